This is an optimization exercise on Yosys and OpenROAD, whose aim is small area, not a production implementation.
Only simulation tests tie the RTL to the original design; equivalence was not proved.
The runs stand in the order in which they began. Some may have run side by side, so a run need not build on the results above it, and the first need not be the original design.
The series may have gaps, and a smaller design here may also do less where the tests do not look.
Power and IR drop assume default switching activity.

==> design/flow/design.v <==
module cvt_lane (
    input  wire [31:0] a,         
    input  wire        src_int,   
    input  wire [3:0]  fmt,       
    input  wire [1:0]  rnd,       
    input  wire [23:0] r24,       
    output reg  [31:0] res,
    output reg  [4:0]  flags      
);
    localparam F_SAT = 4, F_INV = 3, F_OVF = 2, F_UNF = 1, F_INX = 0;
    reg        d_int;         
    reg [5:0]  d_ibits;       
    reg [4:0]  d_mw;          
    reg [3:0]  d_ew;          
    reg signed [9:0] d_bias;
    reg [31:0] d_maxenc;      
    reg        d_inf;         
    reg        d_nan;         
    always @(*) begin
        d_int = 1'b0; d_ibits = 6'd32;
        d_mw = 5'd23; d_ew = 4'd8; d_bias = 10'sd127;
        d_maxenc = 32'h7F7F_FFFF; d_inf = 1'b1; d_nan = 1'b1;
        case (fmt)
            4'h1: begin d_mw = 5'd23; d_ew = 4'd8; d_bias = 10'sd127; d_maxenc = 32'h7F7F_FFFF; end
            4'h2: begin d_mw = 5'd15; d_ew = 4'd8; d_bias = 10'sd127; d_maxenc = 32'h007F_7FFF; end
            4'h3: begin d_mw = 5'd10; d_ew = 4'd8; d_bias = 10'sd127; d_maxenc = 32'h0003_FBFF; end
            4'h4: begin d_mw = 5'd7;  d_ew = 4'd8; d_bias = 10'sd127; d_maxenc = 32'h0000_7F7F; end
            4'h5: begin d_mw = 5'd10; d_ew = 4'd5; d_bias = 10'sd15;  d_maxenc = 32'h0000_7BFF; end
            4'h6: begin d_mw = 5'd3;  d_ew = 4'd4; d_bias = 10'sd7;   d_maxenc = 32'h0000_007E; d_inf = 1'b0; end
            4'h7: begin d_mw = 5'd2;  d_ew = 4'd5; d_bias = 10'sd15;  d_maxenc = 32'h0000_007B; end
            4'h8: begin d_mw = 5'd2;  d_ew = 4'd3; d_bias = 10'sd3;   d_maxenc = 32'h0000_001F; d_inf = 1'b0; d_nan = 1'b0; end
            4'h9: begin d_mw = 5'd3;  d_ew = 4'd2; d_bias = 10'sd1;   d_maxenc = 32'h0000_001F; d_inf = 1'b0; d_nan = 1'b0; end
            4'hA: begin d_mw = 5'd1;  d_ew = 4'd2; d_bias = 10'sd1;   d_maxenc = 32'h0000_0007; d_inf = 1'b0; d_nan = 1'b0; end
            4'hB: begin d_int = 1'b1; d_ibits = 6'd32; end
            4'hC: begin d_int = 1'b1; d_ibits = 6'd16; end
            4'hD: begin d_int = 1'b1; d_ibits = 6'd8;  end
            4'hE: begin d_int = 1'b1; d_ibits = 6'd4;  end
            default: ;
        endcase
    end
    wire        f_sign = a[31];
    wire [7:0]  f_exp  = a[30:23];
    wire [22:0] f_man  = a[22:0];
    wire        f_nan  = (f_exp == 8'hFF) && (f_man != 23'd0);
    wire        f_inf  = (f_exp == 8'hFF) && (f_man == 23'd0);
    wire        s_sign = src_int ? a[31] : f_sign;
    wire        s_nan  = !src_int && f_nan;
    wire        s_inf  = !src_int && f_inf;
    wire [31:0] i_abs  = a[31] ? (~a + 32'd1) : a;
    reg [31:0]       sig32;
    reg signed [9:0] eb;
    always @(*) begin
        if (src_int) begin
            sig32 = i_abs;
            eb    = 10'sd31;
        end else if (f_exp != 8'd0) begin
            sig32 = {1'b1, f_man, 8'd0};
            eb    = $signed({2'b00, f_exp}) - 10'sd127;
        end else begin
            sig32 = {f_man, 9'd0};
            eb    = -10'sd127;
        end
    end
    wire s_zero = (sig32 == 32'd0) && !s_nan && !s_inf;
    reg [5:0] lz;
    integer i;
    always @(*) begin
        lz = 6'd32;
        for (i = 0; i < 32; i = i + 1)
            if (sig32[i]) lz = 31 - i;
    end
    wire [31:0]       nsig = sig32 << lz;
    wire signed [9:0] ue   = eb - $signed({4'd0, lz});    
    wire signed [9:0] emin   = 10'sd1 - d_bias;
    wire signed [9:0] ue_cl  = (ue < emin) ? emin : ue;    
    wire signed [9:0] lsbexp = d_int ? 10'sd0 : (ue_cl - $signed({5'd0, d_mw}));
    wire signed [10:0] sh_s  = 11'sd31 + lsbexp - ue;
    wire        int_big      = d_int && (sh_s < 0);        
    wire [5:0]  sh           = (sh_s < 0) ? 6'd0 : (sh_s > 63) ? 6'd63 : sh_s[5:0];
    wire [95:0] shifted = {nsig, 64'd0} >> sh;
    wire [31:0] q       = shifted[95:64];
    wire [23:0] frac24  = shifted[63:40];
    wire        sticky  = |shifted[39:0];
    wire        inexact = (|frac24) || sticky;
    wire [24:0] sr_sum = {1'b0, frac24} + {1'b0, r24};
    reg  inc;
    always @(*) begin
        case (rnd)
            2'b00:   inc = frac24[23] && ((|frac24[22:0]) || sticky || q[0]);
            2'b10:   inc = sr_sum[24];
            default: inc = 1'b0;
        endcase
    end
    wire [32:0] qr  = {1'b0, q} + {32'd0, inc};
    wire [32:0] qt  = {1'b0, q};             
    wire signed [10:0] ebase = $signed({ue_cl[9], ue_cl}) + $signed({d_bias[9], d_bias}) - 11'sd1;
    wire [63:0] ebase_sh = {{53{ebase[10]}}, ebase} << d_mw;
    wire [63:0] enc      = ebase_sh + {31'd0, qr};
    wire [63:0] enc_t    = ebase_sh + {31'd0, qt};
    wire        ebase_neg = ebase[10];
    wire        f_over   = !ebase_neg && ((enc > {32'd0, d_maxenc}) ||
                           ((rnd == 2'b10) && (enc_t == {32'd0, d_maxenc}) && inexact));
    wire [31:0] enc32    = enc[31:0];
    reg  [30:0] wide;
    reg  [7:0]  w_e;
    reg  [22:0] w_m;
    reg  [22:0] man_field;
    reg  [7:0]  e_field;
    reg  [4:0]  j;
    integer k;
    always @(*) begin
        e_field   = 8'd0;
        man_field = 23'd0;
        w_e       = 8'd0;
        w_m       = 23'd0;
        j         = 5'd0;
        for (k = 0; k < 23; k = k + 1)
            if (k < d_mw) man_field[k] = enc32[k];
        e_field   = enc32 >> d_mw;
        if (d_ew == 4'd8) begin
            wide = {e_field, man_field << (5'd23 - d_mw)};
        end else if (e_field != 8'd0) begin
            w_e  = e_field - d_bias[7:0] + 8'd127;
            w_m  = man_field << (5'd23 - d_mw);
            wide = {w_e, w_m};
        end else if (man_field != 23'd0) begin
            j = 5'd0;
            for (k = 0; k < 23; k = k + 1)
                if (man_field[k]) j = k;
            w_e  = emin[7:0] - {3'd0, d_mw} + {3'd0, j} + 8'd127;
            w_m  = man_field << (5'd23 - j);
            wide = {w_e, w_m};
        end else begin
            wide = 31'd0;
        end
    end
    wire [31:0] maxfin_res;
    reg  [30:0] maxwide;
    always @(*) begin
        case (fmt)
            4'h1: maxwide = 31'h7F7F_FFFF;
            4'h2: maxwide = 31'h7F7F_FF00;
            4'h3: maxwide = 31'h7F7F_E000;
            4'h4: maxwide = 31'h7F7F_0000;
            4'h5: maxwide = 31'h477F_E000;    
            4'h6: maxwide = 31'h43E0_0000;    
            4'h7: maxwide = 31'h4760_0000;    
            4'h8: maxwide = 31'h41E0_0000;    
            4'h9: maxwide = 31'h40F0_0000;    
            4'hA: maxwide = 31'h40C0_0000;    
            default: maxwide = 31'd0;
        endcase
    end
    wire [32:0] pos_lim = (33'd1 << (d_ibits - 6'd1)) - 33'd1;
    wire [32:0] neg_lim = (33'd1 << (d_ibits - 6'd1));
    wire        i_sat   = int_big || (s_sign ? (qr > neg_lim) : (qr > pos_lim));
    wire [31:0] i_lim   = s_sign ? (~neg_lim[31:0] + 32'd1) : pos_lim[31:0];
    wire [31:0] i_val   = s_sign ? (~qr[31:0] + 32'd1) : qr[31:0];
    always @(*) begin
        res   = 32'd0;
        flags = 5'd0;
        if (d_int) begin
            if (s_nan) begin
                res = 32'd0; flags[F_INV] = 1'b1;
            end else if (s_inf || i_sat) begin
                res = i_lim; flags[F_SAT] = 1'b1;
            end else begin
                res = i_val; flags[F_INX] = inexact;
            end
        end else begin
            if (s_nan) begin
                if (d_nan) res = 32'h7FC0_0000;
                else begin res = 32'd0; flags[F_INV] = 1'b1; end
            end else if (s_inf) begin
                if (d_inf) res = {s_sign, 31'h7F80_0000};
                else begin res = {s_sign, maxwide}; flags[F_OVF] = 1'b1; end
            end else if (s_zero) begin
                res = {s_sign, 31'd0};
            end else if (f_over) begin
                flags[F_OVF] = 1'b1; flags[F_INX] = 1'b1;
                if (d_inf && rnd != 2'b01) res = {s_sign, 31'h7F80_0000};
                else                       res = {s_sign, maxwide};
            end else begin
                res = {s_sign, wide};
                flags[F_INX] = inexact;
                flags[F_UNF] = inexact && (e_field == 8'd0) && (man_field != 23'd0);
            end
        end
    end
endmodule
module cw848_cvt4 (
    input  wire         clk,
    input  wire         rst,         
    input  wire         seed_wr,     
    input  wire [31:0]  seed,
    input  wire         in_valid,
    input  wire [3:0]   in_fmt,      
    input  wire [1:0]   in_rnd,      
    input  wire [3:0]   in_src,      
    input  wire [127:0] in_a,        
    output reg          out_valid,
    output reg          out_err,     
    output reg  [127:0] out_res,
    output reg  [19:0]  out_flags    
);
    localparam NL = 4;
    reg  [31:0] sr_state;
    reg  [31:0] sr_seed;
    wire [31:0] st_cur   = seed_wr ? seed : sr_state;
    wire [31:0] sd_cur   = seed_wr ? seed : sr_seed;
    wire        draw     = in_valid && (in_rnd == 2'b10);
    wire [31:0] s0       = (st_cur == 32'd0) ? sd_cur : st_cur;
    wire [31:0] s1       = s0 ^ (s0 << 13);
    wire [31:0] s2       = s1 ^ (s1 >> 17);
    wire [31:0] v_draw   = s2 ^ (s2 << 5);
    always @(posedge clk) begin
        if (rst) begin
            sr_state <= 32'd0;
            sr_seed  <= 32'd0;
        end else begin
            sr_seed  <= sd_cur;
            sr_state <= draw ? v_draw : st_cur;
        end
    end
    reg          s1_valid;
    reg  [3:0]   s1_fmt;
    reg  [1:0]   s1_rnd;
    reg  [3:0]   s1_src;
    reg  [127:0] s1_a;
    reg  [31:0]  s1_v;
    always @(posedge clk) begin
        if (rst) begin
            s1_valid <= 1'b0;
        end else begin
            s1_valid <= in_valid;
        end
        if (in_valid) begin
            s1_fmt <= in_fmt;
            s1_rnd <= in_rnd;
            s1_src <= in_src;
            s1_a   <= in_a;
            s1_v   <= v_draw;
        end
    end
    wire s1_bad = (s1_fmt == 4'h0) || (s1_fmt == 4'hF) || (s1_rnd == 2'b11) ||
                  !((s1_src == 4'h1) || (s1_src == 4'hB));
    wire [127:0] lane_res;
    wire [19:0]  lane_flags;
    genvar n;
    generate
        for (n = 0; n < NL; n = n + 1) begin : g_lane
            wire [31:0] rn = s1_v ^ (n * 32'h9E37_79B9);
            cvt_lane u_lane (
                .a       (s1_a[32*n +: 32]),
                .src_int (s1_src == 4'hB),
                .fmt     (s1_fmt),
                .rnd     (s1_rnd),
                .r24     (rn[23:0]),
                .res     (lane_res[32*n +: 32]),
                .flags   (lane_flags[5*n +: 5])
            );
        end
    endgenerate
    always @(posedge clk) begin
        if (rst) begin
            out_valid <= 1'b0;
            out_err   <= 1'b0;
            out_res   <= 128'd0;
            out_flags <= 20'd0;
        end else begin
            out_valid <= s1_valid;
            if (s1_valid) begin
                out_err   <= s1_bad;
                out_res   <= s1_bad ? 128'd0 : lane_res;
                out_flags <= s1_bad ? 20'd0  : lane_flags;
            end
        end
    end
endmodule
==> design/flow/run.sh <==
#!/bin/bash
# synth_recipe.tcl (not shown) runs the flow's synth.tcl, then flattens the netlist and writes it again
# the make line also repeats each setting of config.mk as NAME=value (left out here)
make -C /OpenROAD-flow-scripts/flow DESIGN_CONFIG=/design/flow/config.mk WORK_HOME=/design/flow/orfs CLKGATE_MAP_FILE= SYNTH_SCRIPT=/design/flow/synth_recipe.tcl finish
==> design/flow/config.mk <==
export PLATFORM = sky130hd
export DESIGN_NAME = cw848_cvt4
export DESIGN_NICKNAME = cw848_cvt4
export VERILOG_FILES = /design/flow/design.v
export SDC_FILE = /design/flow/constraint.sdc
export NUM_CORES = 4
export LEC_CHECK = 0
export CAP_MARGIN = 20
export CORE_MARGIN = 2
export CORE_UTILIZATION = 25
export PLACE_DENSITY = 0.35
export SLEW_MARGIN = 20
==> design/flow/constraint.sdc <==
create_clock -name core_clock -period 32.0 [get_ports {clk}]
set_input_delay 6.4000 -clock core_clock [delete_from_list [all_inputs] [get_ports {clk}]]
set_output_delay 6.4000 -clock core_clock [all_outputs]
set_load 0.01 [all_outputs]
==> summary.md, run 1 <==
| Metric | Value |
|---|---|
| Synth async-reset ratio | `0` |
| Worst-case clock buffer depth | `4` |
| Share of cells above drive strength 1 | `0.08014` |
| Core area | `445400 sq um` |
| Vias per cell | `6.222` |
| CP bufs+invs | `10` |
| GRT Overall Usage | `0.3190` |
| Worst EP arrival | `28.43 ns` |
| Metal-1 WL | `308900 um` |
| Commonest cells in the netlist | `1691 x nor2_1, 1689 x nand2_1, 1392 x a21oi_1` |
| Dpl hpwl | `610400 um` |
| Class of the worst hold path | `reg -> reg` |
| Vias | `139643` |
| Share of the clock period used by the worst path | `0.8631` |
| Max-cap violations | `0` |
| Hold-fix buffers, CTS | `0` |
| CTS tree | `built` |
| Final instance area | `125400 sq um` |
| Postcts setup bufs | `0` |
| Critical path's slowest cell | `fa_1` |
| Crit-path leading delay family | `compound AO/OA/AOI/OAI gates` |
| Drt drc | `0` |
| Setup violations, final | `0` |
| Slew Limit Fails | `0` |
| Most used DFF post-synth | `dfxtp_1` |
| Rel. slew slack | `0.1279` |
| Total routed wirelength | `759300 um` |
| Synth cell types | `145` |
| Placement Rows | `245` |
| Root buf cell | `clkbuf_16` |
| Crit Path Max Fanout | `42` |
| Initial DRC count | `18504` |
| Syn nets | `17659` |
| Register Area | `9916 sq um` |
| Vias in the first global route | `132170` |
| Aggregate global routing overflow | `0` |
| Dpl cells | `22289` |
| RSZ-0062 raised after global routing | `false` |
| Pin count of the biggest net entering global routing | `101` |
| Boundary Pins | `324` |
| CP max stage delay | `0.71 ns` |
| PortBufs | `323` |
| Ys Warns | `2` |
| Post-layout min period | `27.62 ns` |
| Nets@finish | `17572` |
| Fmax | `36.21 MHz` |
| Seq/Total Area, Yosys | `0.08837` |
| CTS Buf Count | `70` |
| PostCTS Resize Cnt | `0` |
| Multi-input combinational cell area | `96130 sq um` |
| Worst-Skew Late Latency | `0.90 ns` |
| Most used cell, CP | `o21ai_0` |
| Starting Density | `0.2513` |
| Die Footprint | `453000 sq um` |
| Clock tree sinks | `413` |
| Startpoint Class | `flop` |
| Critical path class | `reg -> reg` |
| Routed length on met2 | `334100 um` |
| Sum of negative setup slack | `0 ns` |
| Initial antenna violation count | `88` |
| Most frequent cell after synthesis | `nor2_1` |
| Post-synth EDFFs | `162` |
| Die Span Y | `673.1 um` |
| DR top layer | `met5` |
| Syn_area_per_cell | `6.774 sq um` |
| Max H-tree Level | `3` |
| Routed len/inst | `33.83 um` |
| Post-Synthesis Cells | `16521` |
| First-pass GRT wire length | `1048000 um` |
| Area growth from synthesis to layout | `12.07%` |
| Post-Syn Area | `111900 sq um` |
| Status | `timing/DRC/antenna clean` |
| Final Instance Count excl. Fillers | `22445` |
| Required time worst endpoint | `32.82 ns` |
| Final antenna-violating net count | `0` |
| #FFs+latches synth | `413` |
| Most area-hungry cell type in the Yosys netlist | `ha_1` |
| DP Area | `123000 sq um` |
| Initial DRT Pass Iterations | `7` |
| Post-synth top area share | `0.1024` |
| Clock-pin slew on the worst setup and hold paths | `0.06 ns` |
| Cells taking the most area after synthesis | `ha_1 10%, a21oi_1 6.2%, nor2_1 5.7%, nand2_1 5.7%, o21ai_0 5.2%` |
| Skew final | `0.1323 ns` |
| Routability Congestion | `1.020` |
| CP Capture Type | `flop` |
| Fillcell total | `49905` |
| Die W | `673.1 um` |
| Met3 WL | `63740 um` |
| Fin. Hold Viols | `0` |
| Worst-margin pin slew | `1.306 ns` |
[layout make-up]
class                           instances  share of cell area
Sequential cell                       413             0.07906
Clock inverter                         39            0.003442
Clock buffer                           82             0.01456
Tap cell                             5928             0.05914
Antenna cell                           34           0.0006784
Inverter                              557             0.01694
Timing Repair Buffer                  884             0.05976
Multi-Input combinational cell      14508              0.7664
[flip-flops by register name, indices dropped and copies added, names as in the netlist, 2 cells and up]
name	flops
out_res	128
s1_a	128
sr_seed	32
sr_state	32
s1_v	24
out_flags	20
g_lane.u_lane.maxwide	12
g_lane.u_lane.d_maxenc	11
g_lane.u_lane.d_ibits	4
s1_fmt	4
s1_src	4
g_lane.u_lane.d_bias	3
g_lane.u_lane.d_ew	3
g_lane.u_lane.d_mw	2
s1_rnd	2
[tightest hold or removal path: cells and delay by family, from the launching register on]
kind	cells	cell delay, ns
flops	1	0.31
compound gates	1	0.05
simple gates	1	0.05
[cells by family (layout without fill, tap and decap cells)]
| kind of cell | Yosys count | in the layout | share of synthesized area |
|---|---|---|---|
| other | 0 | 34 | 0 |
| and+or+nand+nor | 6308 | 6308 | 0.2724 |
| xor gates and xnor gates | 689 | 689 | 0.05392 |
| AOI/OAI and AO/OA | 5780 | 5780 | 0.3433 |
| buffers and inverters | 1600 | 1562 | 0.05816 |
| muxes | 767 | 767 | 0.07285 |
| DFF | 413 | 413 | 0.08837 |
| adders and majority gates | 964 | 964 | 0.1110 |
[worst paths after layout]
kind | cells past startpoint | slack [ns] | to | from
setup / recovery | 104 | 4.38 | out_res[60] | s1_a[32]
hold / removal | 2 | 0.47 | out_flags[0] | out_flags[0]
setup reg to reg | 104 | 4.38 | out_res[60] | s1_a[32]
hold reg to reg | 2 | 0.47 | out_flags[0] | out_flags[0]
[per-stage QoR]
stage / utilization / setup slack [ns] / hold WS, ns
floorplan: - / 9.021 / 0.4501
global placement: 0.2762 / 4.881 / 0.4526
detailed placement: 0.2762 / 5.021 / 0.4604
CTS: 0.2813 / 4.950 / 0.4706
global route: 0.2815 / 2.394 / 0.4888
finish: 0.2816 / 4.382 / 0.4661
[cells in the final DEF, fill, tap and decap left out, types with 151 or more instances in the layout]
| master | synthesis | routed |
|---|---|---|
| o211ai_1 | 252 | 252 |
| clkdlybuf4s50_1 | 0 | 320 |
| buf_4 | 37 | 558 |
| ha_1 | 916 | 915 |
| a21o_1 | 301 | 301 |
| nand2_1 | 1689 | 1688 |
| and3_1 | 151 | 151 |
| xor2_1 | 227 | 226 |
| inv_1 | 522 | 514 |
| edfxtp_1 | 162 | 162 |
| and2_1 | 171 | 171 |
| o21ai_0 | 1165 | 1155 |
| nor4_1 | 196 | 187 |
| nand3_1 | 603 | 603 |
| a211oi_1 | 312 | 310 |
| nor3_1 | 566 | 561 |
| nand4_1 | 250 | 250 |
| mux2i_1 | 581 | 579 |
| nand2b_1 | 196 | 196 |
| xnor2_1 | 462 | 457 |
| mux2_2 | 162 | 162 |
| o22ai_1 | 227 | 227 |
| a21oi_1 | 1392 | 1384 |
| a31oi_1 | 285 | 282 |
| dfxtp_1 | 251 | 242 |
| nor2b_1 | 185 | 182 |
| nor2_1 | 1691 | 1655 |
[per-layer routing]
metal,vias to the layer above,track usage
met5,-,0
met1,68229,0.4012
met3,1556,0.06129
met2,7281,0.5068
li1,62549,-
met4,28,0.1853
Power of run 1 is left out: the tool's default activity adds up to more than one toggle a clock period on the data nets, which glitch-free logic cannot reach.
==> run 2, diff against run 1 <==
==> design/flow/design.v (replaced) <==
module cvt_lane (
    input  wire [31:0] a,         
    input  wire        src_int,   
    input  wire [1:0]  rnd,       
    input  wire [23:0] r24,       
    input  wire        d_int,     
    input  wire [4:0]  d_base,    
    input  wire [7:0]  d_thr,     
    input  wire [7:0]  d_emaxb,   
    input  wire        d_e4m3,    
    input  wire        d_inf,     
    input  wire        d_nan,     
    input  wire [7:0]  d_upe,     
    input  wire [30:0] d_max,     
    input  wire [2:0]  d_isz,     
    output wire [31:0] res,
    output wire [4:0]  flags      
);
    wire        sign  = a[31];
    wire [7:0]  f_exp = a[30:23];
    wire [22:0] f_man = a[22:0];
    wire        f_e1  = &f_exp;
    wire        f_m0  = ~|f_man;
    wire        s_nan = !src_int && f_e1 && !f_m0;
    wire        s_inf = !src_int && f_e1 && f_m0;
    wire [31:0] mag = (a ^ {32{sign}}) + {31'd0, sign};
    wire        z4  = ~|mag[31:16];
    wire [31:0] n4  = z4 ? {mag[15:0], 16'd0} : mag;
    wire        z3  = ~|n4[31:24];
    wire [31:0] n3  = z3 ? {n4[23:0], 8'd0} : n4;
    wire        z2  = ~|n3[31:28];
    wire [31:0] n2  = z2 ? {n3[27:0], 4'd0} : n3;
    wire        z1  = ~|n2[31:30];
    wire [31:0] n1  = z1 ? {n2[29:0], 2'd0} : n2;
    wire        z0  = ~n1[31];
    wire [31:0] nrm = z0 ? {n1[30:0], 1'd0} : n1;
    wire        izero = ~nrm[31];                         
    wire [7:0]  ie8 = izero ? 8'd0 : (8'd158 - {3'd0, z4, z3, z2, z1, z0});
    wire [31:0] N   = src_int ? nrm : {|f_exp, f_man, 8'd0};
    wire [7:0]  E8  = src_int ? ie8 : f_exp;
    wire [7:0]  Ee  = (E8 == 8'd0) ? 8'd1 : E8;
    wire [8:0]  t    = {1'b0, d_thr} - {1'b0, Ee};             
    wire        tneg = t[8];
    wire [8:0]  ks   = (tneg ? 9'd0 : t) + {4'd0, d_base};
    wire [5:0]  k    = (ks > 9'd63) ? 6'd63 : ks[5:0];
    wire        big  = d_int && tneg;                         
    wire [55:0] win  = {N, 24'd0} >> k;
    wire [31:0] q    = win[55:24];
    wire [23:0] F    = win[23:0];
    wire [5:0]  kl   = (k > 6'd24) ? (k - 6'd24) : 6'd0;
    wire        sticky = |(N & ~(32'hFFFF_FFFF << kl));
    wire        inexact = (|F) || sticky;
    wire [24:0] srs = {1'b0, F} + {1'b0, r24};
    reg  inc;
    always @(*) begin
        case (rnd)
            2'b00:   inc = F[23] && ((|F[22:0]) || sticky || q[0]);
            2'b10:   inc = srs[24];
            default: inc = 1'b0;
        endcase
    end
    wire [30:0] P     = {E8, N[30:8]};
    wire [4:0]  kp    = k[4:0] - 5'd8;                        
    wire        tiny  = k[5];                                 
    wire [22:0] msk   = ~(23'h7F_FFFF << kp);
    wire [30:0] X     = P | {8'd0, msk};
    wire [30:0] Y     = X + {30'd0, inc};
    wire [30:0] Pr    = tiny ? (inc ? {d_upe, 23'd0} : 31'd0) : (Y & ~{8'd0, msk});
    wire        e_eq  = (E8 == d_emaxb);
    wire        e_gt  = (E8 > d_emaxb);
    wire        l_eq  = e_eq && (d_e4m3 ? (P[22] && P[21] && !P[20]) : (&X[22:0]));
    wire        l_gt  = e_gt || (d_e4m3 && e_eq && P[22] && P[21] && P[20]);
    wire        f_over = !tiny && (l_gt || (l_eq && ((rnd == 2'b00) ? inc : (rnd == 2'b10) ? inexact : 1'b0)));
    wire        f_unf = inexact && (|Pr) && (Pr[30:23] < d_thr);
    wire [31:0] iop  = q ^ {32{sign}};
    wire        icin = sign ^ inc;
    wire [32:0] isum = {1'b0, iop} + {32'd0, icin};
    wire        c3   = (&iop[2:0])  && icin;
    wire        c7   = (&iop[6:0])  && icin;
    wire        c15  = (&iop[14:0]) && icin;
    wire        c31  = (&iop[30:0]) && icin;
    reg         i_sat;
    reg  [31:0] i_lim;
    always @(*) begin
        case (d_isz)
            3'b100: begin
                i_sat = sign ? (q[31] && !c31) : (q[31] || c31);
                i_lim = sign ? 32'h8000_0000 : 32'h7FFF_FFFF;
            end
            3'b010: begin
                i_sat = sign ? ((|q[31:16]) || (q[15] && !c15)) : ((|q[31:15]) || c15);
                i_lim = sign ? 32'hFFFF_8000 : 32'h0000_7FFF;
            end
            3'b001: begin
                i_sat = sign ? ((|q[31:8]) || (q[7] && !c7)) : ((|q[31:7]) || c7);
                i_lim = sign ? 32'hFFFF_FF80 : 32'h0000_007F;
            end
            default: begin
                i_sat = sign ? ((|q[31:4]) || (q[3] && !c3)) : ((|q[31:3]) || c3);
                i_lim = sign ? 32'hFFFF_FFF8 : 32'h0000_0007;
            end
        endcase
    end
    reg [31:0] r;
    reg [4:0]  f;
    always @(*) begin
        r = 32'd0;
        f = 5'd0;
        if (d_int) begin
            if (s_nan) begin
                f[3] = 1'b1;
            end else if (s_inf || big || i_sat) begin
                r = i_lim; f[4] = 1'b1;
            end else begin
                r = isum[31:0]; f[0] = inexact;
            end
        end else begin
            if (s_nan) begin
                if (d_nan) r = 32'h7FC0_0000;
                else       f[3] = 1'b1;
            end else if (s_inf) begin
                if (d_inf) r = {sign, 31'h7F80_0000};
                else begin r = {sign, d_max}; f[2] = 1'b1; end
            end else if (f_over) begin
                f[2] = 1'b1; f[0] = 1'b1;
                if (d_inf && rnd != 2'b01) r = {sign, 31'h7F80_0000};
                else                       r = {sign, d_max};
            end else begin
                r = {sign, Pr};
                f[0] = inexact;
                f[1] = f_unf;
            end
        end
    end
    assign res   = r;
    assign flags = f;
endmodule
module cw848_cvt4 (
    input  wire         clk,
    input  wire         rst,         
    input  wire         seed_wr,     
    input  wire [31:0]  seed,
    input  wire         in_valid,
    input  wire [3:0]   in_fmt,      
    input  wire [1:0]   in_rnd,      
    input  wire [3:0]   in_src,      
    input  wire [127:0] in_a,        
    output reg          out_valid,
    output reg          out_err,     
    output reg  [127:0] out_res,
    output reg  [19:0]  out_flags    
);
    localparam NL = 4;
    reg  [31:0] sr_state;
    reg  [31:0] sr_seed;
    wire [31:0] st_cur   = seed_wr ? seed : sr_state;
    wire [31:0] sd_cur   = seed_wr ? seed : sr_seed;
    wire        draw     = in_valid && (in_rnd == 2'b10);
    wire [31:0] s0       = (st_cur == 32'd0) ? sd_cur : st_cur;
    wire [31:0] s1       = s0 ^ (s0 << 13);
    wire [31:0] s2       = s1 ^ (s1 >> 17);
    wire [31:0] v_draw   = s2 ^ (s2 << 5);
    always @(posedge clk) begin
        if (rst) begin
            sr_state <= 32'd0;
            sr_seed  <= 32'd0;
        end else begin
            sr_seed  <= sd_cur;
            sr_state <= draw ? v_draw : st_cur;
        end
    end
    reg          s1_valid;
    reg  [3:0]   s1_fmt;
    reg  [1:0]   s1_rnd;
    reg          s1_int;
    reg          s1_bad;
    reg  [127:0] s1_a;
    wire in_bad = (in_fmt == 4'h0) || (in_fmt == 4'hF) || (in_rnd == 2'b11) ||
                  !((in_src == 4'h1) || (in_src == 4'hB));
    always @(posedge clk) begin
        if (rst) s1_valid <= 1'b0;
        else     s1_valid <= in_valid;
        s1_fmt <= in_fmt;
        s1_rnd <= in_rnd;
        s1_int <= in_src[3];
        s1_bad <= in_bad;
        s1_a   <= in_a;
    end
    reg        d_int;
    reg [4:0]  d_base;
    reg [7:0]  d_thr;
    reg [7:0]  d_emaxb;
    reg        d_e4m3;
    reg        d_inf;
    reg        d_nan;
    reg [7:0]  d_upe;
    reg [30:0] d_max;
    reg [2:0]  d_isz;
    always @(*) begin
        d_int = 1'b0; d_base = 5'd8; d_thr = 8'd1; d_emaxb = 8'd254; d_e4m3 = 1'b0;
        d_inf = 1'b1; d_nan = 1'b1; d_upe = 8'd0; d_max = 31'h7F7F_FFFF; d_isz = 3'b100;
        case (s1_fmt)
            4'h1: begin d_base = 5'd8;  end
            4'h2: begin d_base = 5'd16; d_max = 31'h7F7F_FF00; end
            4'h3: begin d_base = 5'd21; d_max = 31'h7F7F_E000; end
            4'h4: begin d_base = 5'd24; d_max = 31'h7F7F_0000; end
            4'h5: begin d_base = 5'd21; d_thr = 8'd113; d_emaxb = 8'd142; d_upe = 8'd103; d_max = 31'h477F_E000; end
            4'h6: begin d_base = 5'd28; d_thr = 8'd121; d_emaxb = 8'd135; d_upe = 8'd118; d_max = 31'h43E0_0000;
                        d_e4m3 = 1'b1; d_inf = 1'b0; end
            4'h7: begin d_base = 5'd29; d_thr = 8'd113; d_emaxb = 8'd142; d_upe = 8'd111; d_max = 31'h4760_0000; end
            4'h8: begin d_base = 5'd29; d_thr = 8'd125; d_emaxb = 8'd131; d_upe = 8'd123; d_max = 31'h41E0_0000;
                        d_inf = 1'b0; d_nan = 1'b0; end
            4'h9: begin d_base = 5'd28; d_thr = 8'd127; d_emaxb = 8'd129; d_upe = 8'd124; d_max = 31'h40F0_0000;
                        d_inf = 1'b0; d_nan = 1'b0; end
            4'hA: begin d_base = 5'd30; d_thr = 8'd127; d_emaxb = 8'd129; d_upe = 8'd126; d_max = 31'h40C0_0000;
                        d_inf = 1'b0; d_nan = 1'b0; end
            4'hB: begin d_int = 1'b1; d_base = 5'd0; d_thr = 8'd158; d_isz = 3'b100; end
            4'hC: begin d_int = 1'b1; d_base = 5'd0; d_thr = 8'd158; d_isz = 3'b010; end
            4'hD: begin d_int = 1'b1; d_base = 5'd0; d_thr = 8'd158; d_isz = 3'b001; end
            4'hE: begin d_int = 1'b1; d_base = 5'd0; d_thr = 8'd158; d_isz = 3'b000; end
            default: ;
        endcase
    end
    wire [127:0] lane_res;
    wire [19:0]  lane_flags;
    genvar n;
    generate
        for (n = 0; n < NL; n = n + 1) begin : g_lane
            wire [31:0] rn = sr_state ^ (n * 32'h9E37_79B9);
            cvt_lane u_lane (
                .a       (s1_a[32*n +: 32]),
                .src_int (s1_int),
                .rnd     (s1_rnd),
                .r24     (rn[23:0]),
                .d_int   (d_int),
                .d_base  (d_base),
                .d_thr   (d_thr),
                .d_emaxb (d_emaxb),
                .d_e4m3  (d_e4m3),
                .d_inf   (d_inf),
                .d_nan   (d_nan),
                .d_upe   (d_upe),
                .d_max   (d_max),
                .d_isz   (d_isz),
                .res     (lane_res[32*n +: 32]),
                .flags   (lane_flags[5*n +: 5])
            );
        end
    endgenerate
    always @(posedge clk) begin
        if (rst) out_valid <= 1'b0;
        else     out_valid <= s1_valid;
        out_err   <= s1_bad;
        out_res   <= s1_bad ? 128'd0 : lane_res;
        out_flags <= s1_bad ? 20'd0  : lane_flags;
    end
endmodule
==> design/flow/config.mk (replaced) <==
export PLATFORM = sky130hd
export DESIGN_NAME = cw848_cvt4
export DESIGN_NICKNAME = cw848_cvt4
export VERILOG_FILES = /design/flow/design.v
export SDC_FILE = /design/flow/constraint.sdc
export NUM_CORES = 4
export LEC_CHECK = 0
export ABC_AREA = 1
export CAP_MARGIN = 20
export CORE_MARGIN = 2
export CORE_UTILIZATION = 45
export PLACE_DENSITY = 0.55
export SLEW_MARGIN = 20
==> run 2 against run 1 <==
Net effect:
- still clean on timing, DRC and antenna
- final area decreased by 48%
- routed wire length decreased by 61%
- cell count decreased by 42%
- hold slack got worse by 0.063 ns
- setup slack improved by 8.7 ns
- first-iteration DRC count decreased by 46%
- core utilization increased by 22 points
- synthesized cell count decreased by 33%
- die area decreased by 70%
- critical endpoint is now out_flags[11]
==> summary.md, run 2 <==
| Metric | Value |
|---|---|
| Status | `timing/DRC/antenna clean` |
| Setup violations, final | `0 (unchanged)` |
| Clock tree sinks | `378 (-8.5%)` |
| CP Capture Type | `flop` |
| #FFs+latches synth | `378 (-8.5%)` |
| Vias | `76554 (-45%)` |
| Postcts setup bufs | `0 (unchanged)` |
| Starting Density | `0.4539 (+0.2026)` |
| Max VDD drop | `0.05632 mV` |
| Boundary Pins | `324 (unchanged)` |
| Share of cells above drive strength 1 | `0.03751 (-0.04263)` |
| CP max stage delay | `0.92 ns (+0.21 ns)` |
| Area growth from synthesis to layout | `9.950%` |
| Post-layout min period | `18.95 ns (-8.673 ns)` |
| CTS Buf Count | `46 (-34%)` |
| Worst EP arrival | `19.55 ns (-8.88 ns)` |
| Seq/Total Area, Yosys | `0.1284 (+0.04006)` |
| CTS tree | `built` |
| Internal | `1906 uW` |
| Simple-gate share of the synthesized area | `0.5143 (+0.2419)` |
| Main combinational cell family by area after synthesis | `simple AND/OR/NAND/NOR gates` |
| Share of the clock period used by the worst path | `0.5920 (-0.2710)` |
| Metal-1 WL | `115600 um (-63%)` |
| Vias per cell | `5.927 (-4.7%)` |
| Most frequent cells in the layout | `3720 x nand2_1, 1477 x nand3_1, 1155 x inv_1, 1099 x nor2_1, 504 x o21ai_0` |
| Routed len/inst | `22.70 um (-33%)` |
| Adder-cell share of the synthesized area | `0.05410 (-0.05689)` |
| Root buf cell | `clkbuf_16` |
| Die Footprint | `133900 sq um (-70%)` |
| Die W | `365.9 um (-46%)` |
| Die Span Y | `365.9 um (-46%)` |
| Clk pwr share | `0.112` |
| Crit Path Max Fanout | `70 (+67%)` |
| PostCTS Resize Cnt | `0 (unchanged)` |
| DR top layer | `met5` |
| Initial antenna violation count | `19 (-78%)` |
| Most used cell, CP | `nand2_1` |
| Core area | `129800 sq um (-71%)` |
| Dpl hpwl | `236500 um (-61%)` |
| Worst-margin pin slew | `1.167 ns (-0.1394 ns)` |
| Commonest cells in the netlist | `3720 x nand2_1, 1477 x nand3_1, 1157 x inv_1` |
| Ys Warns | `2 (unchanged)` |
| Worst-case clock buffer depth | `3 (-1)` |
| Met3 WL | `31110 um (-51%)` |
| Synth cell types | `67 (-54%)` |
| Routability Congestion | `1.090 (+6.9%)` |
| Worst-Skew Late Latency | `0.70 ns (-0.20 ns)` |
| Slew Limit Fails | `0 (unchanged)` |
| Total routed wirelength | `293200 um (-61%)` |
| Fmax | `52.78 MHz (+46%)` |
| Most area-hungry cell type in the Yosys netlist | `nand2_1` |
| Syn nets | `11534 (-35%)` |
| Class of the worst hold path | `reg -> reg` |
| Lkg Pwr | `0.03328 uW` |
| Post-Syn Area | `58920 sq um (-47%)` |
| Max H-tree Level | `2 (-1)` |
| Placement Rows | `132 (-46%)` |
| Most used DFF post-synth | `dfxtp_1` |
| Startpoint Class | `flop` |
| Hold-fix buffers, CTS | `0 (unchanged)` |
| Crit. Startpoint | `s1_a[95]` |
| RSZ-0062 raised after global routing | `false` |
| Complex-gate fraction of the synthesized area | `0.1189 (-0.2244)` |
| Skew final | `0.04502 ns (-0.08731 ns)` |
| GRT Overall Usage | `0.4172 (+0.09811)` |
| Post-Synthesis Cells | `11110 (-33%)` |
| Sum of negative setup slack | `0 ns (unchanged)` |
| Required time worst endpoint | `32.60 ns (-0.22 ns)` |
| Sw power | `3089 uW` |
| Routed length on met2 | `125400 um (-62%)` |
| Pin count of the biggest net entering global routing | `72 (-29%)` |
| Mux cell area share after synthesis | `0.0001699 (-0.07268)` |
| Rel. slew slack | `0.2210 (+0.09308)` |
| Nets@finish | `11559 (-34%)` |
| First-pass GRT wire length | `433100 um (-59%)` |
| Post-synth EDFFs | `0 (-100%)` |
| Clock-pin slew on the worst setup and hold paths | `0.07 ns (about the same)` |
| Initial DRT Pass Iterations | `9 (+2)` |
| XOR/XNOR Fraction of Synth Area | `0.07243 (+0.01851)` |
| Fin. Hold Viols | `0 (unchanged)` |
| Commonest non-fill, non-tap cell in the layout | `nand2_1` |
| Vias in the first global route | `69907 (-47%)` |
| Cells taking the most area after synthesis | `nand2_1 24%, dfxtp_1 13%, nand3_1 13%, inv_1 7.4%, nor2_1 7.1%` |
| Final core occ | `0.4991 (+0.2175)` |
| Comb pwr share | `0.781` |
| Hold path start | `s1_valid` |
| Final antenna-violating net count | `0 (unchanged)` |
| Largest registers | `out_res (128), s1_a (128)` |
| Critical path's slowest cell | `dfxtp_2` |
| Syn_area_per_cell | `5.304 sq um (-22%)` |
| Critical path class | `reg -> reg` |
| Post-synth top area share | `0.2370 (+0.1346)` |
| Aggregate global routing overflow | `0 (unchanged)` |
| Sequential share of power | `0.107` |
| Max-cap violations | `0 (unchanged)` |
| Synth async-reset ratio | `0 (unchanged)` |
| PortBufs | `323 (unchanged)` |
| Drt drc | `0 (unchanged)` |
| Sw Share | `0.6184` |
| Most frequent cell after synthesis | `nand2_1` |
| Origin of the critical flop-to-flop path | `s1_a[95]` |
| Pwr Density | `77.09 nW/um^2` |
| Initial DRC count | `10061 (-46%)` |
-- run 2: metal layers --
metal  GRT usage  up-vias
met5           0        -
met4      0.2509       36
met3     0.08564      913
met2      0.6511     4392
met1      0.5277    35022
li1            -    36191
-- run 2: worst paths after layout --
| kind | endpoint | slack [ns] | depth (start not counted) |
|---|---|---|---|
| min reg2reg | out_valid | 0.40 | 2 |
| max | out_flags[11] | 13.06 | 106 |
| min | out_valid | 0.40 | 2 |
| max reg2reg | out_flags[11] | 13.06 | 106 |
-- run 2: kinds of logic after synthesis --
group,count (synthesis)
buf+inv,1658
compound gates,1284
mux,1
fa+ha+maj,250
xor+xnor,474
simple gates,7065
flops,378
-- run 2: critical path, delay by kind of cell (launching register included) --
family                     cells  cell delay, ns
xor gates and xnor gates       1            0.16
AOI/OAI and AO/OA             14            2.71
and+or+nand+nor               65            9.00
buffers and inverters         19            4.02
DFF                            1            0.92
adders and majority gates      7            1.93
-- run 2: power groups by stage --
stage	registers (uW)	logic, uW	clock network, uW
after floorplan	531	2630	0
after global placement	544	3720	0
after detailed placement	544	3730	0
after CTS	534	3750	564
after global routing	537	4250	581
final	536	3900	559
-- run 2: final cells by class --
cell class,instances,area [sq um]
repair buffers,429,4031
diodes,5,12.51
clock buffers,56,1249
fillers,14342,65030
inverters,1206,4529
multi-input cells,9074,44890
clock inverters,27,311.5
well taps,1742,2180
flip-flops and latches,378,7582
-- run 2: per-stage QoR --
| stage | setup WS (ns) | hold slack (ns) | instances | instance area (sq um) | total power, uW |
|---|---|---|---|---|---|
| finish | 13.06 | 0.4032 | 12917 | 64790 | 4995 |
| global route | 11.29 | 0.4271 | 12912 | 64770 | 5363 |
| CTS | 13.36 | 0.4039 | 12912 | 64740 | 4847 |
| detailed placement | 13.45 | 0.3956 | 12829 | 63180 | 4275 |
| global placement | 13.75 | 0.3970 | 12828 | 63160 | 4269 |
| floorplan | 19.78 | 0.3883 | 11110 | 58920 | 3156 |
==> run 3, diff against run 2 <==
--- a/design/flow/design.v
+++ b/design/flow/design.v
@@ -23,7 +23,16 @@
     wire        f_m0  = ~|f_man;
     wire        s_nan = !src_int && f_e1 && !f_m0;
     wire        s_inf = !src_int && f_e1 && f_m0;
-    wire [31:0] mag = (a ^ {32{sign}}) + {31'd0, sign};
+    wire [32:0] lo1;                                          
+    wire [31:0] mag;
+    assign lo1[0] = 1'b0;
+    genvar gi;
+    generate
+        for (gi = 0; gi < 32; gi = gi + 1) begin : g_mag
+            assign lo1[gi+1] = lo1[gi] | a[gi];
+            assign mag[gi]   = a[gi] ^ (sign & lo1[gi]);
+        end
+    endgenerate
     wire        z4  = ~|mag[31:16];
     wire [31:0] n4  = z4 ? {mag[15:0], 16'd0} : mag;
     wire        z3  = ~|n4[31:24];
@@ -50,35 +59,48 @@
     wire [5:0]  kl   = (k > 6'd24) ? (k - 6'd24) : 6'd0;
     wire        sticky = |(N & ~(32'hFFFF_FFFF << kl));
     wire        inexact = (|F) || sticky;
-    wire [24:0] srs = {1'b0, F} + {1'b0, r24};
+    wire [24:0] src_c;
+    assign src_c[0] = 1'b0;
+    generate
+        for (gi = 0; gi < 24; gi = gi + 1) begin : g_sr
+            assign src_c[gi+1] = (F[gi] & r24[gi]) | ((F[gi] | r24[gi]) & src_c[gi]);
+        end
+    endgenerate
     reg  inc;
     always @(*) begin
         case (rnd)
             2'b00:   inc = F[23] && ((|F[22:0]) || sticky || q[0]);
-            2'b10:   inc = srs[24];
+            2'b10:   inc = src_c[24];
             default: inc = 1'b0;
         endcase
     end
     wire [30:0] P     = {E8, N[30:8]};
     wire [4:0]  kp    = k[4:0] - 5'd8;                        
     wire        tiny  = k[5];                                 
-    wire [22:0] msk   = ~(23'h7F_FFFF << kp);
-    wire [30:0] X     = P | {8'd0, msk};
-    wire [30:0] Y     = X + {30'd0, inc};
-    wire [30:0] Pr    = tiny ? (inc ? {d_upe, 23'd0} : 31'd0) : (Y & ~{8'd0, msk});
+    wire [22:0] msk   = d_int ? 23'd0 : ~(23'h7F_FFFF << kp);
+    wire [31:0] op    = d_int ? (q ^ {32{sign}}) : {1'b0, P[30:23], P[22:0] | msk};
+    wire        cin   = d_int ? (sign ^ inc) : inc;
+    wire [32:0] cy;                                           
+    wire [31:0] Y;
+    assign cy[0] = cin;
+    generate
+        for (gi = 0; gi < 32; gi = gi + 1) begin : g_add
+            assign cy[gi+1] = cy[gi] & op[gi];
+            assign Y[gi]    = op[gi] ^ cy[gi];
+        end
+    endgenerate
+    wire [30:0] Pn    = Y[30:0] & ~{8'd0, msk};
+    wire [30:0] Pr    = tiny ? (inc ? {d_upe, 23'd0} : 31'd0) : Pn;
     wire        e_eq  = (E8 == d_emaxb);
     wire        e_gt  = (E8 > d_emaxb);
-    wire        l_eq  = e_eq && (d_e4m3 ? (P[22] && P[21] && !P[20]) : (&X[22:0]));
+    wire        l_eq  = e_eq && (d_e4m3 ? (P[22] && P[21] && !P[20]) : (&op[22:0]));
     wire        l_gt  = e_gt || (d_e4m3 && e_eq && P[22] && P[21] && P[20]);
     wire        f_over = !tiny && (l_gt || (l_eq && ((rnd == 2'b00) ? inc : (rnd == 2'b10) ? inexact : 1'b0)));
     wire        f_unf = inexact && (|Pr) && (Pr[30:23] < d_thr);
-    wire [31:0] iop  = q ^ {32{sign}};
-    wire        icin = sign ^ inc;
-    wire [32:0] isum = {1'b0, iop} + {32'd0, icin};
-    wire        c3   = (&iop[2:0])  && icin;
-    wire        c7   = (&iop[6:0])  && icin;
-    wire        c15  = (&iop[14:0]) && icin;
-    wire        c31  = (&iop[30:0]) && icin;
+    wire        c3   = cy[3];
+    wire        c7   = cy[7];
+    wire        c15  = cy[15];
+    wire        c31  = cy[31];
     reg         i_sat;
     reg  [31:0] i_lim;
     always @(*) begin
@@ -112,7 +134,7 @@
             end else if (s_inf || big || i_sat) begin
                 r = i_lim; f[4] = 1'b1;
             end else begin
-                r = isum[31:0]; f[0] = inexact;
+                r = Y; f[0] = inexact;
             end
         end else begin
             if (s_nan) begin
==> design/flow/flow/run.sh (new file) <==
#!/bin/bash
# Standard layout, with the synthesis's technology mapping done by ABC's area
# mapper (flow/abc_area.script) instead of ORFS's ABC script. Everything else
# is the standard flow (standard.sh). Each tool's output goes to a log.
set -euo pipefail
here=$(pwd)
export CVT_ABC_SCRIPT=$here/flow/abc_area.script
cat flow/abc_wrap.tcl synth_recipe.tcl > cvt_synth.tcl
bash standard.sh SYNTH_SCRIPT=$here/cvt_synth.tcl finish > standard.log 2>&1
==> design/flow/flow/abc_area.script (new file) <==
&get -n
&st
&syn2
&dc2
&put
dch
amap
topo
==> design/flow/flow/abc_wrap.tcl (new file) <==
# Read before the standard flow's synthesis script: yosys's abc pass is called with this
# flow's ABC script (area mapping) in place of the one ORFS passes.
proc abc {args} {
  set i [lsearch -exact $args -script]
  if { $i >= 0 } {
    lset args [expr { $i + 1 }] $::env(CVT_ABC_SCRIPT)
  }
  yosys abc {*}$args
}
==> design/flow/standard.sh (new file) <==
#!/bin/bash
# synth_recipe.tcl (not shown) runs the flow's synth.tcl, then flattens the netlist and writes it again
# the make line also repeats each setting of config.mk as NAME=value (left out here)
make -C /OpenROAD-flow-scripts/flow DESIGN_CONFIG=/design/flow/config.mk WORK_HOME=/design/flow/orfs CLKGATE_MAP_FILE= SYNTH_SCRIPT=/design/flow/synth_recipe.tcl "${@:-finish}"
removed: design/flow/run.sh
==> run 3 against run 2 <==
Net effect:
- register-to-register slack got worse by 11 ns
- synthesized cell count fell by 44%
- critical path type unchanged
- flip-flop and latch count unchanged
- final area is 26% lower
- sequential power barely moved
- setup slack worse by 11 ns
- cell count shrank 38%
- hold slack better by 0.037 ns
- critical path depth grew 22
- clock skew down 0.016 ns
==> summary.md, run 3 <==
| Metric | Value |
|---|---|
| Worst-margin pin slew | `1.259 ns (+0.09223 ns)` |
| Syn_area_per_cell | `6.550 sq um (+23%)` |
| Startpoint Class | `flop` |
| Starting Density | `0.4529 (-0.001034)` |
| Syn nets | `6646 (-42%)` |
| Critical R2R Capture | `out_flags[16]` |
| #FFs+latches synth | `378 (unchanged)` |
| Commonest cells in the netlist | `1199 x nor2_1, 647 x o21ai_0, 559 x o22ai_1` |
| CP max stage delay | `0.71 ns (-0.21 ns)` |
| Setup violations, final | `0 (unchanged)` |
| Total routed wirelength | `214100 um (-27%)` |
| DP Area | `46650 sq um (-26%)` |
| CP bufs+invs | `12 (-7)` |
| Placement Rows | `110 (-17%)` |
| Postcts setup bufs | `0 (unchanged)` |
| Synth cell types | `59 (-12%)` |
| Hold WS | `0.4399 ns (+0.03669 ns)` |
| Routed len/inst | `26.92 um (+19%)` |
| Clock-pin slew on the worst setup and hold paths | `0.07 ns (about the same)` |
| Vias in the first global route | `50453 (-28%)` |
| Worst EP arrival | `30.15 ns (+10.60 ns)` |
| Routability Congestion | `1.097 (+0.66%)` |
| Share of cells above drive strength 1 | `0.04047 (+0.002961)` |
| First-pass GRT wire length | `316300 um (-27%)` |
| Sw power | `2305 uW (-25%)` |
| Most frequent cells in the layout | `1179 x nor2_1, 644 x o21ai_0, 559 x o22ai_1, 529 x nand2_1, 526 x clkinv_1` |
| Initial antenna violation count | `12 (-7)` |
| Share of the clock period used by the worst path | `0.9274 (+0.3354)` |
| Most used cell, CP | `ha_1` |
| Largest registers | `out_res (128), s1_a (128)` |
| GRT Overall Usage | `0.4359 (+0.01875)` |
| Hold path start | `s1_valid` |
| CTS tree | `built` |
| Fmax | `33.70 MHz (-36%)` |
| Sequential share of power | `0.133 (+0.026)` |
| Final antenna-violating net count | `0 (unchanged)` |
| Post-Synthesis Cells | `6214 (-44%)` |
| Synth async-reset ratio | `0 (unchanged)` |
| Slew Limit Fails | `0 (unchanged)` |
| Vias per cell | `7.037 (+19%)` |
| PnR Total Power | `4047 uW (-19%)` |
| Clock tree sinks | `378 (unchanged)` |
| Sw Share | `0.5695 (-0.04891)` |
| Crit Path Max Fanout | `36 (-49%)` |
| Core area | `89870 sq um (-31%)` |
| Final worst setup slack | `2.324 ns (-10.73 ns)` |
| Max VDD drop | `0.04779 mV (-15%)` |
| Die Footprint | `92870 sq um (-31%)` |
| Root buf cell | `clkbuf_16` |
| Max-cap violations | `0 (unchanged)` |
| CTS Buf Count | `46 (unchanged)` |
| Rel. slew slack | `0.1517 (-0.06930)` |
| Pre-CTS WS | `2.724 ns (-10.72 ns)` |
| Die Span Y | `304.7 um (-17%)` |
| Comb pwr share | `0.730 (-0.051)` |
| Cells taking the most area after synthesis | `dfxtp_1 19%, nor2_1 11%, o22ai_1 8.6%, o21ai_0 8.0%, ha_1 7.7%` |
| Critical path class | `reg -> reg` |
| CP Capture Type | `flop` |
| Final instance area | `48270 sq um (-26%)` |
| Initial DRC count | `8705 (-13%)` |
| Die W | `304.7 um (-17%)` |
| Reg2Reg Setup Slack | `2.32 ns (-10.73 ns)` |
| Nets@finish | `7166 (-38%)` |
| Ys Warns | `2 (unchanged)` |
| Dpl hpwl | `166000 um (-30%)` |
| Lkg Pwr | `0.01734 uW (-48%)` |
| Post-synth EDFFs | `0 (unchanged)` |
| Hold EP | `out_valid` |
| Status | `timing/DRC/antenna clean` |
| Most frequent cell after synthesis | `nor2_1` |
| Pin count of the biggest net entering global routing | `66 (-8.3%)` |
| Fin. Hold Viols | `0 (unchanged)` |
| Post-Syn Area | `40700 sq um (-31%)` |
| Clk pwr share | `0.137 (+0.025)` |
| Critical path's slowest cell | `nor2_1` |
| Skew final | `0.02897 ns (-0.01604 ns)` |
| Boundary Pins | `324 (unchanged)` |
| Crit-path leading delay family | `simple AND/OR/NAND/NOR gates` |
| Sum of negative setup slack | `0 ns (unchanged)` |
| Most area-hungry cell type in the Yosys netlist | `dfxtp_1` |
| Most used DFF post-synth | `dfxtp_1` |
| Worst-Skew Late Latency | `0.67 ns (-0.03 ns)` |
| Seq/Total Area, Yosys | `0.1859 (+0.05750)` |
| Hold-critical path depth | `1 (-1)` |
| Internal | `1742 uW (-8.6%)` |
| Aggregate global routing overflow | `0 (unchanged)` |
| Worst-case clock buffer depth | `3 (unchanged)` |
| RSZ-0062 raised after global routing | `false` |
| Post-synth top area share | `0.1859 (-0.05105)` |
| Post-layout min period | `29.68 ns (+10.73 ns)` |
| PortBufs | `323 (unchanged)` |
| Class of the worst hold path | `reg -> reg` |
| Origin of the critical flop-to-flop path | `s1_a[96]` |
| Max H-tree Level | `2 (unchanged)` |
| Fillcell total | `9043 (-37%)` |
| Vias | `55969 (-27%)` |
| Required time worst endpoint | `32.47 ns (-0.13 ns)` |
| Commonest non-fill, non-tap cell in the layout | `nor2_1` |
| Initial DRT Pass Iterations | `10 (+1)` |
| R2R depth | `128 (+21%)` |
| Drt drc | `0 (unchanged)` |
| Pwr Density | `83.85 nW/um^2 (+8.8%)` |
| Area growth from synthesis to layout | `18.58%` |
run 3: kinds of logic after synthesis:
family / count (synthesis) / synth area share
compound gates: 2815 / 0.4525
simple gates: 2231 / 0.2316
buf+inv: 531 / 0.04897
flops: 378 / 0.1859
fa+ha+maj: 258 / 0.08079
xor+xnor: 1 / 0.0002152
run 3: power by group through the flow:
stage	Combinational [uW]	Sequential [uW]	Clock (uW)
after detailed placement	2780	545	0
after global routing	3110	539	576
after global placement	2810	545	0
final	2950	539	555
after CTS	2790	535	559
after floorplan	1860	534	0
run 3: worst max path at each step:
| stage | cells past startpoint | startpoint | slack, ns | to |
|---|---|---|---|---|
| after floorplan | 124 | s1_a[96] | 1.53 | out_res[105] |
| after global placement | 128 | s1_a[96] | 2.31 | out_flags[16] |
| after detailed placement | 128 | s1_a[96] | 2.72 | out_flags[16] |
| after CTS | 128 | s1_a[96] | 2.58 | out_flags[16] |
| after global routing | 136 | s1_a[0] | 0.1 | out_res[24] |
| final | 128 | s1_a[96] | 2.32 | out_flags[16] |
run 3: layout make-up:
type                    count  area (sq um)  share of cell area
diodes                      7         17.52           0.0003629
well taps                1176          1471             0.03049
multi-input cells        5305         31280              0.6482
inverters                 531          2007             0.04158
clock buffers              54          1241             0.02572
repair buffers            472          4352             0.09016
flip-flops and latches    378          7572              0.1569
clock inverters            30         320.3            0.006636
run 3: what timing repair did:
action                                  CTS  global route
endpoints found under the setup margin    0            23
resized for setup                         0             4
hold buffers                              0             0
endpoints found under the hold margin     0             0
run 3: worst reg2reg max path: cells and delay by family, from the launching register on:
family,cells,cell delay [ns]
compound gates,22,5.32
fa+ha+maj,35,7.34
buf+inv,12,3.33
flops,1,0.41
simple gates,59,13.12
run 3: layer usage:
metal  global-route usage  vias to the layer above  part of all wire
met3               0.1471                      876              0.14
met5                    0                        -           0.00080
met2               0.6430                     4195              0.41
li1                     -                    25142                 -
met1               0.5513                    25740              0.38
met4               0.2522                       16             0.068
run 3: stage by stage:
step,std cells,util
2_1_floorplan,6214,-
3_3_place_gp,7859,0.5189
3_5_place_dp,7860,0.5190
4_1_cts,7944,0.5364
5_1_grt,7946,0.5368
6_report,7953,0.5370
==> run 4, diff against run 3 <==
--- a/design/flow/design.v
+++ b/design/flow/design.v
@@ -1,10 +1,12 @@
 module cvt_lane (
     input  wire [31:0] a,         
     input  wire        src_int,   
+    input  wire        kill,      
     input  wire [1:0]  rnd,       
     input  wire [23:0] r24,       
     input  wire        d_int,     
     input  wire [4:0]  d_base,    
+    input  wire [7:0]  d_c,       
     input  wire [7:0]  d_thr,     
     input  wire [7:0]  d_emaxb,   
     input  wire        d_e4m3,    
@@ -13,20 +15,21 @@
     input  wire [7:0]  d_upe,     
     input  wire [30:0] d_max,     
     input  wire [2:0]  d_isz,     
-    output wire [31:0] res,
-    output wire [4:0]  flags      
+    output reg  [31:0] res,
+    output reg  [4:0]  flags      
 );
+    genvar gi;
     wire        sign  = a[31];
     wire [7:0]  f_exp = a[30:23];
     wire [22:0] f_man = a[22:0];
     wire        f_e1  = &f_exp;
+    wire        f_e0  = ~|f_exp;
     wire        f_m0  = ~|f_man;
     wire        s_nan = !src_int && f_e1 && !f_m0;
     wire        s_inf = !src_int && f_e1 && f_m0;
     wire [32:0] lo1;                                          
     wire [31:0] mag;
     assign lo1[0] = 1'b0;
-    genvar gi;
     generate
         for (gi = 0; gi < 32; gi = gi + 1) begin : g_mag
             assign lo1[gi+1] = lo1[gi] | a[gi];
@@ -43,21 +46,28 @@
     wire [31:0] n1  = z1 ? {n2[29:0], 2'd0} : n2;
     wire        z0  = ~n1[31];
     wire [31:0] nrm = z0 ? {n1[30:0], 1'd0} : n1;
-    wire        izero = ~nrm[31];                         
-    wire [7:0]  ie8 = izero ? 8'd0 : (8'd158 - {3'd0, z4, z3, z2, z1, z0});
-    wire [31:0] N   = src_int ? nrm : {|f_exp, f_man, 8'd0};
+    wire [4:0]  lz  = {z4, z3, z2, z1, z0};
+    wire        izero = ~nrm[31];                             
+    wire [7:0]  ie8 = izero ? 8'd0 : (8'd158 - {3'd0, lz});
+    wire [31:0] N   = src_int ? nrm : {~f_e0, f_man, 8'd0};
     wire [7:0]  E8  = src_int ? ie8 : f_exp;
-    wire [7:0]  Ee  = (E8 == 8'd0) ? 8'd1 : E8;
-    wire [8:0]  t    = {1'b0, d_thr} - {1'b0, Ee};             
-    wire        tneg = t[8];
-    wire [8:0]  ks   = (tneg ? 9'd0 : t) + {4'd0, d_base};
-    wire [5:0]  k    = (ks > 9'd63) ? 6'd63 : ks[5:0];
-    wire        big  = d_int && tneg;                         
-    wire [55:0] win  = {N, 24'd0} >> k;
+    wire [7:0]  fe1  = {f_exp[7:1], f_exp[0] | f_e0};
+    wire [8:0]  d    = {1'b0, d_c} - {1'b0, fe1};             
+    wire        dlo  = d[8] || (d[7:5] == 3'd0 && d[4:0] < d_base);
+    wire [5:0]  kf   = dlo ? {1'b0, d_base} : (d[7] || d[6]) ? 6'd63 : d[5:0];
+    wire [5:0]  k    = src_int ? (d_int ? {1'b0, lz} : {1'b0, d_base}) : kf;
+    wire        big  = d_int && !src_int && d[8];             
+    wire [55:0] w0 = {N, 24'd0};
+    wire [55:0] w5 = k[5] ? {32'd0, w0[55:32]} : w0;
+    wire [55:0] w4 = k[4] ? {16'd0, w5[55:16]} : w5;
+    wire [55:0] w3 = k[3] ? {8'd0,  w4[55:8]}  : w4;
+    wire [55:0] w2 = k[2] ? {4'd0,  w3[55:4]}  : w3;
+    wire [55:0] w1 = k[1] ? {2'd0,  w2[55:2]}  : w2;
+    wire [55:0] win = k[0] ? {1'd0, w1[55:1]}  : w1;
+    wire        sticky = (k[5] && (|w0[31:24])) || (k[4] && (|w5[15:0])) || (k[3] && (|w4[7:0])) ||
+                         (k[2] && (|w3[3:0])) || (k[1] && (|w2[1:0])) || (k[0] && w1[0]);
     wire [31:0] q    = win[55:24];
     wire [23:0] F    = win[23:0];
-    wire [5:0]  kl   = (k > 6'd24) ? (k - 6'd24) : 6'd0;
-    wire        sticky = |(N & ~(32'hFFFF_FFFF << kl));
     wire        inexact = (|F) || sticky;
     wire [24:0] src_c;
     assign src_c[0] = 1'b0;
@@ -74,11 +84,10 @@
             default: inc = 1'b0;
         endcase
     end
-    wire [30:0] P     = {E8, N[30:8]};
     wire [4:0]  kp    = k[4:0] - 5'd8;                        
     wire        tiny  = k[5];                                 
     wire [22:0] msk   = d_int ? 23'd0 : ~(23'h7F_FFFF << kp);
-    wire [31:0] op    = d_int ? (q ^ {32{sign}}) : {1'b0, P[30:23], P[22:0] | msk};
+    wire [31:0] op    = d_int ? (q ^ {32{sign}}) : {sign, E8, N[30:8] | msk};
     wire        cin   = d_int ? (sign ^ inc) : inc;
     wire [32:0] cy;                                           
     wire [31:0] Y;
@@ -89,73 +98,70 @@
             assign Y[gi]    = op[gi] ^ cy[gi];
         end
     endgenerate
-    wire [30:0] Pn    = Y[30:0] & ~{8'd0, msk};
-    wire [30:0] Pr    = tiny ? (inc ? {d_upe, 23'd0} : 31'd0) : Pn;
+    wire [31:0] Ym    = Y & ~{9'd0, msk};
     wire        e_eq  = (E8 == d_emaxb);
     wire        e_gt  = (E8 > d_emaxb);
-    wire        l_eq  = e_eq && (d_e4m3 ? (P[22] && P[21] && !P[20]) : (&op[22:0]));
-    wire        l_gt  = e_gt || (d_e4m3 && e_eq && P[22] && P[21] && P[20]);
-    wire        f_over = !tiny && (l_gt || (l_eq && ((rnd == 2'b00) ? inc : (rnd == 2'b10) ? inexact : 1'b0)));
-    wire        f_unf = inexact && (|Pr) && (Pr[30:23] < d_thr);
-    wire        c3   = cy[3];
-    wire        c7   = cy[7];
-    wire        c15  = cy[15];
-    wire        c31  = cy[31];
+    wire        l_eq  = e_eq && (d_e4m3 ? (N[30] && N[29] && !N[28]) : (&op[22:0]));
+    wire        l_gt  = e_gt || (d_e4m3 && e_eq && N[30] && N[29] && N[28]);
+    wire        f_over = l_gt || (l_eq && ((rnd == 2'b00) ? inc : (rnd == 2'b10) ? inexact : 1'b0));
+    wire        q_nz  = |q;
+    wire        f_unf = inexact && (q_nz || inc) && (Ym[30:23] < d_thr);
     reg         i_sat;
     reg  [31:0] i_lim;
     always @(*) begin
         case (d_isz)
             3'b100: begin
-                i_sat = sign ? (q[31] && !c31) : (q[31] || c31);
+                i_sat = sign ? (q[31] && !cy[31]) : (q[31] || cy[31]);
                 i_lim = sign ? 32'h8000_0000 : 32'h7FFF_FFFF;
             end
             3'b010: begin
-                i_sat = sign ? ((|q[31:16]) || (q[15] && !c15)) : ((|q[31:15]) || c15);
+                i_sat = sign ? ((|q[31:16]) || (q[15] && !cy[15])) : ((|q[31:15]) || cy[15]);
                 i_lim = sign ? 32'hFFFF_8000 : 32'h0000_7FFF;
             end
             3'b001: begin
-                i_sat = sign ? ((|q[31:8]) || (q[7] && !c7)) : ((|q[31:7]) || c7);
+                i_sat = sign ? ((|q[31:8]) || (q[7] && !cy[7])) : ((|q[31:7]) || cy[7]);
                 i_lim = sign ? 32'hFFFF_FF80 : 32'h0000_007F;
             end
             default: begin
-                i_sat = sign ? ((|q[31:4]) || (q[3] && !c3)) : ((|q[31:3]) || c3);
+                i_sat = sign ? ((|q[31:4]) || (q[3] && !cy[3])) : ((|q[31:3]) || cy[3]);
                 i_lim = sign ? 32'hFFFF_FFF8 : 32'h0000_0007;
             end
         endcase
     end
-    reg [31:0] r;
-    reg [4:0]  f;
-    always @(*) begin
-        r = 32'd0;
-        f = 5'd0;
-        if (d_int) begin
+    always @(*) begin
+        res   = 32'd0;
+        flags = 5'd0;
+        if (kill) begin
+        end else if (d_int) begin
             if (s_nan) begin
-                f[3] = 1'b1;
+                flags[3] = 1'b1;
             end else if (s_inf || big || i_sat) begin
-                r = i_lim; f[4] = 1'b1;
+                res = i_lim; flags[4] = 1'b1;
             end else begin
-                r = Y; f[0] = inexact;
+                res = Y; flags[0] = inexact;
             end
         end else begin
             if (s_nan) begin
-                if (d_nan) r = 32'h7FC0_0000;
-                else       f[3] = 1'b1;
+                if (d_nan) res = 32'h7FC0_0000;
+                else       flags[3] = 1'b1;
             end else if (s_inf) begin
-                if (d_inf) r = {sign, 31'h7F80_0000};
-                else begin r = {sign, d_max}; f[2] = 1'b1; end
+                if (d_inf) res = {sign, 31'h7F80_0000};
+                else begin res = {sign, d_max}; flags[2] = 1'b1; end
+            end else if (tiny) begin
+                res = {sign, inc ? d_upe : 8'd0, 23'd0};
+                flags[0] = inexact;
+                flags[1] = inc;
             end else if (f_over) begin
-                f[2] = 1'b1; f[0] = 1'b1;
-                if (d_inf && rnd != 2'b01) r = {sign, 31'h7F80_0000};
-                else                       r = {sign, d_max};
+                flags[2] = 1'b1; flags[0] = 1'b1;
+                if (d_inf && rnd != 2'b01) res = {sign, 31'h7F80_0000};
+                else                       res = {sign, d_max};
             end else begin
-                r = {sign, Pr};
-                f[0] = inexact;
-                f[1] = f_unf;
-            end
-        end
-    end
-    assign res   = r;
-    assign flags = f;
+                res = Ym;
+                flags[0] = inexact;
+                flags[1] = f_unf;
+            end
+        end
+    end
 endmodule
 module cw848_cvt4 (
     input  wire         clk,
@@ -252,10 +258,12 @@
             cvt_lane u_lane (
                 .a       (s1_a[32*n +: 32]),
                 .src_int (s1_int),
+                .kill    (s1_bad),
                 .rnd     (s1_rnd),
                 .r24     (rn[23:0]),
                 .d_int   (d_int),
                 .d_base  (d_base),
+                .d_c     (d_thr + {3'd0, d_base}),
                 .d_thr   (d_thr),
                 .d_emaxb (d_emaxb),
                 .d_e4m3  (d_e4m3),
@@ -273,7 +281,7 @@
         if (rst) out_valid <= 1'b0;
         else     out_valid <= s1_valid;
         out_err   <= s1_bad;
-        out_res   <= s1_bad ? 128'd0 : lane_res;
-        out_flags <= s1_bad ? 20'd0  : lane_flags;
+        out_res   <= lane_res;
+        out_flags <= lane_flags;
     end
 endmodule
==> design/flow/flow/run.sh (replaced) <==
#!/bin/bash
# Standard layout (standard.sh) with these changes:
#  - synthesis maps the logic with ABC's area mapper (flow/abc_area.script)
#    instead of ORFS's ABC script; registers are mapped as in the standard
#    synthesis (dfflibmap runs before ABC and ABC leaves them alone);
#  - ports are buffered with sky130_fd_sc_hd__buf_1;
#  - CTS builds larger sink clusters and inserts no dummy loads.
# Each tool's output goes to standard.log (and ORFS's own logs under orfs/).
set -euo pipefail
here=$(pwd)
export CVT_ABC_SCRIPT=$here/flow/abc_area.script
cat flow/abc_wrap.tcl synth_recipe.tcl > cvt_synth.tcl
bash standard.sh \
  SYNTH_SCRIPT=$here/cvt_synth.tcl \
  "BUFFER_PORTS_ARGS=-buffer_cell sky130_fd_sc_hd__buf_1" \
  "CTS_ARGS=-sink_clustering_enable -repair_clock_nets -dont_use_dummy_load -sink_clustering_size 30 -sink_clustering_max_diameter 100" \
  finish > standard.log 2>&1
--- a/design/flow/config.mk
+++ b/design/flow/config.mk
@@ -8,6 +8,7 @@
 export ABC_AREA = 1
 export CAP_MARGIN = 20
 export CORE_MARGIN = 2
-export CORE_UTILIZATION = 45
-export PLACE_DENSITY = 0.55
+export CORE_UTILIZATION = 55
+export GPL_TIMING_DRIVEN = 0
+export PLACE_DENSITY = 0.65
 export SLEW_MARGIN = 20
==> run 4 against run 3 <==
Net effect:
- highest routed layer unchanged
- die area decreased by 16%
- clock power decreased by 51%
- synthesized cell count increased by 3.3%
- clock-buffer cell count decreased by 34
- setup slack improved by 1.6 ns
- first-iteration DRC count increased by 20%
==> summary.md, run 4 <==
| Metric | Value |
|---|---|
| Sum of negative setup slack | `0 ns (unchanged)` |
| Largest registers | `out_res (128), s1_a (128)` |
| Post-Synthesis Cells | `6416 (+3.3%)` |
| CTS tree | `built` |
| Fillcell total | `7240 (-20%)` |
| Final antenna-violating net count | `0 (unchanged)` |
| Main combinational cell family by area after synthesis | `compound AO/OA/AOI/OAI gates` |
| Complex-gate fraction of the synthesized area | `0.4522 (about the same)` |
| Internal | `1213 uW (-30%)` |
| Final instance area | `46550 sq um (-3.5%)` |
| Area growth from synthesis to layout | `12.24%` |
| Most used DFF post-synth | `dfxtp_1` |
| Clock tree sinks | `378 (unchanged)` |
| Sw Share | `0.5361 (-0.03336)` |
| Worst EP arrival | `28.56 ns (-1.59 ns)` |
| Die Span Y | `278.6 um (-8.6%)` |
| Post-synth top area share | `0.1824 (-0.003477)` |
| Final core occ | `0.6243 (+0.08726)` |
| Most area-hungry cell type in the Yosys netlist | `dfxtp_1` |
| PortBufs | `323 (unchanged)` |
| PostCTS Resize Cnt | `0 (unchanged)` |
| Skew final | `0.09653 ns (+0.06756 ns)` |
| Fmax | `35.59 MHz (+5.6%)` |
| Startpoint Class | `flop` |
| Sequential share of power | `0.208 (+0.075)` |
| CTS Buf Count | `20 (-57%)` |
| First-pass GRT wire length | `306600 um (-3.1%)` |
| Dpl cells | `7797 (-0.80%)` |
| Initial DRT Pass Iterations | `12 (+2)` |
| Class of the worst hold path | `reg -> reg` |
| GRT Overall Usage | `0.5088 (+0.07290)` |
| Comb pwr share | `0.688 (-0.042)` |
| Total routed wirelength | `210500 um (-1.7%)` |
| Slew Limit Fails | `0 (unchanged)` |
| Worst-case clock buffer depth | `3 (unchanged)` |
| Postcts setup bufs | `0 (unchanged)` |
| Fin. Hold Viols | `0 (unchanged)` |
| CP Capture Type | `flop` |
| Max VDD drop | `0.05073 mV (+6.2%)` |
| #FFs+latches synth | `378 (unchanged)` |
| Crit Path Max Fanout | `31 (-14%)` |
| Worst-margin pin slew | `1.363 ns (+0.1040 ns)` |
| CP max stage delay | `0.89 ns (+0.18 ns)` |
| Most frequent cells in the layout | `1326 x nor2_1, 866 x o22ai_1, 551 x nand2_1, 530 x o21ai_0, 448 x a21oi_1` |
| Final Instance Count excl. Fillers | `7831 (-1.5%)` |
| Nets@finish | `7278 (+1.6%)` |
| RSZ-0062 raised after global routing | `false` |
| Post-Syn Area | `41480 sq um (+1.9%)` |
| Clk pwr share | `0.104 (-0.033)` |
| Placement Rows | `100 (-9.1%)` |
| Share of cells above drive strength 1 | `0.03268 (-0.007791)` |
| Most used cell, CP | `ha_1` |
| Syn nets | `6838 (+2.9%)` |
| Drt drc | `0 (unchanged)` |
| Vias per cell | `7.376 (+4.8%)` |
| Status | `timing/DRC/antenna clean` |
| Die Footprint | `77630 sq um (-16%)` |
| Simple-gate share of the synthesized area | `0.2475 (+0.01591)` |
| Commonest cells in the netlist | `1341 x nor2_1, 866 x o22ai_1, 552 x nand2_1` |
| Max H-tree Level | `1 (-1)` |
| Syn_area_per_cell | `6.465 sq um (-1.3%)` |
| Adder-cell share of the synthesized area | `0.07572 (-0.005071)` |
| Boundary Pins | `324 (unchanged)` |
| Critical path's slowest cell | `clkinv_1` |
| Core area | `74570 sq um (-17%)` |
| Most frequent cell after synthesis | `nor2_1` |
| Routed len/inst | `26.88 um (-0.13%)` |
| Pin count of the biggest net entering global routing | `105 (+59%)` |
| Clock-pin slew on the worst setup and hold paths | `0.11 ns (+0.04 ns)` |
| Die W | `278.6 um (-8.6%)` |
| Starting Density | `0.5562 (+0.1033)` |
| Critical path class | `reg -> reg` |
| Root buf cell | `clkbuf_16` |
| Seq/Total Area, Yosys | `0.1824 (-0.003477)` |
| Lkg Pwr | `0.01640 uW (-5.5%)` |
| Sw power | `1402 uW (-39%)` |
| Initial antenna violation count | `23 (+11)` |
| Required time worst endpoint | `32.46 ns (about the same)` |
| Ys Warns | `2 (unchanged)` |
| PnR Total Power | `2614 uW (-35%)` |
| Post-synth EDFFs | `0 (unchanged)` |
| Aggregate global routing overflow | `0 (unchanged)` |
| Vias in the first global route | `50252 (-0.40%)` |
| Cells taking the most area after synthesis | `dfxtp_1 18%, o22ai_1 13%, nor2_1 12%, ha_1 7.3%, o21ai_0 6.5%` |
| Synth async-reset ratio | `0 (unchanged)` |
| Post-layout min period | `28.10 ns (-1.577 ns)` |
| DP Area | `45920 sq um (-1.6%)` |
| Vias | `57760 (+3.2%)` |
| Dpl hpwl | `160900 um (-3.1%)` |
| Mux cell area share after synthesis | `0 (unchanged)` |
| Pwr Density | `56.16 nW/um^2 (-33%)` |
| Hold-fix buffers, CTS | `0 (unchanged)` |
| Worst-Skew Late Latency | `0.65 ns (-0.02 ns)` |
| Synth cell types | `58 (-1.7%)` |
| XOR/XNOR Fraction of Synth Area | `0.0002112 (-0.000004025)` |
| Share of the clock period used by the worst path | `0.8781 (-0.04929)` |
| Initial DRC count | `10452 (+20%)` |
| Setup violations, final | `0 (unchanged)` |
| Rel. slew slack | `0.08571 (-0.06594)` |
| Routability Congestion | `1.139 (+3.8%)` |
| Commonest non-fill, non-tap cell in the layout | `nor2_1` |
| Max-cap violations | `0 (unchanged)` |
==> run 4: cell families after synthesis <==
logic type,count (synthesis)
AO/OA/AOI/OAI,2904
XOR/XNOR,1
adder cells (fa/ha/maj),248
buffers and inverters,463
flip-flops,378
AND/OR/NAND/NOR,2422
==> run 4: cell type report <==
type                            instances  area [sq um]  area share
Multi-Input combinational cell       5575         32760      0.7036
Clock buffer                           20         500.5     0.01075
Sequential cell                       378          7580      0.1628
Antenna cell                            8         20.02   0.0004300
Tap cell                              969          1212     0.02604
Timing Repair Buffer                  418          2716     0.05835
Inverter                              463          1769     0.03800
==> run 4: worst paths after layout <==
kind,from,endpoint,slack (ns),cells after the start
worst max-delay path,s1_a[32],out_res[49],3.90,105
worst max register to register,s1_a[32],out_res[49],3.90,105
worst min-delay path,s1_valid,out_valid,0.46,1
worst min register to register,s1_valid,out_valid,0.46,1
==> run 4: critical path, delay by kind of cell (launching register included) <==
| kind | cells | cell delay (ns) |
|---|---|---|
| adders and majority gates | 31 | 5.93 |
| and+or+nand+nor | 36 | 9.19 |
| buffers and inverters | 10 | 5.06 |
| AOI/OAI and AO/OA | 28 | 7.32 |
| DFF | 1 | 0.40 |
==> run 4: through the flow <==
| step | setup WS, ns | hold slack (ns) |
|---|---|---|
| 3_5_place_dp | 4.906 | 0.4367 |
| 2_1_floorplan | 4.879 | 0.3649 |
| 5_1_grt | 2.630 | 0.4699 |
| 4_1_cts | 4.868 | 0.4589 |
| 3_3_place_gp | -3.733 | 0.4219 |
| 6_report | 3.901 | 0.4584 |
==> run 4: metal layers <==
metal,part of all wire,wire length (um),vias up,GRT usage
met1,0.36,76330,26088,0.6331
met4,0.091,19130,26,0.3639
met3,0.16,33120,1040,0.1875
li1,-,-,25814,-
met5,0.0014,291,-,0.007505
met2,0.39,81660,4792,0.7192
==> run 4: power by group through the flow <==
| stage | clock network, uW | registers (uW) | logic, uW |
|---|---|---|---|
| 5_1_grt | 289 | 543 | 1910 |
| 4_1_cts | 274 | 537 | 1690 |
| 3_3_place_gp | 0 | 550 | 1600 |
| 6_report | 272 | 544 | 1800 |
| 2_1_floorplan | 0 | 533 | 1170 |
| 3_5_place_dp | 0 | 548 | 1690 |
==> run 5, diff against run 4 <==
--- a/design/flow/design.v
+++ b/design/flow/design.v
@@ -27,29 +27,34 @@
     wire        f_m0  = ~|f_man;
     wire        s_nan = !src_int && f_e1 && !f_m0;
     wire        s_inf = !src_int && f_e1 && f_m0;
+    wire        ineg = src_int & sign;
     wire [32:0] lo1;                                          
-    wire [31:0] mag;
+    wire [31:0] x;
     assign lo1[0] = 1'b0;
     generate
-        for (gi = 0; gi < 32; gi = gi + 1) begin : g_mag
+        for (gi = 0; gi < 23; gi = gi + 1) begin : g_mag
             assign lo1[gi+1] = lo1[gi] | a[gi];
-            assign mag[gi]   = a[gi] ^ (sign & lo1[gi]);
-        end
-    endgenerate
-    wire        z4  = ~|mag[31:16];
-    wire [31:0] n4  = z4 ? {mag[15:0], 16'd0} : mag;
+            assign x[gi]     = a[gi] ^ (ineg & lo1[gi]);
+        end
+        for (gi = 23; gi < 32; gi = gi + 1) begin : g_magh
+            assign lo1[gi+1] = lo1[gi] | a[gi];
+        end
+    endgenerate
+    assign x[23]    = src_int ? (a[23] ^ (sign & lo1[23])) : ~f_e0;
+    assign x[31:24] = {8{src_int}} & (a[31:24] ^ {8{sign}} & lo1[31:24]);
+    wire        z4  = src_int & ~|x[31:16];
+    wire [31:0] n4  = z4 ? {x[15:0], 16'd0} : x;
     wire        z3  = ~|n4[31:24];
     wire [31:0] n3  = z3 ? {n4[23:0], 8'd0} : n4;
-    wire        z2  = ~|n3[31:28];
+    wire        z2  = src_int & ~|n3[31:28];
     wire [31:0] n2  = z2 ? {n3[27:0], 4'd0} : n3;
-    wire        z1  = ~|n2[31:30];
+    wire        z1  = src_int & ~|n2[31:30];
     wire [31:0] n1  = z1 ? {n2[29:0], 2'd0} : n2;
-    wire        z0  = ~n1[31];
-    wire [31:0] nrm = z0 ? {n1[30:0], 1'd0} : n1;
+    wire        z0  = src_int & ~n1[31];
+    wire [31:0] N   = z0 ? {n1[30:0], 1'd0} : n1;
     wire [4:0]  lz  = {z4, z3, z2, z1, z0};
-    wire        izero = ~nrm[31];                             
+    wire        izero = ~N[31];                               
     wire [7:0]  ie8 = izero ? 8'd0 : (8'd158 - {3'd0, lz});
-    wire [31:0] N   = src_int ? nrm : {~f_e0, f_man, 8'd0};
     wire [7:0]  E8  = src_int ? ie8 : f_exp;
     wire [7:0]  fe1  = {f_exp[7:1], f_exp[0] | f_e0};
     wire [8:0]  d    = {1'b0, d_c} - {1'b0, fe1};             
@@ -57,17 +62,17 @@
     wire [5:0]  kf   = dlo ? {1'b0, d_base} : (d[7] || d[6]) ? 6'd63 : d[5:0];
     wire [5:0]  k    = src_int ? (d_int ? {1'b0, lz} : {1'b0, d_base}) : kf;
     wire        big  = d_int && !src_int && d[8];             
-    wire [55:0] w0 = {N, 24'd0};
-    wire [55:0] w5 = k[5] ? {32'd0, w0[55:32]} : w0;
-    wire [55:0] w4 = k[4] ? {16'd0, w5[55:16]} : w5;
-    wire [55:0] w3 = k[3] ? {8'd0,  w4[55:8]}  : w4;
-    wire [55:0] w2 = k[2] ? {4'd0,  w3[55:4]}  : w3;
-    wire [55:0] w1 = k[1] ? {2'd0,  w2[55:2]}  : w2;
-    wire [55:0] win = k[0] ? {1'd0, w1[55:1]}  : w1;
-    wire        sticky = (k[5] && (|w0[31:24])) || (k[4] && (|w5[15:0])) || (k[3] && (|w4[7:0])) ||
-                         (k[2] && (|w3[3:0])) || (k[1] && (|w2[1:0])) || (k[0] && w1[0]);
-    wire [31:0] q    = win[55:24];
-    wire [23:0] F    = win[23:0];
+    wire [4:0]  j   = k[4:0];
+    wire        kb  = k[5];
+    wire [31:0] r4  = j[4] ? {N[15:0], N[31:16]} : N;
+    wire [31:0] r3  = j[3] ? {r4[7:0], r4[31:8]} : r4;
+    wire [31:0] r2  = j[2] ? {r3[3:0], r3[31:4]} : r3;
+    wire [31:0] r1  = j[1] ? {r2[1:0], r2[31:2]} : r2;
+    wire [31:0] rot = j[0] ? {r1[0],   r1[31:1]} : r1;
+    wire [31:0] W   = ~(32'hFFFF_FFFF >> j);                  
+    wire [31:0] q   = rot & ~W & {32{~kb}};
+    wire [23:0] F   = rot[31:8] & (W[31:8] ^ {24{kb}});
+    wire        sticky = (|(rot[7:0] & (W[7:0] | {8{kb}}))) || (kb && (|(rot[31:8] & W[31:8])));
     wire        inexact = (|F) || sticky;
     wire [24:0] src_c;
     assign src_c[0] = 1'b0;
@@ -181,10 +186,8 @@
     localparam NL = 4;
     reg  [31:0] sr_state;
     reg  [31:0] sr_seed;
-    wire [31:0] st_cur   = seed_wr ? seed : sr_state;
-    wire [31:0] sd_cur   = seed_wr ? seed : sr_seed;
     wire        draw     = in_valid && (in_rnd == 2'b10);
-    wire [31:0] s0       = (st_cur == 32'd0) ? sd_cur : st_cur;
+    wire [31:0] s0       = seed_wr ? seed : (sr_state == 32'd0) ? sr_seed : sr_state;
     wire [31:0] s1       = s0 ^ (s0 << 13);
     wire [31:0] s2       = s1 ^ (s1 >> 17);
     wire [31:0] v_draw   = s2 ^ (s2 << 5);
@@ -193,8 +196,9 @@
             sr_state <= 32'd0;
             sr_seed  <= 32'd0;
         end else begin
-            sr_seed  <= sd_cur;
-            sr_state <= draw ? v_draw : st_cur;
+            if (seed_wr) sr_seed <= seed;
+            if (draw)         sr_state <= v_draw;
+            else if (seed_wr) sr_state <= seed;
         end
     end
     reg          s1_valid;
@@ -214,41 +218,27 @@
         s1_bad <= in_bad;
         s1_a   <= in_a;
     end
-    reg        d_int;
-    reg [4:0]  d_base;
-    reg [7:0]  d_thr;
-    reg [7:0]  d_emaxb;
-    reg        d_e4m3;
-    reg        d_inf;
-    reg        d_nan;
-    reg [7:0]  d_upe;
-    reg [30:0] d_max;
-    reg [2:0]  d_isz;
-    always @(*) begin
-        d_int = 1'b0; d_base = 5'd8; d_thr = 8'd1; d_emaxb = 8'd254; d_e4m3 = 1'b0;
-        d_inf = 1'b1; d_nan = 1'b1; d_upe = 8'd0; d_max = 31'h7F7F_FFFF; d_isz = 3'b100;
-        case (s1_fmt)
-            4'h1: begin d_base = 5'd8;  end
-            4'h2: begin d_base = 5'd16; d_max = 31'h7F7F_FF00; end
-            4'h3: begin d_base = 5'd21; d_max = 31'h7F7F_E000; end
-            4'h4: begin d_base = 5'd24; d_max = 31'h7F7F_0000; end
-            4'h5: begin d_base = 5'd21; d_thr = 8'd113; d_emaxb = 8'd142; d_upe = 8'd103; d_max = 31'h477F_E000; end
-            4'h6: begin d_base = 5'd28; d_thr = 8'd121; d_emaxb = 8'd135; d_upe = 8'd118; d_max = 31'h43E0_0000;
-                        d_e4m3 = 1'b1; d_inf = 1'b0; end
-            4'h7: begin d_base = 5'd29; d_thr = 8'd113; d_emaxb = 8'd142; d_upe = 8'd111; d_max = 31'h4760_0000; end
-            4'h8: begin d_base = 5'd29; d_thr = 8'd125; d_emaxb = 8'd131; d_upe = 8'd123; d_max = 31'h41E0_0000;
-                        d_inf = 1'b0; d_nan = 1'b0; end
-            4'h9: begin d_base = 5'd28; d_thr = 8'd127; d_emaxb = 8'd129; d_upe = 8'd124; d_max = 31'h40F0_0000;
-                        d_inf = 1'b0; d_nan = 1'b0; end
-            4'hA: begin d_base = 5'd30; d_thr = 8'd127; d_emaxb = 8'd129; d_upe = 8'd126; d_max = 31'h40C0_0000;
-                        d_inf = 1'b0; d_nan = 1'b0; end
-            4'hB: begin d_int = 1'b1; d_base = 5'd0; d_thr = 8'd158; d_isz = 3'b100; end
-            4'hC: begin d_int = 1'b1; d_base = 5'd0; d_thr = 8'd158; d_isz = 3'b010; end
-            4'hD: begin d_int = 1'b1; d_base = 5'd0; d_thr = 8'd158; d_isz = 3'b001; end
-            4'hE: begin d_int = 1'b1; d_base = 5'd0; d_thr = 8'd158; d_isz = 3'b000; end
-            default: ;
-        endcase
-    end
+    wire [3:0] f = s1_fmt;
+    wire f1 = (f == 4'h1), f2 = (f == 4'h2), f3 = (f == 4'h3), f4 = (f == 4'h4);
+    wire f5 = (f == 4'h5), f6 = (f == 4'h6), f7 = (f == 4'h7), f8 = (f == 4'h8);
+    wire f9 = (f == 4'h9), fa = (f == 4'hA), fb = (f == 4'hB), fc = (f == 4'hC);
+    wire fd = (f == 4'hD), fe = (f == 4'hE);
+    wire        d_int   = fb | fc | fd | fe;
+    wire [4:0]  d_base  = d_int ? 5'd0 : f2 ? 5'd16 : (f3 | f5) ? 5'd21 : f4 ? 5'd24 :
+                          (f6 | f9) ? 5'd28 : (f7 | f8) ? 5'd29 : fa ? 5'd30 : 5'd8;
+    wire [7:0]  d_thr   = d_int ? 8'd158 : (f5 | f7) ? 8'd113 : f6 ? 8'd121 : f8 ? 8'd125 :
+                          (f9 | fa) ? 8'd127 : 8'd1;
+    wire [7:0]  d_c     = d_thr + {3'd0, d_base};
+    wire [7:0]  d_emaxb = (f5 | f7) ? 8'd142 : f6 ? 8'd135 : f8 ? 8'd131 : (f9 | fa) ? 8'd129 : 8'd254;
+    wire        d_e4m3  = f6;
+    wire        d_inf   = !(f6 | f8 | f9 | fa);
+    wire        d_nan   = !(f8 | f9 | fa);
+    wire [7:0]  d_upe   = f5 ? 8'd103 : f6 ? 8'd118 : f7 ? 8'd111 : f8 ? 8'd123 : f9 ? 8'd124 :
+                          fa ? 8'd126 : 8'd0;
+    wire [30:0] d_max   = f2 ? 31'h7F7F_FF00 : f3 ? 31'h7F7F_E000 : f4 ? 31'h7F7F_0000 :
+                          f5 ? 31'h477F_E000 : f6 ? 31'h43E0_0000 : f7 ? 31'h4760_0000 :
+                          f8 ? 31'h41E0_0000 : f9 ? 31'h40F0_0000 : fa ? 31'h40C0_0000 : 31'h7F7F_FFFF;
+    wire [2:0]  d_isz   = fc ? 3'b010 : fd ? 3'b001 : fe ? 3'b000 : 3'b100;
     wire [127:0] lane_res;
     wire [19:0]  lane_flags;
     genvar n;
@@ -263,7 +253,7 @@
                 .r24     (rn[23:0]),
                 .d_int   (d_int),
                 .d_base  (d_base),
-                .d_c     (d_thr + {3'd0, d_base}),
+                .d_c     (d_c),
                 .d_thr   (d_thr),
                 .d_emaxb (d_emaxb),
                 .d_e4m3  (d_e4m3),
--- a/design/flow/flow/run.sh
+++ b/design/flow/flow/run.sh
@@ -13,5 +13,5 @@
 bash standard.sh \
   SYNTH_SCRIPT=$here/cvt_synth.tcl \
   "BUFFER_PORTS_ARGS=-buffer_cell sky130_fd_sc_hd__buf_1" \
-  "CTS_ARGS=-sink_clustering_enable -repair_clock_nets -dont_use_dummy_load -sink_clustering_size 30 -sink_clustering_max_diameter 100" \
+  "CTS_ARGS=-sink_clustering_enable -repair_clock_nets -dont_use_dummy_load -sink_clustering_size 20 -sink_clustering_max_diameter 100" \
   finish > standard.log 2>&1
==> design/flow/flow/abc_area.script (replaced) <==
&get -n
&st
&syn2
&dc2
&syn3
&dc2
&deepsyn -T 240
&put
dch -f
amap
topo
==> run 5 against run 4 <==
Net effect:
- via count is 18% lower
- critical path depth is 9 higher
- global-route usage is 3.7 points lower
- flip-flop and latch count is 27 lower
- non-clock buffer count is 43 lower
- combinational power is 11% higher
- power is 6.6% higher
- clock power is 6% higher
- largest cell class unchanged
- highest routed layer unchanged
==> summary.md, run 5 <==
| Metric | Value |
|---|---|
| Clock-pin slew on the worst setup and hold paths | `0.09 ns (-0.02 ns)` |
| Max VDD drop | `0.04850 mV (-4.4%)` |
| Total routed wirelength | `167200 um (-21%)` |
| Die Span Y | `258.0 um (-7.4%)` |
| Final antenna-violating net count | `0 (unchanged)` |
| Max H-tree Level | `1 (unchanged)` |
| Status | `timing/DRC/antenna clean` |
| Lkg Pwr | `0.01432 uW (-13%)` |
| PostCTS Resize Cnt | `0 (unchanged)` |
| Cells taking the most area after synthesis | `dfxtp_1 20%, nor2_1 12%, o22ai_1 10%, ha_1 8.7%, o21ai_0 6.9%` |
| Most area-hungry cell type in the Yosys netlist | `dfxtp_1` |
| Syn nets | `5818 (-15%)` |
| Root buf cell | `clkbuf_16` |
| Most frequent cells in the layout | `1080 x nor2_1, 571 x o22ai_1, 487 x clkinv_1, 463 x o21ai_0, 433 x nand2_1` |
| Core area | `64120 sq um (-14%)` |
| Hold-fix buffers, CTS | `0 (unchanged)` |
| Most used DFF post-synth | `dfxtp_1` |
| Placement Rows | `93 (-7.0%)` |
| Fin. Hold Viols | `0 (unchanged)` |
| Worst EP arrival | `29.25 ns (+0.69 ns)` |
| XOR/XNOR Fraction of Synth Area | `0 (-0.0002112)` |
| Origin of the critical flop-to-flop path | `s1_fmt[0]` |
| Crit. Startpoint | `s1_fmt[0]` |
| RSZ-0062 raised after global routing | `false` |
| Crit Path Max Fanout | `39 (+26%)` |
| Area growth from synthesis to layout | `11.26%` |
| Pin count of the biggest net entering global routing | `73 (-30%)` |
| CP Capture Type | `flop` |
| Worst-margin pin slew | `1.239 ns (-0.1239 ns)` |
| Initial DRC count | `7913 (-24%)` |
| Boundary Pins | `324 (unchanged)` |
| Clock tree sinks | `351 (-7.1%)` |
| Max-cap violations | `0 (unchanged)` |
| Postcts setup bufs | `0 (unchanged)` |
| Critical R2R Capture | `out_res[106]` |
| Syn_area_per_cell | `6.583 sq um (+1.8%)` |
| Mux cell area share after synthesis | `0 (unchanged)` |
| Final worst setup slack | `3.224 ns (-0.6767 ns)` |
| Synth async-reset ratio | `0 (unchanged)` |
| Synth cell types | `57 (-1.7%)` |
| Register Area | `7028 sq um (-7.3%)` |
| Complex-gate fraction of the synthesized area | `0.4261 (-0.02608)` |
| First-pass GRT wire length | `245100 um (-20%)` |
| Main combinational cell family by area after synthesis | `compound AO/OA/AOI/OAI gates` |
| Vias | `47114 (-18%)` |
| Seq/Total Area, Yosys | `0.1980 (+0.01555)` |
| Rel. slew slack | `0.1708 (+0.08506)` |
| Post-layout min period | `28.78 ns (+0.6767 ns)` |
| CP max stage delay | `1.01 ns (+0.12 ns)` |
| Ys Warns | `2 (unchanged)` |
| Drt drc | `0 (unchanged)` |
| Worst-case clock buffer depth | `3 (unchanged)` |
| Dpl hpwl | `131200 um (-18%)` |
| Nets@finish | `6218 (-15%)` |
| Most used cell, CP | `ha_1` |
| CTS Buf Count | `24 (+20%)` |
| Die W | `258.0 um (-7.4%)` |
| Crit-path leading delay family | `compound AO/OA/AOI/OAI gates` |
| Share of the clock period used by the worst path | `0.8992 (+0.02115)` |
| Commonest non-fill, non-tap cell in the layout | `nor2_1` |
| Startpoint Class | `flop` |
| Final instance area | `39490 sq um (-15%)` |
| R2R depth | `114 (+8.6%)` |
| GRT Overall Usage | `0.4718 (-0.03700)` |
| Fillcell total | `6328 (-13%)` |
| Critical path class | `reg -> reg` |
| Multi-input combinational cell area | `26880 sq um (-18%)` |
| Starting Density | `0.5535 (-0.002689)` |
| Routability Congestion | `1.084 (-4.8%)` |
| Adder-cell share of the synthesized area | `0.09026 (+0.01454)` |
| Post-Syn Area | `35490 sq um (-14%)` |
| Hold path start | `s1_valid` |
| Skew final | `0.05552 ns (-0.04102 ns)` |
| Initial antenna violation count | `10 (-57%)` |
| Routed len/inst | `25.15 um (-6.4%)` |
| #FFs+latches synth | `351 (-7.1%)` |
| Reg2Reg Setup Slack | `3.22 ns (-0.68 ns)` |
| Hold WS | `0.4562 ns (-0.002173 ns)` |
| Critical path's slowest cell | `nor2_1` |
| Dpl cells | `6617 (-15%)` |
| Simple-gate share of the synthesized area | `0.2329 (-0.01458)` |
| Vias in the first global route | `40772 (-19%)` |
| Hold EP | `out_valid` |
| Slew Limit Fails | `0 (unchanged)` |
| DP Area | `38790 sq um (-16%)` |
| Share of cells above drive strength 1 | `0.02418 (-0.008498)` |
| PnR Total Power | `2787 uW (+6.6%)` |
| Post-synth top area share | `0.1980 (+0.01555)` |
| Pwr Density | `70.58 nW/um^2 (+26%)` |
| Pre-CTS WS | `4.365 ns (-0.5410 ns)` |
| Vias per cell | `7.087 (-3.9%)` |
| Worst-Skew Late Latency | `0.63 ns (-0.02 ns)` |
| Commonest cells in the netlist | `1097 x nor2_1, 573 x o22ai_1, 497 x clkinv_1` |
| Post-Synthesis Cells | `5391 (-16%)` |
| CTS tree | `built` |
| Fmax | `34.75 MHz (-2.4%)` |
| Final Instance Count excl. Fillers | `6648 (-15%)` |
| PortBufs | `323 (unchanged)` |
| Class of the worst hold path | `reg -> reg` |
| Hold-critical path depth | `1 (unchanged)` |
| Most frequent cell after synthesis | `nor2_1` |
| Post-synth EDFFs | `0 (unchanged)` |
| CP bufs+invs | `12 (+2)` |
| CP Depth | `114 (+8.6%)` |
| Largest registers | `out_res (128), s1_a (128)` |
| Aggregate global routing overflow | `0 (unchanged)` |
| Required time worst endpoint | `32.48 ns (+0.02 ns)` |
| Die Footprint | `66570 sq um (-14%)` |
| Setup violations, final | `0 (unchanged)` |
| Initial DRT Pass Iterations | `10 (-2)` |
==> run 5: power breakdown <==
| group | internal, uW | switching [uW] | total [uW] |
|---|---|---|---|
| clock | 132 | 157 | 289 |
| sequential | 464 | 34.2 | 499 |
| combinational | 649 | 1350 | 2000 |
==> run 5: logic make-up after synthesis <==
family | count (synthesis)
adders and majority gates | 253
DFF | 351
buffers and inverters | 498
AOI/OAI and AO/OA | 2327
and+or+nand+nor | 1962
==> run 5: layer usage <==
| metal | wire [um] | part of all wire | track usage |
|---|---|---|---|
| met3 | 22930 | 0.14 | 0.1242 |
| met5 | 54 | 0.00032 | 0.003561 |
| met4 | 12920 | 0.077 | 0.2829 |
| met2 | 66510 | 0.40 | 0.6859 |
| met1 | 64800 | 0.39 | 0.6236 |
==> run 5: layout make-up <==
class	instances	share of cell area
antenna	4	0.0002535
buffer	1	0.00009506
clock buffer	24	0.01521
inverter	497	0.04756
multi-input combinational	4542	0.6808
sequential	351	0.1780
tap	855	0.02709
timing repair buffer	374	0.05098
==> run 5: worst reg2reg max path, delay by kind of cell, from the launching register on <==
kind                       cells  cell delay (ns)
adders and majority gates     33             6.77
buffers and inverters         12             4.32
and+or+nand+nor               29             7.97
AOI/OAI and AO/OA             40             9.10
DFF                            1             0.43
==> run 5: stage by stage <==
stage	utilization	setup TNS, ns
global route	0.6158	0
global placement	0.5891	-375.29
finish	0.6159	0
CTS	0.6144	0
detailed placement	0.6051	0
floorplan	-	0
==> run 5: worst max path at each step <==
stage / slack [ns] / endpoint
3_5_place_dp: 4.36 / out_res[106]
4_1_cts: 4.23 / out_res[106]
3_3_place_gp: -4.21 / out_res[37]
6_report: 3.22 / out_res[106]
2_1_floorplan: 5.77 / out_res[104]
5_1_grt: 2.28 / out_res[106]
==> run 6, diff against run 5 <==
--- a/design/flow/config.mk
+++ b/design/flow/config.mk
@@ -8,7 +8,7 @@
 export ABC_AREA = 1
 export CAP_MARGIN = 20
 export CORE_MARGIN = 2
-export CORE_UTILIZATION = 55
+export CORE_UTILIZATION = 65
 export GPL_TIMING_DRIVEN = 0
-export PLACE_DENSITY = 0.65
+export PLACE_DENSITY = 0.75
 export SLEW_MARGIN = 20
==> run 6 against run 5 <==
Net effect:
- still clean on timing, DRC and antenna
- flip-flop and latch count is the same
- first-iteration DRC count up 20%
- area after synthesis unchanged
- cell count down 2.5%
- setup slack lost 0.86 ns
- clock-buffer cell count down 3
- largest power group unchanged
==> summary.md, run 6 <==
| Metric | Value |
|---|---|
| Vias per cell | `7.513 (+6.0%)` |
| Reg2Reg Setup Slack | `2.37 ns (-0.86 ns)` |
| Slew Limit Fails | `0 (unchanged)` |
| Drt drc | `0 (unchanged)` |
| Most frequent cell after synthesis | `nor2_1` |
| Total routed wirelength | `166100 um (-0.65%)` |
| Commonest cells in the netlist | `1097 x nor2_1, 573 x o22ai_1, 497 x clkinv_1` |
| Die W | `237.7 um (-7.9%)` |
| Vias | `48694 (+3.4%)` |
| Crit Path Max Fanout | `39 (unchanged)` |
| CP Depth | `115 (+0.88%)` |
| CTS Buf Count | `21 (-13%)` |
| Share of the clock period used by the worst path | `0.9260 (+0.02681)` |
| Skew final | `0.01866 ns (-0.03686 ns)` |
| Vias in the first global route | `43015 (+5.5%)` |
| Grt peak-use layer | `met2` |
| Clock tree sinks | `351 (unchanged)` |
| Final core occ | `0.7262 (+0.1103)` |
| PortBufs | `323 (unchanged)` |
| Max-cap violations | `0 (unchanged)` |
| Largest registers | `out_res (128), s1_a (128)` |
| Seq/Total Area, Yosys | `0.1980 (unchanged)` |
| Startpoint Class | `flop` |
| Critical path's slowest cell | `clkinv_1` |
| Post-Synthesis Cells | `5391 (unchanged)` |
| Hold path start | `s1_valid` |
| Cells taking the most area after synthesis | `dfxtp_1 20%, nor2_1 12%, o22ai_1 10%, ha_1 8.7%, o21ai_0 6.9%` |
| Initial DRC count | `9478 (+20%)` |
| Nets@finish | `6211 (-0.11%)` |
| M3 GR Usage | `0.2026 (+0.07848)` |
| Lkg Pwr | `0.01426 uW (-0.46%)` |
| Pwr Density | `71.17 nW/um^2 (+0.83%)` |
| First-pass GRT wire length | `246000 um (+0.34%)` |
| Worst-margin pin slew | `1.298 ns (+0.05835 ns)` |
| Crit-path leading delay family | `compound AO/OA/AOI/OAI gates` |
| Hold WS | `0.4434 ns (-0.01286 ns)` |
| Hold-critical path depth | `1 (unchanged)` |
| Initial DRT Pass Iterations | `13 (+3)` |
| Status | `timing/DRC/antenna clean` |
| Worst-case clock buffer depth | `3 (unchanged)` |
| Critical path class | `reg -> reg` |
| Share of cells above drive strength 1 | `0.02335 (-0.0008355)` |
| Worst-Skew Late Latency | `0.59 ns (-0.04 ns)` |
| Most frequent cells in the layout | `1080 x nor2_1, 571 x o22ai_1, 486 x clkinv_1, 467 x o21ai_0, 433 x nand2_1` |
| Boundary Pins | `324 (unchanged)` |
| Post-synth top area share | `0.1980 (unchanged)` |
| Final antenna-violating net count | `0 (unchanged)` |
| Worst Setup EP | `out_res[105]` |
| Post-synth EDFFs | `0 (unchanged)` |
| R2R depth | `115 (+0.88%)` |
| Pin count of the biggest net entering global routing | `48 (-34%)` |
| Most used DFF post-synth | `dfxtp_1` |
| Origin of the critical flop-to-flop path | `s1_fmt[0]` |
| Post-Syn Area | `35490 sq um (unchanged)` |
| RSZ-0062 raised after global routing | `false` |
| Most used cell, CP | `ha_1` |
| GRT Overall Usage | `0.5542 (+0.08235)` |
| Met2 Usage GRT | `0.7950 (+0.1091)` |
| Ys Warns | `2 (unchanged)` |
| Routed len/inst | `25.63 um (+1.9%)` |
| Core area | `53920 sq um (-16%)` |
| Class of the worst hold path | `reg -> reg` |
| Aggregate global routing overflow | `0 (unchanged)` |
| Setup violations, final | `0 (unchanged)` |
| Area growth from synthesis to layout | `10.33%` |
| #FFs+latches synth | `351 (unchanged)` |
| Max VDD drop | `0.05948 mV (+23%)` |
| PostCTS Resize Cnt | `0 (unchanged)` |
| Grt met1 use | `0.6718 (+0.04826)` |
| Fin. Hold Viols | `0 (unchanged)` |
| Syn nets | `5818 (unchanged)` |
| Required time worst endpoint | `32.44 ns (-0.04 ns)` |
| Critical R2R Capture | `out_res[105]` |
| Max H-tree Level | `1 (unchanged)` |
| CP max stage delay | `1.04 ns (+0.03 ns)` |
| CP Capture Type | `flop` |
| Fmax | `33.75 MHz (-2.9%)` |
| Clock-pin slew on the worst setup and hold paths | `0.08 ns (about the same)` |
| Synth cell types | `57 (unchanged)` |
| Most area-hungry cell type in the Yosys netlist | `dfxtp_1` |
| Postcts setup bufs | `0 (unchanged)` |
| Placement Rows | `85 (-8.6%)` |
| Rel. slew slack | `0.1283 (-0.04250)` |
| Die Span Y | `237.7 um (-7.9%)` |
| CTS tree | `built` |
| Dpl hpwl | `128400 um (-2.1%)` |
| Root buf cell | `clkbuf_16` |
| Synth async-reset ratio | `0 (unchanged)` |
| Crit. Startpoint | `s1_fmt[0]` |
| Fillcell total | `4608 (-27%)` |
| Worst EP arrival | `30.08 ns (+0.83 ns)` |
| Starting Density | `0.6582 (+0.1047)` |
| Initial antenna violation count | `8 (-2)` |
| Post-layout min period | `29.63 ns (+0.8578 ns)` |
| Syn_area_per_cell | `6.583 sq um (unchanged)` |
| Die Footprint | `56480 sq um (-15%)` |
| CP bufs+invs | `12 (unchanged)` |
| Routability Congestion | `1.185 (+9.4%)` |
| Hold-fix buffers, CTS | `0 (unchanged)` |
| Commonest non-fill, non-tap cell in the layout | `nor2_1` |
## run 6: changes by cell type in the layout (fill, tap and decap cells not counted), sizes merged
cell / delta
buf: -4
clkbuf: -3
clkinv: -2
inv: +2
diode: -1
## run 6: per-layer routing
metal  wire length [um]  vias to the layer above
met2              64880                     4500
met4              16310                       18
met5                161                        -
li1                   -                    21410
met1              57560                    21508
met3              27210                     1258
## run 6: worst reg2reg max path, delay by kind of cell, from the launching register on
kind,cells,cell delay [ns]
DFF,1,0.50
buffers and inverters,12,4.24
and+or+nand+nor,30,8.38
adders and majority gates,33,6.88
AOI/OAI and AO/OA,40,9.48
## run 6: how the worst min path moves through the flow
stage,to
after global placement,out_valid
after CTS,out_valid
after detailed placement,out_valid
after floorplan,out_valid
after global routing,out_valid
final,out_valid
## run 6: cell families after synthesis
logic type      after synthesis  share of synthesized area
compound gates             2327                     0.4261
fa+ha+maj                   253                    0.09026
buf+inv                     498                    0.05267
flops                       351                     0.1980
simple gates               1962                     0.2329
## run 6: metrics by stage
step	cells	total power (uW)	TNS, ns	setup WS [ns]	instance area [sq um]
after CTS	6475	2636	0	4.277	39070
after floorplan	5391	1820	0	5.770	35490
final	6481	2787	0	2.367	39160
after global placement	6410	2310	-239.71	-3.778	37570
after detailed placement	6454	2370	0	4.468	38550
after global routing	6478	2908	0	1.194	39150
## run 6: final cells by class
class                   instances  area (sq um)  share of cell area
diodes                          3         7.507           0.0001917
well taps                     696         870.8             0.02224
multi-input cells            4542         26890              0.6867
clock buffers                  21         525.5             0.01342
flip-flops and latches        351          7028              0.1795
plain buffers                   1         3.754          0.00009586
repair buffers                370          1954             0.04991
inverters                     497          1877             0.04793
## run 6: power breakdown
group | switching [uW] | internal, uW | total [uW]
Combinational | 1380 | 646 | 2020
Sequential | 33.3 | 464 | 498
Clock | 150 | 116 | 266
Total | 1560 | 1230 | 2790
==> run 7, diff against run 6 <==
==> design/flow/flow/abc_area.script (replaced) <==
&get -n
&st
&syn2
&dc2
&syn3
&dc2
&deepsyn -T 300
&put
dch -f
amap
topo
--- a/design/flow/config.mk
+++ b/design/flow/config.mk
@@ -8,7 +8,8 @@
 export ABC_AREA = 1
 export CAP_MARGIN = 20
 export CORE_MARGIN = 2
-export CORE_UTILIZATION = 65
+export CORE_UTILIZATION = 55
 export GPL_TIMING_DRIVEN = 0
-export PLACE_DENSITY = 0.75
+export PLACE_DENSITY = 0.65
+export SETUP_SLACK_MARGIN = 1.5
 export SLEW_MARGIN = 20
==> run 7 against run 6 <==
Net effect:
- still clean
- clock power rose by 9.4%
- fmax rose by 1.8%
- power fell by 3.1%
- sequential share of layout area fell by 0.10 points
- core utilization fell by 11 points
- combinational power shrank 5%
- largest power group unchanged
==> summary.md, run 7 <==
| Metric | Value |
|---|---|
| Area growth from synthesis to layout | `11.15%` |
| Syn_area_per_cell | `6.561 sq um (-0.33%)` |
| Most used cell, CP | `ha_1` |
| Dpl hpwl | `130100 um (+1.3%)` |
| Share of cells above drive strength 1 | `0.02312 (-0.0002289)` |
| PostCTS Resize Cnt | `0 (unchanged)` |
| Initial DRC count | `6947 (-27%)` |
| Final Instance Count excl. Fillers | `6654 (+2.7%)` |
| Fin. Hold Viols | `0 (unchanged)` |
| Sw Share | `0.5522 (-0.007640)` |
| CTS Buf Count | `24 (+14%)` |
| Post-Synthesis Cells | `5400 (+0.17%)` |
| Most frequent cells in the layout | `1106 x nor2_1, 577 x o22ai_1, 477 x o21ai_0, 465 x clkinv_1, 457 x a21oi_1` |
| Max-cap violations | `0 (unchanged)` |
| Pwr Density | `68.53 nW/um^2 (-3.7%)` |
| Worst-case clock buffer depth | `3 (unchanged)` |
| Fmax | `34.34 MHz (+1.8%)` |
| Pin count of the biggest net entering global routing | `53 (+10%)` |
| Synth async-reset ratio | `0 (unchanged)` |
| Metal-1 WL | `62410 um (+8.4%)` |
| Syn nets | `5827 (+0.15%)` |
| CTS tree | `built` |
| Boundary Pins | `324 (unchanged)` |
| Worst-margin pin slew | `1.293 ns (-0.004756 ns)` |
| Starting Density | `0.5526 (-0.1056)` |
| Commonest non-fill, non-tap cell in the layout | `nor2_1` |
| Post-Syn Area | `35430 sq um (-0.16%)` |
| Clock tree sinks | `351 (unchanged)` |
| Hold path start | `s1_valid` |
| Drt drc | `0 (unchanged)` |
| Reg2Reg Setup Slack | `2.88 ns (+0.52 ns)` |
| Initial DRT Pass Iterations | `9 (-4)` |
| Seq/Total Area, Yosys | `0.1983 (+0.0003216)` |
| Aggregate global routing overflow | `0 (unchanged)` |
| GRT Overall Usage | `0.4669 (-0.08724)` |
| Critical R2R Capture | `out_res[104]` |
| Critical path's slowest cell | `a222oi_1` |
| Initial antenna violation count | `4 (-4)` |
| Sw power | `1490 uW (-4.5%)` |
| Crit. Startpoint | `s1_fmt[0]` |
| Hold-fix buffers, CTS | `0 (unchanged)` |
| Total routed wirelength | `165600 um (-0.32%)` |
| Class of the worst hold path | `reg -> reg` |
| Hold-critical path depth | `1 (unchanged)` |
| Nets@finish | `6225 (+0.23%)` |
| Internal | `1209 uW (-1.5%)` |
| Crit Path Max Fanout | `35 (-10%)` |
| Most area-hungry cell type in the Yosys netlist | `dfxtp_1` |
| Post-layout min period | `29.12 ns (-0.5161 ns)` |
| CP Capture Type | `flop` |
| Sequential share of power | `0.183 (+0.004)` |
| Dpl cells | `6625 (+2.6%)` |
| Commonest cells in the netlist | `1123 x nor2_1, 578 x o22ai_1, 505 x o21ai_0` |
| Startpoint Class | `flop` |
| Slew Limit Fails | `0 (unchanged)` |
| Die Span Y | `257.8 um (+8.5%)` |
| Placement Rows | `93 (+9.4%)` |
| Post-synth EDFFs | `0 (unchanged)` |
| #FFs+latches synth | `351 (unchanged)` |
| Vias in the first global route | `41459 (-3.6%)` |
| PortBufs | `323 (unchanged)` |
| Required time worst endpoint | `32.52 ns (+0.08 ns)` |
| Ys Warns | `2 (unchanged)` |
| Most used DFF post-synth | `dfxtp_1` |
| Status | `timing/DRC/antenna clean` |
| PnR Total Power | `2699 uW (-3.1%)` |
| Clock-pin slew on the worst setup and hold paths | `0.07 ns (about the same)` |
| Rel. slew slack | `0.1349 (+0.006643)` |
| Origin of the critical flop-to-flop path | `s1_fmt[0]` |
| Die Footprint | `66470 sq um (+18%)` |
| Vias | `46536 (-4.4%)` |
| Met3 WL | `21660 um (-20%)` |
| Max VDD drop | `0.05270 mV (-11%)` |
| Routed length on met2 | `69930 um (+7.8%)` |
| Die W | `257.8 um (+8.5%)` |
| Post-synth top area share | `0.1983 (+0.0003216)` |
| Hold WS | `0.4507 ns (+0.007298 ns)` |
| CP max stage delay | `1.10 ns (+0.06 ns)` |
| Worst-Skew Late Latency | `0.62 ns (+0.03 ns)` |
| CP bufs+invs | `11 (-1)` |
| Routability Congestion | `1.078 (-9.0%)` |
| Routed len/inst | `24.89 um (-2.9%)` |
| Hold EP | `out_valid` |
| CP Depth | `110 (-4.3%)` |
| Setup violations, final | `0 (unchanged)` |
| Most frequent cell after synthesis | `nor2_1` |
| Vias per cell | `6.994 (-6.9%)` |
| DR top layer | `met5` |
| Critical path class | `reg -> reg` |
| R2R depth | `110 (-4.3%)` |
| Max H-tree Level | `1 (unchanged)` |
| Core area | `64120 sq um (+19%)` |
| Lkg Pwr | `0.01426 uW (about the same)` |
| Postcts setup bufs | `0 (unchanged)` |
| Crit-path leading delay family | `compound AO/OA/AOI/OAI gates` |
| Comb pwr share | `0.709 (-0.017)` |
| Cells taking the most area after synthesis | `dfxtp_1 20%, nor2_1 12%, o22ai_1 10%, ha_1 8.8%, o21ai_0 7.1%` |
| Share of the clock period used by the worst path | `0.9099 (-0.01613)` |
| Final core occ | `0.6143 (-0.1119)` |
| Synth cell types | `62 (+8.8%)` |
| RSZ-0062 raised after global routing | `false` |
| Clk pwr share | `0.108 (+0.012)` |
| Final antenna-violating net count | `0 (unchanged)` |
| Skew final | `0.05660 ns (+0.03794 ns)` |
| First-pass GRT wire length | `242300 um (-1.5%)` |
| Root buf cell | `clkbuf_16` |
| Largest registers | `out_res (128), s1_a (128)` |
| Worst EP arrival | `29.64 ns (-0.44 ns)` |
[run 7: power by group through the flow]
stage                     registers (uW)  logic (uW)  clock network (uW)
final                                494        1910                 291
after global routing                 495        2040                 309
after CTS                            492        1820                 292
after detailed placement             501        1810                   0
after global placement               501        1770                   0
after floorplan                      494        1260                   0
[run 7: logic make-up after synthesis]
logic type	count (synthesis)	share of synthesized area
buffers and inverters	473	0.05011
AOI/OAI and AO/OA	2360	0.4293
DFF	351	0.1983
adders and majority gates	253	0.09040
and+or+nand+nor	1963	0.2318
[run 7: per-stage QoR]
step                      setup TNS [ns]  worst slack [ns]  cell area, sq um
final                                  0             2.883             39380
after global routing                   0             2.134             39380
after CTS                              0             3.581             39330
after detailed placement               0             3.701             38730
after global placement          -1054.40            -9.665             37710
after floorplan                        0             5.122             35430
[run 7: worst max-delay path by stage]
stage                         endpoint  slack, ns
after floorplan           out_res[106]       5.12
after global placement    out_res[106]      -9.67
after detailed placement  out_res[104]       3.70
after CTS                 out_res[104]       3.58
after global routing       out_res[61]       2.13
final                     out_res[104]       2.88
[run 7: final cells by class]
type	instances	area, sq um
fillers	6272	24730
clock buffers	24	600.6
repair buffers	372	1946
flip-flops and latches	351	7028
well taps	855	1070
plain buffers	1	3.754
inverters	472	1780
multi-input cells	4576	26950
diodes	3	7.507
[run 7: metal layers]
metal,up-vias,GRT usage
met4,2,0.2704
met2,3385,0.7283
met1,21019,0.5791
li1,21395,-
met3,735,0.1259
met5,-,0.0007123
==> run 8, diff against run 7 <==
--- a/design/flow/flow/run.sh
+++ b/design/flow/flow/run.sh
@@ -1,10 +1,12 @@
 #!/bin/bash
 # Standard layout (standard.sh) with these changes:
-#  - synthesis maps the logic with ABC's area mapper (flow/abc_area.script)
+#  - synthesis maps the logic with ABC's area mapper, remapped a few times
+#    (flow/abc_area.script)
 #    instead of ORFS's ABC script; registers are mapped as in the standard
 #    synthesis (dfflibmap runs before ABC and ABC leaves them alone);
 #  - ports are buffered with sky130_fd_sc_hd__buf_1;
-#  - CTS builds larger sink clusters and inserts no dummy loads.
+#  - CTS builds larger sink clusters and inserts no
+#    dummy loads.
 # Each tool's output goes to standard.log (and ORFS's own logs under orfs/).
 set -euo pipefail
 here=$(pwd)
==> design/flow/flow/abc_area.script (replaced) <==
&get -n
&st
&syn2
&dc2
&syn3
&dc2
&deepsyn -T 300
&put
dch -f
amap -F 50 -A 50
strash
dch -f
amap -F 50 -A 50
strash
dch -f
amap -F 50 -A 50
strash
dch -f
amap -F 50 -A 50
strash
dch -f
amap -F 50 -A 50
strash
dch -f
amap -F 50 -A 50
strash
dch -f
amap -F 50 -A 50
strash
dch -f
amap -F 50 -A 50
topo
==> run 8 against run 7 <==
Net effect:
- fmax is 0.20% lower
- largest cell class unchanged
- register-to-register slack worse by 0.06 ns
- setup slack lost 0.057 ns
==> summary.md, run 8 <==
| Metric | Value |
|---|---|
| Clock tree sinks | `351 (unchanged)` |
| Worst-margin pin slew | `1.275 ns (-0.01822 ns)` |
| Final worst setup slack | `2.826 ns (-0.05694 ns)` |
| #FFs+latches synth | `351 (unchanged)` |
| Max-cap violations | `0 (unchanged)` |
| Hold WS | `0.4454 ns (-0.005241 ns)` |
| Class of the worst hold path | `reg -> reg` |
| Largest registers | `out_res (128), s1_a (128)` |
| Vias per cell | `7.032 (+0.55%)` |
| Cells taking the most area after synthesis | `dfxtp_1 20%, o22ai_1 12%, nor2_1 11%, ha_1 8.8%, o21ai_0 8.4%` |
| Synth async-reset ratio | `0 (unchanged)` |
| Complex-gate fraction of the synthesized area | `0.4369 (+0.007585)` |
| Post-layout min period | `29.17 ns (+0.05694 ns)` |
| Required time worst endpoint | `32.53 ns (about the same)` |
| Commonest non-fill, non-tap cell in the layout | `nor2_1` |
| Post-synth top area share | `0.2000 (+0.001645)` |
| Starting Density | `0.5571 (+0.004443)` |
| Rel. slew slack | `0.1471 (+0.01219)` |
| Mux cell area share after synthesis | `0 (unchanged)` |
| Aggregate global routing overflow | `0 (unchanged)` |
| Fmax | `34.28 MHz (-0.20%)` |
| Fin. Hold Viols | `0 (unchanged)` |
| Status | `timing/DRC/antenna clean` |
| Boundary Pins | `324 (unchanged)` |
| GRT Overall Usage | `0.4645 (-0.002386)` |
| Skew final | `0.04482 ns (-0.01178 ns)` |
| Startpoint Class | `flop` |
| Lkg Pwr | `0.01404 uW (-1.6%)` |
| Max VDD drop | `0.09126 mV (+73%)` |
| Final antenna-violating net count | `0 (unchanged)` |
| Worst-Skew Late Latency | `0.63 ns (about the same)` |
| PostCTS Resize Cnt | `0 (unchanged)` |
| Total routed wirelength | `162500 um (-1.9%)` |
| Initial antenna violation count | `10 (+6)` |
| RSZ-0062 raised after global routing | `false` |
| Critical path class | `reg -> reg` |
| Core area | `63080 sq um (-1.6%)` |
| Drt drc | `0 (unchanged)` |
| Seq/Total Area, Yosys | `0.2000 (+0.001645)` |
| CTS Buf Count | `23 (-4.2%)` |
| Max H-tree Level | `1 (unchanged)` |
| Setup violations, final | `0 (unchanged)` |
| Routed len/inst | `24.61 um (-1.1%)` |
| Commonest cells in the netlist | `983 x nor2_1, 665 x o22ai_1, 593 x o21ai_0` |
| Initial DRC count | `7591 (+9.3%)` |
| Worst-case clock buffer depth | `3 (unchanged)` |
| Pwr Density | `71.71 nW/um^2 (+4.6%)` |
| Crit Path Max Fanout | `38 (+8.6%)` |
| CP max stage delay | `1.08 ns (-0.02 ns)` |
| Syn_area_per_cell | `6.550 sq um (-0.18%)` |
| Most frequent cells in the layout | `964 x nor2_1, 664 x o22ai_1, 569 x o21ai_0, 532 x clkinv_1, 471 x a21oi_1` |
| Pin count of the biggest net entering global routing | `56 (+5.7%)` |
| Die W | `256.8 um (-0.41%)` |
| Adder-cell share of the synthesized area | `0.09115 (+0.0007500)` |
| Post-synth EDFFs | `0 (unchanged)` |
| Hold-fix buffers, CTS | `0 (unchanged)` |
| Area growth from synthesis to layout | `11.34%` |
| Vias in the first global route | `40478 (-2.4%)` |
| Main combinational cell family by area after synthesis | `compound AO/OA/AOI/OAI gates` |
| CTS tree | `built` |
| Ys Warns | `2 (unchanged)` |
| PnR Total Power | `2805 uW (+3.9%)` |
| Pre-CTS WS | `4.038 ns (+0.3365 ns)` |
| Most frequent cell after synthesis | `nor2_1` |
| Syn nets | `5792 (-0.60%)` |
| Placement Rows | `92 (-1.1%)` |
| Root buf cell | `clkbuf_16` |
| Dpl hpwl | `127000 um (-2.4%)` |
| Share of cells above drive strength 1 | `0.02191 (-0.001210)` |
| Clock-pin slew on the worst setup and hold paths | `0.09 ns (+0.02 ns)` |
| PortBufs | `323 (unchanged)` |
| XOR/XNOR Fraction of Synth Area | `0.001495 (+0.001495)` |
| Most area-hungry cell type in the Yosys netlist | `dfxtp_1` |
| Slew Limit Fails | `0 (unchanged)` |
| Routability Congestion | `1.108 (+2.8%)` |
| Critical path's slowest cell | `clkinv_1` |
| Die Footprint | `65930 sq um (-0.81%)` |
| Simple-gate share of the synthesized area | `0.2129 (-0.01894)` |
| Worst EP arrival | `29.70 ns (+0.06 ns)` |
| Nets@finish | `6180 (-0.72%)` |
| Share of the clock period used by the worst path | `0.9117 (+0.001779)` |
| First-pass GRT wire length | `240900 um (-0.58%)` |
| Most used DFF post-synth | `dfxtp_1` |
| Postcts setup bufs | `0 (unchanged)` |
| Synth cell types | `57 (-8.1%)` |
| Vias | `46419 (-0.25%)` |
| Post-Synthesis Cells | `5365 (-0.65%)` |
| Initial DRT Pass Iterations | `10 (+1)` |
| CP Capture Type | `flop` |
| Most used cell, CP | `ha_1` |
| Die Span Y | `256.8 um (-0.41%)` |
| Post-Syn Area | `35140 sq um (-0.82%)` |
[run 8: cell types whose count changed after synthesis, sizes merged, moves of 24 or more]
cell / previous run / this run
o21ai: 505 / 593
a211oi: 39 / 13
o22ai: 578 / 665
a222oi: 6 / 30
nor2: 1123 / 983
clkinv: 472 / 538
nor4: 53 / 79
[run 8: stage by stage]
stage | cell area [sq um] | cells | utilization | setup TNS, ns
after detailed placement | 38440 | 6571 | 0.6094 | 0
after CTS | 39010 | 6594 | 0.6185 | 0
after global placement | 37410 | 6534 | 0.5931 | -123.04
after global routing | 39110 | 6597 | 0.6201 | 0
after floorplan | 35140 | 5365 | - | 0
final | 39120 | 6601 | 0.6202 | 0
[run 8: where the power goes]
part	internal, uW	switching, uW
Sequential	466	32.0
Combinational	656	1370
Clock	127	157
Total	1250	1560
[run 8: cell families (layout without fill, tap and decap cells)]
family | Yosys count | in the layout
AOI/OAI and AO/OA | 2438 | 2438
DFF | 351 | 351
xor gates and xnor gates | 6 | 6
buffers and inverters | 539 | 925
other | 0 | 4
adders and majority gates | 253 | 253
and+or+nand+nor | 1778 | 1778
[run 8: area by class of cell]
| type | instances | area (sq um) |
|---|---|---|
| Tap cell | 846 | 1059 |
| Antenna cell | 4 | 10.01 |
| Sequential cell | 351 | 7028 |
| Timing Repair Buffer | 363 | 1979 |
| Inverter | 538 | 2028 |
| Multi-Input combinational cell | 4475 | 26440 |
| Clock buffer | 23 | 575.6 |
| Buffer | 1 | 3.754 |
| Fill cell | 6130 | 23960 |
[run 8: final timing paths]
check                                from           end  slack, ns  cells after the start
worst max-delay path            s1_fmt[0]  out_res[122]       2.83                    120
worst min-delay path             s1_valid     out_valid       0.45                      1
worst max register to register  s1_fmt[0]  out_res[122]       2.83                    120
worst min register to register   s1_valid     out_valid       0.45                      1
[run 8: worst max-delay path: cells and delay by family (launching register included)]
kind / cells / cell delay, ns
adders and majority gates: 33 / 6.69
AOI/OAI and AO/OA: 49 / 10.09
buffers and inverters: 12 / 5.17
and+or+nand+nor: 26 / 6.58
DFF: 1 / 0.50
[run 8: layer usage]
metal	global-route usage	wire, um	vias up
met5	0	65	-
met4	0.2369	10220	12
met3	0.1434	24280	710
met2	0.6644	64170	3495
met1	0.6248	63730	20880
li1	-	-	21322
==> run 9, diff against run 8 <==
--- a/design/flow/flow/abc_area.script
+++ b/design/flow/flow/abc_area.script
@@ -4,7 +4,7 @@
 &dc2
 &syn3
 &dc2
-&deepsyn -T 300
+&deepsyn -T 200
 &put
 dch -f
 amap -F 50 -A 50
@@ -29,4 +29,16 @@
 strash
 dch -f
 amap -F 50 -A 50
+strash
+dch -f
+amap -F 50 -A 50
+strash
+dch -f
+amap -F 50 -A 50
+strash
+dch -f
+amap -F 50 -A 50
+strash
+dch -f
+amap -F 50 -A 50
 topo
==> run 9 against run 8 <==
Net effect:
- via count rose by 0.77%
- sequential power barely moved
- critical path depth rose by 7
- first-iteration DRC count fell by 3.1%
- area after synthesis fell by 0.73%
- power rose by 5.7%
- global-route usage rose by 2.3 points
- clock power barely moved
- die area fell by 0.72%
==> summary.md, run 9 <==
| Metric | Value |
|---|---|
| Die Footprint | `65460 sq um (-0.72%)` |
| Most frequent cells in the layout | `824 x nor2_1, 806 x o22ai_1, 608 x o21ai_0, 533 x clkinv_1, 407 x nand2_1` |
| Worst-Skew Late Latency | `0.62 ns (about the same)` |
| Syn_area_per_cell | `6.631 sq um (+1.2%)` |
| Routability Congestion | `1.119 (+0.98%)` |
| Skew final | `0.07733 ns (+0.03251 ns)` |
| Setup violations, final | `0 (unchanged)` |
| Post-synth top area share | `0.2014 (+0.001463)` |
| Vias | `46777 (+0.77%)` |
| Critical path's slowest cell | `clkinv_1` |
| Area growth from synthesis to layout | `11.48%` |
| DP Area | `38240 sq um (-0.52%)` |
| Most used cell, CP | `ha_1` |
| Die W | `255.8 um (-0.36%)` |
| Max-cap violations | `0 (unchanged)` |
| Worst-case clock buffer depth | `3 (unchanged)` |
| Sum of negative setup slack | `0 ns (unchanged)` |
| Syn nets | `5688 (-1.8%)` |
| CP max stage delay | `0.91 ns (-0.17 ns)` |
| Max H-tree Level | `1 (unchanged)` |
| Crit Path Max Fanout | `31 (-18%)` |
| Class of the worst hold path | `reg -> reg` |
| Pre-CTS WS | `4.356 ns (+0.3182 ns)` |
| CTS Buf Count | `24 (+4.3%)` |
| Dpl hpwl | `133000 um (+4.7%)` |
| #FFs+latches synth | `351 (unchanged)` |
| Clock tree sinks | `351 (unchanged)` |
| Vias in the first global route | `41526 (+2.6%)` |
| Clock-pin slew on the worst setup and hold paths | `0.08 ns (about the same)` |
| CTS tree | `built` |
| GRT Overall Usage | `0.4874 (+0.02289)` |
| Placement Rows | `92 (unchanged)` |
| Synth cell types | `57 (unchanged)` |
| Largest registers | `out_res (128), s1_a (128)` |
| RSZ-0062 raised after global routing | `false` |
| Nets@finish | `6083 (-1.6%)` |
| Aggregate global routing overflow | `0 (unchanged)` |
| Initial DRT Pass Iterations | `13 (+3)` |
| Ys Warns | `2 (unchanged)` |
| Drt drc | `0 (unchanged)` |
| Commonest cells in the netlist | `846 x nor2_1, 807 x o22ai_1, 634 x o21ai_0` |
| Seq/Total Area, Yosys | `0.2014 (+0.001463)` |
| Die Span Y | `255.8 um (-0.36%)` |
| Cells taking the most area after synthesis | `dfxtp_1 20%, o22ai_1 14%, nor2_1 9.1%, o21ai_0 9.1%, ha_1 8.9%` |
| Slew Limit Fails | `0 (unchanged)` |
| Final Instance Count excl. Fillers | `6504 (-1.5%)` |
| Share of the clock period used by the worst path | `0.8858 (-0.02589)` |
| Starting Density | `0.5550 (-0.002021)` |
| Most frequent cell after synthesis | `nor2_1` |
| First-pass GRT wire length | `249300 um (+3.5%)` |
| Vias per cell | `7.192 (+2.3%)` |
| Post-layout min period | `28.35 ns (-0.8283 ns)` |
| Initial antenna violation count | `2 (-8)` |
| Critical path class | `reg -> reg` |
| Root buf cell | `clkbuf_16` |
| Final worst setup slack | `3.654 ns (+0.8283 ns)` |
| Final core occ | `0.6187 (-0.001471)` |
| Worst-margin pin slew | `1.306 ns (+0.03163 ns)` |
| Fin. Hold Viols | `0 (unchanged)` |
| Final instance area | `38890 sq um (-0.60%)` |
| Startpoint Class | `flop` |
| Initial DRC count | `7356 (-3.1%)` |
| Post-synth EDFFs | `0 (unchanged)` |
| Worst EP arrival | `28.82 ns (-0.88 ns)` |
| Lkg Pwr | `0.01393 uW (-0.78%)` |
| Rel. slew slack | `0.1225 (-0.02465)` |
| Synth async-reset ratio | `0 (unchanged)` |
| Fmax | `35.28 MHz (+2.9%)` |
| Pwr Density | `76.23 nW/um^2 (+6.3%)` |
| Most used DFF post-synth | `dfxtp_1` |
| Max VDD drop | `0.05949 mV (-35%)` |
| Status | `timing/DRC/antenna clean` |
| Post-Synthesis Cells | `5261 (-1.9%)` |
| Most area-hungry cell type in the Yosys netlist | `dfxtp_1` |
| Pin count of the biggest net entering global routing | `47 (-16%)` |
| Share of cells above drive strength 1 | `0.02547 (+0.003559)` |
| Core area | `62850 sq um (-0.36%)` |
| PortBufs | `323 (unchanged)` |
| Dpl cells | `6474 (-1.5%)` |
| Post-Syn Area | `34880 sq um (-0.73%)` |
| Final antenna-violating net count | `0 (unchanged)` |
| Required time worst endpoint | `32.47 ns (-0.06 ns)` |
| Hold-fix buffers, CTS | `0 (unchanged)` |
| Total routed wirelength | `168800 um (+3.9%)` |
| CP Capture Type | `flop` |
| Commonest non-fill, non-tap cell in the layout | `nor2_1` |
| Routed len/inst | `25.95 um (+5.4%)` |
| Boundary Pins | `324 (unchanged)` |
==> run 9: cell count changes in the layout (fill, tap and decap cells not counted), sizes merged, moves of 14 or more <==
| cell | delta |
|---|---|
| nor2 | -137 |
| nor4 | -23 |
| a222oi | +21 |
| o21a | +14 |
| a31oi | +26 |
| o22ai | +142 |
| o21ai | +41 |
| a21oi | -125 |
| o22a | -46 |
==> run 9: layer usage <==
layer	track usage	wire, um	up-vias
met5	0	33	-
met4	0.3197	13940	4
met3	0.1596	24430	759
met2	0.7073	67090	3567
met1	0.6159	63250	21260
li1	-	-	21187
==> run 9: final cells by class <==
type / instances / area (sq um)
sequential: 351 / 7028
antenna: 4 / 10.01
clock buffer: 24 / 600.6
fill: 6017 / 23960
tap: 846 / 1059
multi-input combinational: 4368 / 26190
timing repair buffer: 369 / 1951
inverter: 541 / 2043
buffer: 1 / 3.754
==> run 9: cell families (layout without fill, tap and decap cells) <==
group | Yosys count | after routing | synth area share
buffers and inverters | 542 | 935 | 0.05832
AND/OR/NAND/NOR | 1616 | 1616 | 0.1956
flip-flops | 351 | 351 | 0.2014
other | 0 | 4 | 0
XOR/XNOR | 2 | 2 | 0.0005022
adder cells (fa/ha/maj) | 253 | 253 | 0.09182
AO/OA/AOI/OAI | 2497 | 2497 | 0.4523
==> run 9: critical path: cells and delay by family (launching register included) <==
| kind | cells | cell delay [ns] |
|---|---|---|
| AND/OR/NAND/NOR | 47 | 9.85 |
| AO/OA/AOI/OAI | 36 | 7.50 |
| adder cells (fa/ha/maj) | 31 | 6.23 |
| buffers and inverters | 13 | 4.27 |
| flip-flops | 1 | 0.34 |
==> run 9: timing repair <==
item,in CTS,in global routing
gates resized for setup,0,1
setup endpoints to repair,0,2
setup buffers,0,0
==> run 9: per-stage QoR <==
stage	hold slack (ns)	power, uW
3_3_place_gp	0.4170	2498
4_1_cts	0.4473	2840
2_1_floorplan	0.4119	1908
3_5_place_dp	0.4344	2552
6_report	0.4456	2964
5_1_grt	0.4593	3122
==> run 9: worst paths after layout <==
kind | startpoint | endpoint | slack [ns] | depth (start not counted)
worst max-delay path | s1_a[96] | out_res[106] | 3.65 | 127
worst min-delay path | sr_seed[13] | sr_seed[13] | 0.45 | 2
worst max register to register | s1_a[96] | out_res[106] | 3.65 | 127
worst min register to register | sr_seed[13] | sr_seed[13] | 0.45 | 2
==> run 9: power breakdown <==
part	internal [uW]	switching (uW)	total [uW]
logic	692	1490	2180
registers	468	33.1	501
clock network	132	153	285
total	1290	1670	2960

[separate check: timing with driven ports]
The results above use ideal ports. As a check the final layouts listed here were re-extracted and re-timed, cells and wires unchanged. Step 1 (the two cells are an assumption about what drives the block):
set clk [get_ports {clk}]
set_driving_cell -lib_cell sky130_fd_sc_hd__clkbuf_16 $clk
set_driving_cell -lib_cell sky130_fd_sc_hd__buf_2 [delete_from_list [all_inputs] $clk]
Step 2 times the ports against the registers' clock, not the clock port: input delays grow and output delays shrink by t, the midpoint of the rising clock arrivals with the driver on. a / b / c = ideal / step 1 / step 2; a / b = the first two.
| run | shift t [ns] | slack for setup (ns) | hold WS [ns] | worst register clock-pin slew, ns |
|---|---|---|---|---|
| run 1 | 0.941 | 4.382 / 4.382 / 4.382 | 0.466 / 0.466 / 0.466 | 0.08 / 0.08 |
| run 2 | 0.755 | 13.055 / 13.055 / 13.055 | 0.403 / 0.403 / 0.403 | 0.09 / 0.09 |
| run 3 | 0.728 | 2.324 / 2.324 / 2.324 | 0.440 / 0.440 / 0.440 | 0.08 / 0.08 |
| run 4 | 0.675 | 3.901 / 3.901 / 3.901 | 0.458 / 0.458 / 0.458 | 0.12 / 0.12 |
| run 5 | 0.677 | 3.224 / 3.224 / 3.224 | 0.456 / 0.456 / 0.456 | 0.09 / 0.09 |
| run 6 | 0.651 | 2.367 / 2.367 / 2.367 | 0.443 / 0.443 / 0.443 | 0.09 / 0.09 |
| run 7 | 0.662 | 2.883 / 2.883 / 2.883 | 0.451 / 0.451 / 0.451 | 0.09 / 0.09 |
| run 8 | 0.676 | 2.826 / 2.826 / 2.826 | 0.445 / 0.445 / 0.445 | 0.09 / 0.09 |
| run 9 | 0.659 | 3.654 / 3.654 / 3.654 | 0.446 / 0.446 / 0.446 | 0.09 / 0.09 |
After both steps every run listed still meets setup and hold.
